Context: an optimization exercise on an open-source flow, tuned for small area, a short achievable clock period and few clock cycles per item. The choices shown serve that exercise and are no tape-out recipe. At most, simulation tests tie the RTL to the original design; equivalence was not proved. Order is by start time. A run may have started before the one above it ended, and the first run may already hold edits. The series may have gaps, and a smaller design here may also do less where the tests do not look. Function not checked in run 1: the RTL went through the layout flow alone.

===== design/flow/config.mk =====
export PLATFORM = sky130hd
export DESIGN_NAME = rule_engine
export DESIGN_NICKNAME = rule_engine
export VERILOG_FILES = /design/flow/design.v
export SDC_FILE = /design/flow/constraint.sdc
export NUM_CORES = 4
export LEC_CHECK = 0
export CAP_MARGIN = 20
export CORE_MARGIN = 2
export CORE_UTILIZATION = 32
export GPL_ROUTABILITY_DRIVEN = 1
export PLACE_DENSITY = 0.45
export SLEW_MARGIN = 20

===== design/flow/constraint.sdc =====
create_clock -name core_clock -period 16.0 [get_ports {clk}]
set_input_delay 3.2000 -clock core_clock [delete_from_list [all_inputs] [get_ports {clk}]]
set_output_delay 3.2000 -clock core_clock [all_outputs]
set_load 0.01 [all_outputs]

===== design/flow/design.v =====
module rule_engine (
    input  wire        clk,
    input  wire        rst,             
    input  wire        start,           
    input  wire [1:0]  fault_override,  
    input  wire [1:0]  fault_action,    
    output wire        ready,
    output reg         done,            
    output reg  [1:0]  verdict,         
    output reg  [7:0]  rule_code,
    output reg         fault,           
    output reg  [5:0]  last_pc,         
    output reg  [10:0] cycles,          
    output wire [5:0]  i_addr,
    input  wire [31:0] i_data,
    output wire [3:0]  k_addr,
    input  wire [63:0] k_data,
    output wire [5:0]  f_sel,
    input  wire [63:0] f_data,
    input  wire        f_absent
);
    localparam OP_PASS = 6'h00, OP_FLAG = 6'h01, OP_HOLD = 6'h02, OP_LDF = 6'h03,
               OP_LDK  = 6'h04, OP_LDI  = 6'h05, OP_MOV  = 6'h06, OP_ADD = 6'h07,
               OP_SUB  = 6'h08, OP_MUL  = 6'h09, OP_DIV  = 6'h0A, OP_MDV = 6'h0B,
               OP_MIN  = 6'h0C, OP_MAX  = 6'h0D, OP_ABS  = 6'h0E, OP_AND = 6'h0F,
               OP_OR   = 6'h10, OP_SHL  = 6'h11, OP_SHR  = 6'h12, OP_JMP = 6'h13,
               OP_BR   = 6'h14, OP_BRI  = 6'h15, OP_BAB  = 6'h16, OP_BBS = 6'h17;
    localparam S_IDLE = 3'd0, S_FETCH = 3'd1, S_DECODE = 3'd2, S_EXEC = 3'd3,
               S_LOAD = 3'd4, S_MUL  = 3'd5, S_DIV = 3'd6;
    localparam [63:0] SMAX = 64'h7FFF_FFFF_FFFF_FFFF;
    localparam [63:0] SMIN = 64'h8000_0000_0000_0000;
    reg [2:0]  state;
    reg [5:0]  pc;
    reg [31:0] ir;
    reg [10:0] cyc;
    reg [1:0]  fo, fa;
    reg [63:0] x [0:15];
    reg [7:0]   cnt;
    reg         neg;         
    reg [63:0]  mc;          
    reg [63:0]  ph, pl;      
    reg [63:0]  dv;          
    reg [63:0]  rem;         
    reg [127:0] q;           
    integer i;
    wire [5:0]  op   = ir[31:26];
    wire [3:0]  xd   = ir[25:22];
    wire [3:0]  xa   = ir[21:18];
    wire [3:0]  xb   = ir[17:14];
    wire [2:0]  cond = ir[25:23];
    wire [5:0]  tgt  = ir[5:0];
    wire [5:0]  shamt = ir[5:0];
    wire [63:0] ra = x[xa];
    wire [63:0] rb = x[xb];
    wire [63:0] rd = x[xd];
    wire [63:0] imm16 = {{48{ir[15]}}, ir[15:0]};
    wire [63:0] imm10 = {{54{ir[17]}}, ir[17:8]};
    assign ready  = (state == S_IDLE);
    assign i_addr = pc;
    assign k_addr = ir[3:0];
    assign f_sel  = (op == OP_BAB) ? ir[13:8] : ir[5:0];
    function [4:0] cost;
        input [5:0] o;
        begin
            case (o)
                OP_PASS, OP_FLAG, OP_HOLD: cost = 5'd2;
                OP_LDF:                    cost = 5'd4;
                OP_MUL:                    cost = 5'd3;
                OP_DIV:                    cost = 5'd20;
                OP_MDV:                    cost = 5'd24;
                OP_JMP, OP_BR, OP_BRI, OP_BAB, OP_BBS: cost = 5'd2;
                default:                   cost = 5'd1;
            endcase
        end
    endfunction
    function cmp;
        input [2:0]  c;
        input [63:0] a, b;
        begin
            case (c)
                3'd0: cmp = (a == b);
                3'd1: cmp = (a != b);
                3'd2: cmp = ($signed(a) <  $signed(b));
                3'd3: cmp = ($signed(a) <= $signed(b));
                3'd4: cmp = ($signed(a) >  $signed(b));
                default: cmp = ($signed(a) >= $signed(b));
            endcase
        end
    endfunction
    function [63:0] sat_mag;
        input [127:0] m;
        input         n;
        begin
            if (!n)
                sat_mag = (m > {64'd0, SMAX}) ? SMAX : m[63:0];
            else
                sat_mag = (m > {64'd0, SMIN}) ? SMIN : (~m[63:0] + 64'd1);
        end
    endfunction
    wire [63:0] abs_a = ra[63] ? (~ra + 64'd1) : ra;
    wire [63:0] abs_b = rb[63] ? (~rb + 64'd1) : rb;
    wire [63:0] abs_d = rd[63] ? (~rd + 64'd1) : rd;
    wire [64:0] sum  = {ra[63], ra} + {rb[63], rb};
    wire [64:0] diff = {ra[63], ra} - {rb[63], rb};
    wire [63:0] add_s = (sum[64]  != sum[63])  ? (sum[64]  ? SMIN : SMAX) : sum[63:0];
    wire [63:0] sub_s = (diff[64] != diff[63]) ? (diff[64] ? SMIN : SMAX) : diff[63:0];
    wire        a_lt_b = $signed(ra) < $signed(rb);
    wire [64:0] mstep = {1'b0, ph} + (pl[0] ? {1'b0, mc} : 65'd0);
    wire [64:0] rsh   = {rem, q[127]};
    wire [64:0] trial = rsh - {1'b0, dv};
    wire        take  = ~trial[64];
    always @(posedge clk) begin
        done <= 1'b0;
        if (rst) begin
            state <= S_IDLE;
            pc    <= 6'd0;
            ir    <= 32'd0;
        end else begin
            case (state)
            S_IDLE: begin
                if (start) begin
                    pc  <= 6'd0;
                    cyc <= 11'd32;
                    fo  <= fault_override;
                    fa  <= fault_action;
                    for (i = 0; i < 16; i = i + 1)
                        x[i] <= 64'd0;
                    state <= S_FETCH;
                end
            end
            S_FETCH: state <= S_DECODE;
            S_DECODE: begin
                ir    <= i_data;
                state <= S_EXEC;
            end
            S_EXEC: begin
                cyc   <= cyc + {6'd0, cost(op)};
                pc    <= pc + 6'd1;
                state <= S_FETCH;
                case (op)
                OP_PASS, OP_FLAG, OP_HOLD: begin
                    done      <= 1'b1;
                    verdict   <= (op == OP_PASS) ? 2'd0 : (op == OP_FLAG) ? 2'd1 : 2'd2;
                    rule_code <= (op == OP_PASS) ? 8'd0 : ir[7:0];
                    fault     <= 1'b0;
                    last_pc   <= pc;
                    cycles    <= cyc + {6'd0, cost(op)};
                    state     <= S_IDLE;
                end
                OP_LDF, OP_LDK, OP_BAB: begin
                    pc    <= pc;
                    state <= S_LOAD;
                end
                OP_LDI: x[xd] <= imm16;
                OP_MOV: x[xd] <= ra;
                OP_ADD: x[xd] <= add_s;
                OP_SUB: x[xd] <= sub_s;
                OP_MIN: x[xd] <= a_lt_b ? ra : rb;
                OP_MAX: x[xd] <= a_lt_b ? rb : ra;
                OP_ABS: x[xd] <= (ra == SMIN) ? SMAX : abs_a;
                OP_AND: x[xd] <= ra & rb;
                OP_OR:  x[xd] <= ra | rb;
                OP_SHL: x[xd] <= ra << shamt;
                OP_SHR: x[xd] <= $signed(ra) >>> shamt;
                OP_MUL, OP_MDV: begin
                    if (op == OP_MDV && rb == 64'd0) begin
                        done      <= 1'b1;
                        fault     <= 1'b1;
                        rule_code <= 8'hFF;
                        verdict   <= (fo == 2'd1) ? 2'd2 : (fo == 2'd2) ? 2'd1 : (fo == 2'd3) ? 2'd0 :
                                     (fa == 2'd1) ? 2'd1 : (fa == 2'd2) ? 2'd0 : 2'd2;
                        last_pc   <= pc;
                        cycles    <= cyc + {6'd0, cost(op)};
                        state     <= S_IDLE;
                    end else begin
                        pc    <= pc;
                        mc    <= (op == OP_MUL) ? abs_b : abs_d;
                        pl    <= abs_a;
                        ph    <= 64'd0;
                        dv    <= abs_b;
                        neg   <= (op == OP_MUL) ? (ra[63] ^ rb[63]) : (rd[63] ^ ra[63] ^ rb[63]);
                        cnt   <= 8'd64;
                        state <= S_MUL;
                    end
                end
                OP_DIV: begin
                    if (rb == 64'd0) begin
                        done      <= 1'b1;
                        fault     <= 1'b1;
                        rule_code <= 8'hFF;
                        verdict   <= (fo == 2'd1) ? 2'd2 : (fo == 2'd2) ? 2'd1 : (fo == 2'd3) ? 2'd0 :
                                     (fa == 2'd1) ? 2'd1 : (fa == 2'd2) ? 2'd0 : 2'd2;
                        last_pc   <= pc;
                        cycles    <= cyc + {6'd0, cost(op)};
                        state     <= S_IDLE;
                    end else begin
                        pc    <= pc;
                        dv    <= abs_b;
                        rem   <= 64'd0;
                        q     <= {abs_a, 64'd0};
                        neg   <= ra[63] ^ rb[63];
                        cnt   <= 8'd64;
                        state <= S_DIV;
                    end
                end
                OP_JMP: pc <= tgt;
                OP_BR:  if (cmp(cond, ra, rb))    pc <= tgt;
                OP_BRI: if (cmp(cond, ra, imm10)) pc <= tgt;
                OP_BBS: if (ra[ir[13:8]])         pc <= tgt;
                default: ;
                endcase
            end
            S_LOAD: begin
                pc    <= pc + 6'd1;
                state <= S_FETCH;
                case (op)
                OP_LDK: x[xd] <= k_data;
                OP_LDF: x[xd] <= f_absent ? 64'd0 : f_data;
                default: if (f_absent) pc <= tgt;    
                endcase
            end
            S_MUL: begin
                ph  <= mstep[64:1];
                pl  <= {mstep[0], pl[63:1]};
                cnt <= cnt - 8'd1;
                if (cnt == 8'd1) begin
                    if (op == OP_MUL) begin
                        x[xd] <= sat_mag({mstep[64:1], mstep[0], pl[63:1]}, neg);
                        pc    <= pc + 6'd1;
                        state <= S_FETCH;
                    end else begin
                        rem   <= 64'd0;
                        q     <= {mstep[64:1], mstep[0], pl[63:1]};
                        cnt   <= 8'd128;
                        state <= S_DIV;
                    end
                end
            end
            S_DIV: begin
                rem <= take ? trial[63:0] : rsh[63:0];
                q   <= {q[126:0], take};
                cnt <= cnt - 8'd1;
                if (cnt == 8'd1) begin
                    x[xd] <= sat_mag({q[126:0], take}, neg);
                    pc    <= pc + 6'd1;
                    state <= S_FETCH;
                end
            end
            default: state <= S_IDLE;
            endcase
        end
    end
endmodule

===== design/flow/run.sh =====
#!/bin/bash
# synth_recipe.tcl (not shown) runs the flow's synth.tcl, then flattens the netlist and writes it again
# the make line also repeats each setting of config.mk as NAME=value (left out here)
make -C /OpenROAD-flow-scripts/flow DESIGN_CONFIG=/design/flow/config.mk WORK_HOME=/design/flow/orfs CLKGATE_MAP_FILE= SYNTH_SCRIPT=/design/flow/synth_recipe.tcl finish

==> flow_summary.json, run 1 <==
{
  "crit_path_end_kind": "flop",
  "antenna_found_initial": 141,
  "drc": 0,
  "drtPass1Iterations": 6,
  "synthesis.area_um2": 131000,
  "cp_num_buf_inv": 5,
  "vias_per_cell": 6.92,
  "finalSetupViolations": 0,
  "grt.total_usage_pct": 45.1,
  "fin_crit_sh_pct": 74.8,
  "yosysWarnings": 1,
  "die_area_um2": 415000,
  "critPathMaxFanout": 70,
  "start_util_pct": 32.1,
  "htree_levels": 4,
  "rsz0062_at_grt": "no",
  "async_reset_ff_share_pct": 0,
  "drv_cap": 0,
  "stdcell_area_um2": 149000,
  "tns_ns": 0,
  "rows": 235,
  "cts_setup_buffers": 0,
  "fin_crit_ns": 11.97,
  "grt_overflow": 0,
  "post-place-cells": 18300,
  "cpLargestDelayFamily": "compound AO/OA/AOI/OAI gates",
  "clock.fmax_mhz": 83.5,
  "synth_seq_area_share_pct": 35.8,
  "syn-instance-count": 13100,
  "slowest_delay_ns": 1.26,
  "synth_nets": 13700,
  "hold_path_class": "flop to flop",
  "clk_pin_slew_worst_paths_ns": 0.06,
  "grt_max_degree": 119,
  "syn_avg_cell_area_um2": 10.0,
  "design.portCount": 214,
  "ant_nets": 0,
  "synth_edf_count": 1524,
  "first_iter_violations": 20500,
  "cts_root_buf": "clkbuf_16",
  "cts-hold-fix-buffers": 0,
  "core_um2": 409000,
  "clkLatencyLatePin_ns": 1.01,
  "grt_pass1_wl_mm": 1240,
  "synth_cell_type_count": 148,
  "fp.dieW_um": 644,
  "synth_ff_type": "edfxtp_1",
  "post_cts_resized": 0,
  "worstPathArrival_ns": 12.58,
  "routed_wl_mm": 966,
  "clockBufferDepth": 4,
  "status": "timing/DRC/antenna clean",
  "critPathLaunchType": "flop",
  "dpl_cell_area_um2": 142000,
  "num_vias": 130000,
  "cts_sinks": 1583,
  "drv_slew": 0,
  "nFillCells": 41000,
  "port_buffers": 213,
  "fin_skew_ns": 0.113,
  "fin_cells": 18800,
  "finalHoldViolations": 0,
  "place_congestion": 1.11,
  "ys_ff_latch": 1583,
  "drive_gt1_share_pct": 19.4,
  "numCtsBuffers": 193,
  "path_cells": "buf_12 > buf_4 > mux4_2 > a22oi_1 > and2_1 > clkinv_1 > ha_1 > a21o_1 > a21oi_1 > nor2_1 > o211ai_1 > o211ai_1 > a21oi_1 > nand2_1 > a221o_1 > buf_4 > o211ai_1 > o2111ai_1 > a221oi_1 > o21ai_1 > o311ai_4 > buf_4 > nor2_1",
  "post_drt_wl_per_cell_um": 51.4,
  "final_nets": 13600,
  "die_h_um": 644,
  "worst_slew_pin_slew_ns": 1.42,
  "areaGrowthSynthToFinish_pct": 13.5,
  "crit_slowest_cell": "clkinv_1",
  "critPathKind": "flop to flop",
  "dp_hpwl_mm": 741,
  "grt_pass1_vias": 120000,
  "slew_headroom_pct": 4.85,
  "cts_tree": "done",
  "critPathRequiredTime_ns": 16.61
}
==> path summary, 6_finish.rpt <==
kind | start | endpoint | slack [ns] | cells past startpoint
hold reg to reg | ir[18] | flop | 0.45 | 2
setup reg to reg | flop | x[0][28] | 4.03 | 23
setup / recovery | flop | x[0][28] | 4.03 | 23
hold / removal | ir[18] | flop | 0.45 | 2
==> synthesized netlist by cell type (36+ instances only) <==
master,number,area (um2)
a211oi_1,180,1350
a21boi_0,64,480
a21o_1,163,1220
a21oi_1,979,4900
a221o_1,45,450
a221oi_1,65,569
a22o_1,53,464
a22oi_1,89,668
a31oi_1,105,657
and2_1,151,945
and3_1,72,450
buf_1,108,405
buf_2,181,906
buf_4,65,488
buf_6,43,484
clkbuf_1,663,2490
dfxtp_1,59,1180
edfxtp_1,1524,45800
ha_1,426,5330
inv_1,351,1320
mux2_2,101,1140
mux2i_1,217,2170
mux4_2,939,21100
nand2_1,1058,3970
nand2b_1,66,413
nand3_1,253,1270
nand4_1,123,769
nor2_1,1695,6360
nor2b_1,89,557
nor3_1,400,2000
nor4_1,120,751
o2111ai_1,40,350
o211ai_1,142,1070
o21a_1,70,526
o21ai_0,701,3510
o21ai_1,45,225
o21bai_1,69,518
o221ai_1,61,534
o22ai_1,64,400
o31ai_1,105,788
or2_2,56,350
or3_1,81,507
or4_1,36,270
xnor2_1,335,2930
xor2_1,81,709
==> per-layer routing <==
metal | global-route usage [%] | part of all wire [%]
met1 | 56.0 | 38
met2 | 66.4 | 42
met3 | 14.2 | 11
met4 | 31.8 | 8.6
met5 | 0 | 0.030
==> cell type report <==
type	count	area, um2	area share [%]
antenna	133	333	0.224
clock buffer	227	5080	3.42
clock inverter	122	1330	0.893
inverter	402	1530	1.03
multi-input combinational	10000	79300	53.3
sequential	1583	47000	31.6
tap	5451	6820	4.58
timing repair buffer	869	7390	4.96
==> stage by stage <==
stage                     setup WS [ns]  util, %  hold slack [ns]
after CTS                          4.47     36.2            0.455
after global routing               4.36     36.3            0.480
after detailed placement           4.48     34.7            0.443
final                              4.03     36.4            0.451
after floorplan                    1.99        -            0.436
after global placement             3.77     34.6            0.435
==> flip-flops by register name (all words and copies together) (netlist names), 32 cells and up, named ones only <==
| signal | cells |
|---|---|
| mc | 64 |
| pl | 64 |
| q | 128 |
| ir | 32 |
| dv | 64 |
| rem | 64 |
| x | 1024 |
| ph | 64 |
==> cells by family (layout without fill, tap and decap cells) <==
logic type,after synthesis,after routing,synth area share (%)
muxes,1274,1274,18.9
AOI/OAI and AO/OA,3467,3467,17.7
xor gates and xnor gates,416,416,2.78
buffers and inverters,1478,1620,4.99
DFF,1583,1583,35.8
other,0,133,0
adders and majority gates,431,431,4.14
and+or+nand+nor,4412,4412,15.7
==> worst min-delay path: cells and delay by family, from the launching register on <==
kind / cells / cell delay, ns
AO/OA/AOI/OAI: 1 / 0.07
flip-flops: 1 / 0.29
AND/OR/NAND/NOR: 1 / 0.05
==> layout by cell type (no fill, tap or decap), types with 103 or more instances in the layout <==
master,count
ha_1,426
inv_1,343
a31oi_1,103
a21oi_1,966
nor4_1,111
nand2_1,1019
buf_4,627
nor2_1,1667
o211ai_1,142
nor3_1,388
clkdlybuf4s50_1,212
a21o_1,163
mux2i_1,206
diode_2,133
xnor2_1,295
nand4_1,123
o21ai_0,659
clkbuf_16,197
edfxtp_1,1524
mux4_2,939
a211oi_1,170
and2_1,148
nand3_1,248
Power of run 1 is not shown: the default activity estimate is doubtful for this run.
==> run 2, diff against run 1 <==
==> design/flow/design.v (replaced) <==
module rule_engine (
    input  wire        clk,
    input  wire        rst,             
    input  wire        start,           
    input  wire [1:0]  fault_override,  
    input  wire [1:0]  fault_action,    
    output wire        ready,
    output wire        done,            
    output wire [1:0]  verdict,         
    output wire [7:0]  rule_code,
    output wire        fault,           
    output wire [5:0]  last_pc,         
    output wire [10:0] cycles,          
    output wire [5:0]  i_addr,
    input  wire [31:0] i_data,
    output wire [3:0]  k_addr,
    input  wire [63:0] k_data,
    output wire [5:0]  f_sel,
    input  wire [63:0] f_data,
    input  wire        f_absent
);
    localparam OP_PASS = 6'h00, OP_FLAG = 6'h01, OP_HOLD = 6'h02, OP_LDF = 6'h03,
               OP_LDK  = 6'h04, OP_LDI  = 6'h05, OP_MOV  = 6'h06, OP_ADD = 6'h07,
               OP_SUB  = 6'h08, OP_MUL  = 6'h09, OP_DIV  = 6'h0A, OP_MDV = 6'h0B,
               OP_MIN  = 6'h0C, OP_MAX  = 6'h0D, OP_ABS  = 6'h0E, OP_AND = 6'h0F,
               OP_OR   = 6'h10, OP_SHL  = 6'h11, OP_SHR  = 6'h12, OP_JMP = 6'h13,
               OP_BR   = 6'h14, OP_BRI  = 6'h15, OP_BAB  = 6'h16, OP_BBS = 6'h17;
    localparam M0 = 4'd0, M1 = 4'd1, MSTEP = 4'd2, CHECK = 4'd3, NRM_H = 4'd4,
               NRM_L = 4'd5, DSTEP = 4'd6, FINAL = 4'd7, ALIGN = 4'd8, BULK = 4'd9,
               SH_L = 4'd10, SH_H = 4'd11;
    localparam [63:0] SMAX = 64'h7FFF_FFFF_FFFF_FFFF;
    localparam [63:0] SMIN = 64'h8000_0000_0000_0000;
    function [4:0] cost;
        input [5:0] o;
        begin
            case (o)
                OP_PASS, OP_FLAG, OP_HOLD: cost = 5'd2;
                OP_LDF:                    cost = 5'd4;
                OP_MUL:                    cost = 5'd3;
                OP_DIV:                    cost = 5'd20;
                OP_MDV:                    cost = 5'd24;
                OP_JMP, OP_BR, OP_BRI, OP_BAB, OP_BBS: cost = 5'd2;
                default:                   cost = 5'd1;
            endcase
        end
    endfunction
    function [6:0] bitlen;
        input [63:0] v;
        reg [63:0] t;
        reg [6:0]  n;
        begin
            t = v; n = 7'd0;
            if (t[63:32] == 32'd0) begin n = n + 7'd32; t = t << 32; end
            if (t[63:48] == 16'd0) begin n = n + 7'd16; t = t << 16; end
            if (t[63:56] == 8'd0)  begin n = n + 7'd8;  t = t << 8;  end
            if (t[63:60] == 4'd0)  begin n = n + 7'd4;  t = t << 4;  end
            if (t[63:62] == 2'd0)  begin n = n + 7'd2;  t = t << 2;  end
            if (!t[63])            begin n = n + 7'd1;  t = t << 1;  end
            if (!t[63])            n = n + 7'd1;
            bitlen = 7'd64 - n;
        end
    endfunction
    reg         run;             
    reg  [1:0]  fo, fa_set;      
    reg         fault_pend;      
    reg  [5:0]  fa;              
    reg  [5:0]  fpc;             
    reg  [5:0]  want;            
    reg         fstop;           
    reg         v0;
    reg  [31:0] ir0;
    reg  [5:0]  pc0;
    reg  [5:0]  fsel0;
    reg         v1;
    reg  [31:0] ir1;
    reg  [5:0]  pc1;
    reg  [3:0]  ra_sel, rb_sel;
    reg  [6:0]  shamt1;
    reg  [10:0] cyc_e;           
    reg  [10:0] cyc_p2;          
    reg  [63:0] x [0:15];
    reg  [15:0] rv;              
    reg  [3:0]  md;
    reg  [63:0] H, L;
    reg  [6:0]  cnt, kk;
    reg  [6:0]  mb;              
    reg  [6:0]  samt;            
    reg         sgn, ovf, capd;
    wire [5:0]  op1   = ir1[31:26];
    wire [3:0]  xd1   = ir1[25:22];
    wire [3:0]  xb1   = ir1[17:14];
    wire [2:0]  cond1 = ir1[25:23];
    wire [5:0]  tgt1  = ir1[5:0];
    wire [63:0] imm16 = {{48{ir1[15]}}, ir1[15:0]};
    wire [63:0] imm10 = {{54{ir1[17]}}, ir1[17:8]};
    wire is_mul = (op1 == OP_MUL);
    wire is_div = (op1 == OP_DIV);
    wire is_mdv = (op1 == OP_MDV);
    wire is_md  = is_mul | is_div | is_mdv;
    wire is_end1 = (op1 == OP_PASS) | (op1 == OP_FLAG) | (op1 == OP_HOLD);
    wire is_brc1 = (op1 == OP_BR) | (op1 == OP_BRI) | (op1 == OP_BBS) | (op1 == OP_BAB);
    wire [63:0] ra = rv[ra_sel] ? x[ra_sel] : 64'd0;
    wire [63:0] rb = rv[rb_sel] ? x[rb_sel] : 64'd0;
    wire za = (ra == 64'd0);
    wire zb = (rb == 64'd0);
    reg  [63:0] opa, opb;
    reg         cin;
    always @* begin
        opa = ra; opb = rb; cin = 1'b0;
        if (is_md) begin
            case (md)
                M0: begin opa = ra ^ {64{ra[63]}}; opb = 64'd0; cin = ra[63]; end
                M1, MSTEP: begin
                    opa = H;
                    opb = L[0] ? (rb ^ {64{rb[63]}}) : 64'd0;
                    cin = L[0] & rb[63];
                end
                CHECK: begin opa = H; opb = rb[63] ? rb : ~rb; cin = ~rb[63]; end
                DSTEP: begin opa = {H[62:0], L[63]}; opb = rb[63] ? rb : ~rb; cin = ~rb[63]; end
                default: begin opa = L ^ {64{sgn}}; opb = 64'd0; cin = sgn; end
            endcase
        end else begin
            case (op1)
                OP_SUB, OP_MIN, OP_MAX, OP_BR: begin opb = ~rb; cin = 1'b1; end
                OP_BRI: begin opb = ~imm10; cin = 1'b1; end
                OP_ABS: begin opa = ra ^ {64{ra[63]}}; opb = 64'd0; cin = ra[63]; end
                default: ;
            endcase
        end
    end
    wire [64:0] sum = {1'b0, opa} + {1'b0, opb} + {64'd0, cin};
    wire [63:0] s   = sum[63:0];
    wire        c64 = sum[64];
    wire        lt  = opa[63] ^ opb[63] ^ c64;           
    wire        aov = (opa[63] == opb[63]) & (s[63] != opa[63]);
    wire [63:0] addsat = aov ? (opa[63] ? SMIN : SMAX) : s;
    wire [63:0] abssat = (ra[63] & s[63]) ? SMAX : s;
    reg  [63:0] sh_hi, sh_lo_v;
    always @* begin
        sh_hi = (op1 == OP_SHL) ? ra : {64{ra[63]}};
        sh_lo_v = ((op1 == OP_SHR) | (op1 == OP_BBS)) ? ra : 64'd0;
        if (is_md) begin
            case (md)
                ALIGN, SH_L: begin sh_hi = H;     sh_lo_v = L;     end
                SH_H:        begin sh_hi = 64'd0; sh_lo_v = H;     end
                NRM_H:       begin sh_hi = 64'd0; sh_lo_v = L;     end
                default:     begin sh_hi = L;     sh_lo_v = 64'd0; end    
            endcase
        end
    end
    wire [6:0]  sh_amt = is_md ? samt : shamt1;
    wire [127:0] sh_all = {sh_hi, sh_lo_v} >> sh_amt;
    wire [63:0] fout = sh_all[63:0];
    wire [63:0] bcmp = (op1 == OP_BRI) ? imm10 : rb;
    wire        eq   = (ra == bcmp);
    reg         cond_ok;
    always @* begin
        case (cond1)
            3'd0: cond_ok = eq;
            3'd1: cond_ok = !eq;
            3'd2: cond_ok = lt;
            3'd3: cond_ok = lt | eq;
            3'd4: cond_ok = !(lt | eq);
            default: cond_ok = !lt;
        endcase
    end
    reg taken;
    always @* begin
        case (op1)
            OP_BR, OP_BRI: taken = cond_ok;
            OP_BBS:        taken = fout[0];
            OP_BAB:        taken = f_absent;
            default:       taken = 1'b0;
        endcase
    end
    wire redirect = run & v1 & taken;
    wire fault0  = (is_div | is_mdv) & zb;
    wire short0  = !fault0 & (za | (is_mul & zb));
    wire [6:0]  blL = bitlen((md == ALIGN || md == BULK) ? H : L);
    wire [7:0]  dnum = {1'b0, blL} - {1'b0, mb} + 8'd1;               
    wire        dpos = !dnum[7] & (dnum != 8'd0);
    wire md_zero = (md == M0 & short0) | (md == M1 & is_mdv & zb) | (md == M1 & is_div & !dpos);
    wire md_fin  = md_zero | (md == FINAL);
    wire fault_now = run & !fault_pend & v1 & is_md & (md == M0) & fault0;
    wire e_fin  = v1 & (!is_md | md_fin);
    wire e_adv  = !v1 | e_fin;
    wire adv0   = v0 & e_adv & !redirect;
    wire [6:0]  blB = bitlen(rb ^ {64{rb[63]}});
    wire [63:0] mdres = (ovf | L[63]) ? (sgn ? SMIN : SMAX) : s;
    reg [63:0] wd;
    reg        wr;
    always @* begin
        wr = 1'b1;
        case (op1)
            OP_LDF:         wd = f_absent ? 64'd0 : f_data;
            OP_LDK:         wd = k_data;
            OP_LDI:         wd = imm16;
            OP_MOV:         wd = ra;
            OP_ADD, OP_SUB: wd = addsat;
            OP_MIN:         wd = lt ? ra : rb;
            OP_MAX:         wd = lt ? rb : ra;
            OP_ABS:         wd = abssat;
            OP_AND:         wd = ra & rb;
            OP_OR:          wd = ra | rb;
            OP_SHL, OP_SHR: wd = fout;
            OP_MUL, OP_DIV, OP_MDV: begin
                wd = md_zero ? 64'd0 : mdres;
                wr = md_fin & !fault0;
            end
            default: begin wd = 64'd0; wr = 1'b0; end
        endcase
    end
    wire wen = run & !fault_pend & v1 & wr;
    wire e_safe  = !v1 | (!is_md & !is_brc1) | (is_md & md == FINAL);
    wire [5:0] op0 = ir0[31:26];
    wire is_end0 = (op0 == OP_PASS) | (op0 == OP_FLAG) | (op0 == OP_HOLD);
    wire done_e  = v1 & is_end1;
    wire done_f  = v0 & is_end0 & e_safe;
    assign done  = run & (fault_pend | done_e | done_f);
    assign ready = !run | done;
    wire [1:0] fverd = (fo == 2'd1) ? 2'd2 : (fo == 2'd2) ? 2'd1 : (fo == 2'd3) ? 2'd0 :
                       (fa_set == 2'd1) ? 2'd1 : (fa_set == 2'd2) ? 2'd0 : 2'd2;
    wire from1 = fault_pend | done_e;
    wire [31:0] irx = done_e ? ir1 : ir0;
    assign verdict   = fault_pend ? fverd : irx[27:26];
    assign rule_code = fault_pend ? 8'hFF : ((irx[31:26] == OP_PASS) ? 8'd0 : irx[7:0]);
    assign fault     = fault_pend;
    assign last_pc   = from1 ? pc1 : pc0;
    assign cycles    = from1 ? cyc_e : cyc_p2;
    wire [5:0] i_op   = i_data[31:26];
    wire i_is_jmp = (i_op == OP_JMP);
    wire i_is_end = (i_op == OP_PASS) | (i_op == OP_FLAG) | (i_op == OP_HOLD);
    wire acc = !fstop & (fpc == want) & (!v0 | adv0);
    wire [5:0] want_n  = redirect ? tgt1 : acc ? (i_is_jmp ? i_data[5:0] : want + 6'd1) : want;
    wire       fstop_n = redirect ? 1'b0 : (fstop | (acc & i_is_end));
    wire [5:0] fa_n    = fstop_n ? 6'd0 : ((fa == want_n) ? want_n + 6'd1 : want_n);
    assign i_addr = fa;
    assign k_addr = ir0[3:0];
    assign f_sel  = fsel0;
    wire [5:0] op0c = ir0[31:26];
    always @(posedge clk) begin
        fpc <= fa;
        if (wen) begin
            x[xd1]  <= wd;
            rv[xd1] <= 1'b1;
        end
        if (rst) begin
            run        <= 1'b0;
            v0         <= 1'b0;
            v1         <= 1'b0;
            fault_pend <= 1'b0;
            fstop      <= 1'b0;
            fa         <= 6'd0;
        end else if (!run || done) begin
            v0         <= 1'b0;
            v1         <= 1'b0;
            fault_pend <= 1'b0;
            fstop      <= 1'b0;
            if (start) begin
                run    <= 1'b1;
                fa     <= 6'd1;
                want   <= 6'd0;
                rv     <= 16'd0;
                cyc_e  <= 11'd32;
                cyc_p2 <= 11'd34;
                fo     <= fault_override;
                fa_set <= fault_action;
            end else begin
                run    <= 1'b0;
                fa     <= 6'd0;
            end
        end else begin
            if (v1 & is_md & !fault_pend) begin
                case (md)
                M0: if (!fault0 && !short0) begin
                        L      <= s;
                        H      <= 64'd0;
                        sgn    <= ra[63] ^ rb[63];
                        ovf    <= 1'b0;
                        mb     <= blB;
                        rb_sel <= is_mdv ? xd1 : xb1;
                        md     <= M1;
                    end
                M1: begin
                        if (is_div) begin
                            samt <= dnum[6:0];
                            kk   <= dnum[6:0];
                            md   <= NRM_H;
                        end else begin
                            H   <= {c64, s[63:1]};
                            L   <= {s[0], L[63:1]};
                            kk  <= blL;
                            cnt <= blL - 7'd1;
                            if (is_mdv) sgn <= sgn ^ rb[63];
                            if (blL == 7'd1) begin
                                md     <= is_mul ? ALIGN : BULK;
                                rb_sel <= xb1;
                                samt   <= 7'd63;
                            end else
                                md <= MSTEP;
                        end
                    end
                MSTEP: begin
                        H    <= {c64, s[63:1]};
                        L    <= {s[0], L[63:1]};
                        cnt  <= cnt - 7'd1;
                        samt <= 7'd64 - kk;
                        if (cnt == 7'd1) begin
                            md     <= is_mul ? ALIGN : BULK;
                            rb_sel <= xb1;
                        end
                    end
                ALIGN: begin                         
                        L   <= fout;
                        ovf <= ({1'b0, blL} + {1'b0, kk}) >= 8'd65;
                        md  <= FINAL;
                    end
                BULK: begin                          
                        if (!dpos) begin
                            cnt <= kk;
                            md  <= DSTEP;
                        end else if ({1'b0, kk} + dnum <= 8'd64) begin
                            samt <= dnum[6:0];
                            capd <= 1'b0;
                            md   <= SH_L;
                        end else begin
                            samt <= 7'd64 - kk;
                            capd <= 1'b1;
                            md   <= SH_L;
                        end
                    end
                SH_L: begin
                        L  <= fout;
                        md <= SH_H;
                    end
                SH_H: begin
                        H   <= fout;
                        kk  <= kk + samt;
                        cnt <= kk + samt;
                        md  <= capd ? CHECK : DSTEP;
                    end
                CHECK: begin
                        if (c64) begin               
                            if (kk == 7'd64) begin
                                ovf <= 1'b1;
                                md  <= FINAL;
                            end else begin
                                H  <= {1'b0, H[63:1]};
                                L  <= {H[0], L[63:1]};
                                kk <= kk + 7'd1;
                            end
                        end else begin
                            cnt <= kk;
                            md  <= DSTEP;
                        end
                    end
                NRM_H: begin                         
                        H  <= fout;
                        md <= NRM_L;
                    end
                NRM_L: begin                         
                        L   <= fout;
                        cnt <= kk;
                        md  <= DSTEP;
                    end
                DSTEP: begin
                        H   <= c64 ? s : {H[62:0], L[63]};
                        L   <= {L[62:0], c64};
                        cnt <= cnt - 7'd1;
                        if (cnt == 7'd1)
                            md <= FINAL;
                    end
                default: ;
                endcase
            end
            if (fault_now) begin
                fault_pend <= 1'b1;
                v0         <= 1'b0;
                fstop      <= 1'b1;
                fa         <= 6'd0;
            end else begin
                if (adv0) begin
                    ir1    <= ir0;
                    pc1    <= pc0;
                    v1     <= 1'b1;
                    ra_sel <= ir0[21:18];
                    rb_sel <= ir0[17:14];
                    md     <= M0;
                    shamt1 <= (op0c == OP_SHL) ? (7'd64 - {1'b0, ir0[5:0]}) :
                              (op0c == OP_BBS) ? {1'b0, ir0[13:8]} : {1'b0, ir0[5:0]};
                    cyc_e  <= cyc_e + {6'd0, cost(op0c)};
                    cyc_p2 <= cyc_e + {6'd0, cost(op0c)} + 11'd2;
                end else if (e_fin)
                    v1 <= 1'b0;
                if (acc) begin
                    ir0   <= i_data;
                    pc0   <= fpc;
                    fsel0 <= (i_op == OP_BAB) ? i_data[13:8] : i_data[5:0];
                end
                v0    <= (acc & !redirect) | (v0 & !adv0 & !redirect);
                want  <= want_n;
                fstop <= fstop_n;
                fa    <= fa_n;
            end
        end
    end
endmodule
--- a/design/flow/config.mk
+++ b/design/flow/config.mk
@@ -6,4 +6,5 @@
 export NUM_CORES = 4
 export LEC_CHECK = 0
+export ABC_CLOCK_PERIOD_IN_PS = 4000
 export CAP_MARGIN = 20
 export CORE_MARGIN = 2
@@ -11,3 +12,4 @@
 export GPL_ROUTABILITY_DRIVEN = 1
 export PLACE_DENSITY = 0.45
+export SETUP_SLACK_MARGIN = 5
 export SLEW_MARGIN = 20
==> run 2 against run 1 <==
- critical path depth up 4
- wire length down 35%
- register-to-register slack better by 1.1 ns
- via count down 28%
- global-route usage down 6.0 points
- non-clock buffer count down 68
- clock-buffer cell count down 35
- first-iteration DRC count down 29%
- utilization up 0.90 points
- fmax up 10%
- worst setup slack better by 1.1 ns
- highest routed layer unchanged
==> flow_summary.json, run 2 <==
{
  "synth_nets": 9762,
  "ant_nets": 0,
  "slowest_delay_ns": 0.80,
  "drv_cap": 0,
  "routed_wl_mm": 630,
  "synthesis.area_um2": 98400,
  "clkLatencyLatePin_ns": 0.90,
  "drc": 0,
  "design.portCount": 214,
  "status": "timing/DRC/antenna clean",
  "critPathLaunchType": "flop",
  "final_nets": 9833,
  "yosysWarnings": 1,
  "worstPathArrival_ns": 11.33,
  "critPathKind": "flop to flop",
  "netlist.area_leader.share_pct": 40.0,
  "port_buffers": 213,
  "rows": 203,
  "dpl_cell_area_um2": 107000,
  "rsz0062_at_grt": "no",
  "grt_overflow": 0,
  "hold_path_class": "flop to flop",
  "crit_slowest_cell": "mux4_2",
  "num_vias": 94100,
  "worst_slew_pin_slew_ns": 1.39,
  "final_common_cell": "edfxtp_1",
  "yosysTopAreaCell": "edfxtp_1",
  "slew_headroom_pct": 6.42,
  "grt_max_degree": 149,
  "grt_pass1_wl_mm": 823,
  "fin_util_pct": 37.3,
  "yosys-top-cells-count": "1311 x edfxtp_1, 958 x o21ai_0, 925 x nand2_1, 633 x nor2_1, 629 x clkbuf_1",
  "synth_cell_type_count": 114,
  "die_h_um": 559,
  "cts_root_buf": "clkbuf_16",
  "antenna_found_initial": 92,
  "ys_ff_latch": 1357,
  "synth_edf_count": 1311,
  "core_um2": 306000,
  "tns_ns": 0,
  "first_iter_violations": 14600,
  "fin_skew_ns": 0.0741,
  "cts-hold-fix-buffers": 0,
  "areaGrowthSynthToFinish_pct": 16.0,
  "crit_path_end_kind": "flop",
  "finalHoldViolations": 0,
  "cts_tree": "done",
  "critPathRequiredTime_ns": 16.49,
  "drive_gt1_share_pct": 18.6,
  "fp.dieW_um": 559,
  "syn_avg_cell_area_um2": 10.4,
  "htree_levels": 4,
  "async_reset_ff_share_pct": 0,
  "largest_reg_flops": 1024,
  "drv_slew": 0,
  "cts_sinks": 1357,
  "drtPass1Iterations": 9,
  "top_register": "x",
  "synth_seq_area_share_pct": 40.9,
  "clock.fmax_mhz": 92.2,
  "cpLargestDelayFamily": "compound AO/OA/AOI/OAI gates",
  "start_util_pct": 32.2,
  "fin_crit_sh_pct": 67.8,
  "path_common_cell": "buf_4",
  "yosysMostFrequentCell": "edfxtp_1",
  "mostFrequentLayoutCells": "1311 x edfxtp_1, 921 x o21ai_0, 904 x nand2_1",
  "die_area_um2": 312000,
  "synth_area_leaders": "edfxtp_1 40%, mux4_2 12%, o21ai_0 4.9%, mux2i_1 4.0%, nand2_1 3.5%",
  "stdcell_area_um2": 114000,
  "cp_num_buf_inv": 7,
  "place_congestion": 1.04,
  "synth_ff_type": "edfxtp_1",
  "clockBufferDepth": 4,
  "vias_per_cell": 6.82,
  "fin_crit_ns": 10.85,
  "numCtsBuffers": 164,
  "clk_pin_slew_worst_paths_ns": 0.06,
  "post_drt_wl_per_cell_um": 45.6,
  "grt_pass1_vias": 87000,
  "critPathMaxFanout": 29,
  "top_regs": "x x1024, H x64, L x64",
  "dp_hpwl_mm": 466,
  "grt.total_usage_pct": 39.1,
  "syn-instance-count": 9459,
  "finalSetupViolations": 0
}
run 2: cell count changes after synthesis, moves of 213 or more:
| cell | delta |
|---|---|
| mux4_2 | -406 |
| edfxtp_1 | -213 |
| nor2_1 | -1062 |
| o21ai_0 | +257 |
| a22oi_1 | +223 |
| inv_1 | -250 |
| a21oi_1 | -389 |
| nor3_1 | -304 |
| ha_1 | -301 |
run 2: cells by family (layout without fill, tap and decap cells):
kind of cell	count (synthesis)	in the layout	share of synthesized area [%]
compound gates	3197	3198	21.4
xor+xnor	376	376	3.35
fa+ha+maj	135	135	1.79
buf+inv	1000	1199	4.27
flops	1357	1357	40.9
mux	1008	1008	17.2
other cells	0	45	0
simple gates	2386	2386	11.1
run 2: final cells by class:
cell class | count | area, um2
fill | 30200 | 192000
clock inverter | 103 | 1200
tap | 4100 | 5130
inverter | 103 | 388
multi-input combinational | 7103 | 55700
timing repair buffer | 801 | 7100
antenna | 45 | 113
sequential | 1357 | 40300
clock buffer | 192 | 4270
run 2: worst paths after layout:
check,startpoint,slack (ns),endpoint,depth (start not counted)
setup / recovery,flop,5.15,x[9][51],27
hold / removal,ir0[22],0.42,ir1[22],0
setup reg to reg,flop,5.15,x[9][51],27
hold reg to reg,ir0[22],0.42,ir1[22],0
run 2: per-stage QoR:
stage | hold slack, ns | instances | worst slack [ns]
after floorplan | 0.393 | 9459 | 4.93
after global placement | 0.408 | 13400 | 2.84
after detailed placement | 0.408 | 13400 | 2.89
after CTS | 0.422 | 13700 | 5.01
after global routing | 0.429 | 13800 | 4.98
final | 0.420 | 13800 | 5.15
run 2: per-layer routing:
metal / vias up / routed length (um) / GRT usage, %
met2: 6679 / 263000 / 56.6
met1: 48200 / 238000 / 48.4
met5: - / 218 / 0
li1: 37600 / - / -
met4: 34 / 56300 / 28.5
met3: 1692 / 71800 / 13.3
run 2: repair_timing:
item | CTS | global route
setup buffers | 20 | 30
pin swaps | 12 | 8
setup endpoints to repair | 2294 | 2112
cloned | 1 | 0
gates resized for setup | 61 | 38
Testbench counts for the RTL of run 2, summed over its fixed seeds: cycles 23,160, rows 1,200.
Power of run 2 is not shown: the default activity estimate is doubtful for this run.
==> run 3, diff against run 2 <==
==> design/flow/design.v (replaced) <==
module rule_engine (
    input  wire        clk,
    input  wire        rst,             
    input  wire        start,           
    input  wire [1:0]  fault_override,  
    input  wire [1:0]  fault_action,    
    output wire        ready,
    output wire        done,            
    output wire [1:0]  verdict,         
    output wire [7:0]  rule_code,
    output wire        fault,           
    output wire [5:0]  last_pc,         
    output wire [10:0] cycles,          
    output wire [5:0]  i_addr,
    input  wire [31:0] i_data,
    output wire [3:0]  k_addr,
    input  wire [63:0] k_data,
    output wire [5:0]  f_sel,
    input  wire [63:0] f_data,
    input  wire        f_absent
);
    localparam OP_PASS = 6'h00, OP_FLAG = 6'h01, OP_HOLD = 6'h02, OP_LDF = 6'h03,
               OP_LDK  = 6'h04, OP_LDI  = 6'h05, OP_MOV  = 6'h06, OP_ADD = 6'h07,
               OP_SUB  = 6'h08, OP_MUL  = 6'h09, OP_DIV  = 6'h0A, OP_MDV = 6'h0B,
               OP_MIN  = 6'h0C, OP_MAX  = 6'h0D, OP_ABS  = 6'h0E, OP_AND = 6'h0F,
               OP_OR   = 6'h10, OP_SHL  = 6'h11, OP_SHR  = 6'h12, OP_JMP = 6'h13,
               OP_BR   = 6'h14, OP_BRI  = 6'h15, OP_BAB  = 6'h16, OP_BBS = 6'h17;
    localparam M0 = 4'd0, M1 = 4'd1, MSTEP = 4'd2, CHECK = 4'd3, NRM_H = 4'd4,
               NRM_L = 4'd5, DSTEP = 4'd6, FINAL = 4'd7, ALIGN = 4'd8, BULK = 4'd9,
               SH_L = 4'd10, SH_H = 4'd11, DDEC = 4'd12, BULK2 = 4'd13, CHKD = 4'd14;
    localparam [63:0] SMAX = 64'h7FFF_FFFF_FFFF_FFFF;
    localparam [63:0] SMIN = 64'h8000_0000_0000_0000;
    function [4:0] cost;
        input [5:0] o;
        begin
            case (o)
                OP_PASS, OP_FLAG, OP_HOLD: cost = 5'd2;
                OP_LDF:                    cost = 5'd4;
                OP_MUL:                    cost = 5'd3;
                OP_DIV:                    cost = 5'd20;
                OP_MDV:                    cost = 5'd24;
                OP_JMP, OP_BR, OP_BRI, OP_BAB, OP_BBS: cost = 5'd2;
                default:                   cost = 5'd1;
            endcase
        end
    endfunction
    function [6:0] bitlen;
        input [63:0] v;
        reg [63:0] t;
        reg [6:0]  n;
        begin
            t = v; n = 7'd0;
            if (t[63:32] == 32'd0) begin n = n + 7'd32; t = t << 32; end
            if (t[63:48] == 16'd0) begin n = n + 7'd16; t = t << 16; end
            if (t[63:56] == 8'd0)  begin n = n + 7'd8;  t = t << 8;  end
            if (t[63:60] == 4'd0)  begin n = n + 7'd4;  t = t << 4;  end
            if (t[63:62] == 2'd0)  begin n = n + 7'd2;  t = t << 2;  end
            if (!t[63])            begin n = n + 7'd1;  t = t << 1;  end
            if (!t[63])            n = n + 7'd1;
            bitlen = 7'd64 - n;
        end
    endfunction
    function is_end;
        input [5:0] o;
        is_end = (o == OP_PASS) | (o == OP_FLAG) | (o == OP_HOLD);
    endfunction
    reg         run;             
    reg  [1:0]  fverd;           
    reg         endR, endX, simpleX;    
    reg  [1:0]  verdR, verdX;
    reg  [7:0]  codeR, codeX;
    reg         fault_pend;      
    reg  [5:0]  fa;              
    reg  [5:0]  fpc;             
    reg  [5:0]  want;            
    reg         fstop;           
    reg         v0;
    reg  [31:0] ir0;
    reg  [5:0]  pc0;
    reg  [5:0]  fsel0;
    reg  [4:0]  cost0;
    reg         vR;
    reg  [31:0] irR;
    reg  [5:0]  pcR;
    reg  [5:0]  fselR;
    reg  [4:0]  costR;           
    reg         vX;
    reg  [31:0] irX;
    reg  [5:0]  pcX;
    reg  [6:0]  shamtX;
    reg  [63:0] opA, opB;
    reg         opBs;            
    reg  [10:0] cycX;            
    reg  [10:0] cycX2;           
    reg  [63:0] x [0:15];
    reg  [15:0] rv;              
    reg  [3:0]  md;
    reg  [63:0] H, L;
    reg  [6:0]  cnt, kk;
    reg  [6:0]  mb;              
    reg  [6:0]  samt;            
    reg         sgn, ovf, capd, chk;
    wire [5:0]  opX   = irX[31:26];
    wire [3:0]  xdX   = irX[25:22];
    wire [3:0]  xbX   = irX[17:14];
    wire [2:0]  condX = irX[25:23];
    wire [5:0]  tgtX  = irX[5:0];
    wire is_mul = (opX == OP_MUL);
    wire is_div = (opX == OP_DIV);
    wire is_mdv = (opX == OP_MDV);
    wire is_md  = is_mul | is_div | is_mdv;
    wire is_brcX = (opX == OP_BR) | (opX == OP_BRI) | (opX == OP_BBS) | (opX == OP_BAB);
    wire za = (opA == 64'd0);
    wire zb = (opB == 64'd0);
    localparam C_PA_OPA = 0, C_PA_H = 1, C_PA_HL = 2, C_PA_L = 3,
               C_PB_OPB = 4, C_PB_NOPB = 5, C_PB_NOPA = 6, C_PB_MUL = 7, C_PB_DIV = 8,
               C_CI_ONE = 9, C_CI_MUL = 10, C_CI_CHK = 11, C_CI_DIV = 12, C_CI_SGN = 13,
               C_W_F = 14, C_W_K = 15, C_W_B = 16, C_W_A = 17, C_W_ADD = 18, C_W_MIN = 19,
               C_W_MAX = 20, C_W_ABS = 21, C_W_AND = 22, C_W_OR = 23, C_W_SH = 24, C_W_MD = 25;
    function [25:0] ctl_of;
        input [5:0] o;
        input [3:0] m;
        reg [25:0] c;
        begin
            c = 26'd0;
            if (o == OP_MUL || o == OP_DIV || o == OP_MDV) begin
                c[C_W_MD] = 1'b1;
                case (m)
                    M0:        begin c[C_PB_NOPA] = 1'b1; c[C_CI_ONE] = 1'b1; end
                    M1, MSTEP: begin c[C_PA_H] = 1'b1; c[C_PB_MUL] = 1'b1; c[C_CI_MUL] = 1'b1; end
                    CHECK:     begin c[C_PA_H] = 1'b1; c[C_PB_NOPB] = 1'b1; c[C_CI_CHK] = 1'b1; end
                    DSTEP:     begin c[C_PA_HL] = 1'b1; c[C_PB_DIV] = 1'b1; c[C_CI_DIV] = 1'b1; end
                    default:   begin c[C_PA_L] = 1'b1; c[C_CI_SGN] = 1'b1; end
                endcase
            end else begin
                case (o)
                    OP_SUB, OP_MIN, OP_MAX, OP_BR, OP_BRI:
                        begin c[C_PA_OPA] = 1'b1; c[C_PB_NOPB] = 1'b1; c[C_CI_ONE] = 1'b1; end
                    OP_ABS: begin c[C_PB_NOPA] = 1'b1; c[C_CI_ONE] = 1'b1; end
                    default: begin c[C_PA_OPA] = 1'b1; c[C_PB_OPB] = 1'b1; end
                endcase
                case (o)
                    OP_LDF:         c[C_W_F]   = 1'b1;
                    OP_LDK:         c[C_W_K]   = 1'b1;
                    OP_LDI:         c[C_W_B]   = 1'b1;
                    OP_MOV:         c[C_W_A]   = 1'b1;
                    OP_ADD, OP_SUB: c[C_W_ADD] = 1'b1;
                    OP_MIN:         c[C_W_MIN] = 1'b1;
                    OP_MAX:         c[C_W_MAX] = 1'b1;
                    OP_ABS:         c[C_W_ABS] = 1'b1;
                    OP_AND:         c[C_W_AND] = 1'b1;
                    OP_OR:          c[C_W_OR]  = 1'b1;
                    OP_SHL, OP_SHR: c[C_W_SH]  = 1'b1;
                    default: ;
                endcase
            end
            ctl_of = c;
        end
    endfunction
    reg  [25:0] ctl;
    wire [63:0] pa = ({64{ctl[C_PA_OPA]}} & opA) | ({64{ctl[C_PA_H]}} & H) |
                     ({64{ctl[C_PA_HL]}} & {H[62:0], L[63]}) | ({64{ctl[C_PA_L]}} & (L ^ {64{sgn}}));
    wire [63:0] pb = ({64{ctl[C_PB_OPB] | (ctl[C_PB_MUL] & L[0]) | (ctl[C_PB_DIV] & H[63])}} & opB) |
                     ({64{ctl[C_PB_NOPB] | (ctl[C_PB_DIV] & !H[63])}} & ~opB) |
                     ({64{ctl[C_PB_NOPA]}} & ~opA);
    wire        cin = ctl[C_CI_ONE] | (ctl[C_CI_MUL] & L[0] & opBs) | (ctl[C_CI_CHK] & !opBs) |
                      (ctl[C_CI_DIV] & (H[63] ? opBs : !opBs)) | (ctl[C_CI_SGN] & sgn);
    wire [63:0]  kg0 = pa & pb;
    wire [63:0]  kp0 = pa ^ pb;
    wire [447:0] kgg, kpp;
    assign kgg[63:0] = {kg0[63:1], kg0[0] | (kp0[0] & cin)};
    assign kpp[63:0] = kp0;
    genvar klv, kbi;
    generate
        for (klv = 0; klv < 6; klv = klv + 1) begin : ks_lv
            for (kbi = 0; kbi < 64; kbi = kbi + 1) begin : ks_bit
                if (kbi >= (1 << klv)) begin : op
                    assign kgg[(klv+1)*64 + kbi] = kgg[klv*64 + kbi] |
                                                   (kpp[klv*64 + kbi] & kgg[klv*64 + kbi - (1 << klv)]);
                    assign kpp[(klv+1)*64 + kbi] = kpp[klv*64 + kbi] & kpp[klv*64 + kbi - (1 << klv)];
                end else begin : pass
                    assign kgg[(klv+1)*64 + kbi] = kgg[klv*64 + kbi];
                    assign kpp[(klv+1)*64 + kbi] = kpp[klv*64 + kbi];
                end
            end
        end
    endgenerate
    wire [63:0] s   = kp0 ^ {kgg[446:384], cin};
    wire        c64 = kgg[447];
    wire        lt  = pa[63] ^ pb[63] ^ c64;             
    wire        aov = (pa[63] == pb[63]) & (s[63] != pa[63]);
    wire [63:0] addsat = aov ? (pa[63] ? SMIN : SMAX) : s;
    wire [63:0] abssat = opA[63] ? (s[63] ? SMAX : s) : opA;
    reg  [63:0] sh_hi, sh_lo;
    always @* begin
        sh_hi = (opX == OP_SHL) ? opA : {64{opA[63]}};
        sh_lo = ((opX == OP_SHR) | (opX == OP_BBS)) ? opA : 64'd0;
        if (is_md) begin
            case (md)
                ALIGN, SH_L: begin sh_hi = H;     sh_lo = L;     end
                SH_H:        begin sh_hi = 64'd0; sh_lo = H;     end
                NRM_H:       begin sh_hi = 64'd0; sh_lo = L;     end
                default:     begin sh_hi = L;     sh_lo = 64'd0; end    
            endcase
        end
    end
    wire [6:0]   sh_amt = is_md ? samt : shamtX;
    wire [127:0] sh_all = {sh_hi, sh_lo} >> sh_amt;
    wire [63:0]  fout   = sh_all[63:0];
    wire eq = (opA == opB);
    reg  cond_ok;
    always @* begin
        case (condX)
            3'd0: cond_ok = eq;
            3'd1: cond_ok = !eq;
            3'd2: cond_ok = lt;
            3'd3: cond_ok = lt | eq;
            3'd4: cond_ok = !(lt | eq);
            default: cond_ok = !lt;
        endcase
    end
    reg taken;
    always @* begin
        case (opX)
            OP_BR, OP_BRI: taken = cond_ok;
            OP_BBS:        taken = fout[0];
            OP_BAB:        taken = f_absent;
            default:       taken = 1'b0;
        endcase
    end
    wire redirect = run & vX & taken;
    wire [6:0]  blL  = bitlen((md == ALIGN || md == BULK) ? H : L);
    wire [7:0]  dnum = {1'b0, blL} - {1'b0, mb} + 8'd1;               
    reg  [7:0]  dq;                                                   
    wire        dpos = !dq[7] & (dq != 8'd0);
    wire [6:0]  blB  = bitlen(opB ^ {64{opB[63]}});      
    wire fault0  = (is_div | is_mdv) & zb;
    wire short0  = !fault0 & (za | (is_mul & zb));
    wire zd      = zb & !opBs;                           
    wire md_zero = (md == M0 & short0) | (md == M1 & is_mdv & zd);
    wire md_last = (md == DSTEP) & (cnt == 7'd1) & !sgn & !ovf & !L[62];
    wire md_fin  = md_zero | md_last | (md == FINAL);
    wire fault_now = run & !fault_pend & vX & is_md & (md == M0) & fault0;
    wire        mulov = is_mul & !dq[7] & (dq > 8'd1);       
    wire [63:0] mdres = (ovf | L[63] | mulov) ? (sgn ? SMIN : SMAX) : s;
    reg [3:0] md_seq;
    always @* begin
        md_seq = md;
        case (md)
            M0:    if (!fault0 && !short0) md_seq = M1;
            M1:    md_seq = is_div ? DDEC : (blL == 7'd1) ? (is_mul ? ALIGN : BULK) : MSTEP;
            MSTEP: if (cnt == 7'd1) md_seq = is_mul ? ALIGN : BULK;
            ALIGN: md_seq = FINAL;
            DDEC:  md_seq = dpos ? NRM_H : FINAL;
            BULK:  md_seq = BULK2;
            BULK2: md_seq = dpos ? SH_L : DSTEP;
            SH_L:  md_seq = SH_H;
            SH_H:  md_seq = capd ? CHECK : DSTEP;
            CHECK: md_seq = CHKD;
            CHKD:  md_seq = chk ? ((kk == 7'd64) ? FINAL : CHECK) : DSTEP;
            NRM_H: md_seq = NRM_L;
            NRM_L: md_seq = DSTEP;
            DSTEP: if (cnt == 7'd1) md_seq = FINAL;
            default: ;
        endcase
    end
    wire x_fin = vX & (!is_md | md_fin);
    wire [63:0] wd = ({64{ctl[C_W_F] & !f_absent}} & f_data) | ({64{ctl[C_W_K]}} & k_data) |
                     ({64{ctl[C_W_B]}} & opB) | ({64{ctl[C_W_A]}} & opA) |
                     ({64{ctl[C_W_ADD]}} & addsat) | ({64{ctl[C_W_ABS]}} & abssat) |
                     ({64{ctl[C_W_MIN]}} & (lt ? opA : opB)) | ({64{ctl[C_W_MAX]}} & (lt ? opB : opA)) |
                     ({64{ctl[C_W_AND]}} & (opA & opB)) | ({64{ctl[C_W_OR]}} & (opA | opB)) |
                     ({64{ctl[C_W_SH]}} & fout) | ({64{ctl[C_W_MD] & !md_zero & !md_last}} & mdres) |
                     ({64{ctl[C_W_MD] & md_last}} & {L[62:0], !s[63]});
    reg wr;
    always @* begin
        case (opX)
            OP_LDF, OP_LDK, OP_LDI, OP_MOV, OP_ADD, OP_SUB, OP_MIN, OP_MAX, OP_ABS,
            OP_AND, OP_OR, OP_SHL, OP_SHR: wr = 1'b1;
            OP_MUL, OP_DIV, OP_MDV:        wr = md_fin & !(md == M0 & fault0);
            default:                       wr = 1'b0;
        endcase
    end
    wire wen = run & !fault_pend & vX & wr;
    wire [5:0]  opR  = irR[31:26];
    wire [3:0]  selA = irR[21:18];
    wire        md_hold = vX & is_md & !md_fin;
    wire [3:0]  mdselB  = (is_mdv & ((md == M0) | (md == M1) | (md == MSTEP))) ? xdX : xbX;
    wire [3:0]  selB = md_hold ? mdselB : irR[17:14];
    wire [63:0] rdA  = rv[selA] ? x[selA] : 64'd0;
    wire [63:0] rdB  = rv[selB] ? x[selB] : 64'd0;
    wire [63:0] opA_n = (wen & (xdX == selA)) ? wd : rdA;
    wire        immR  = (opR == OP_BRI) | (opR == OP_LDI);
    wire        fwdB  = wen & (xdX == selB) & !md_hold & !immR;    
    wire [63:0] opB_o = md_hold ? (rdB ^ {64{rdB[63]}}) :
                        (opR == OP_BRI) ? {{54{irR[17]}}, irR[17:8]} :
                        (opR == OP_LDI) ? {{48{irR[15]}}, irR[15:0]} : rdB;
    wire [63:0] opB_n = fwdB ? wd : opB_o;
    wire        opBs_n = fwdB ? wd[63] : rdB[63];
    wire safeX  = !vX | simpleX | (is_md & (md == FINAL | md_last));
    wire done_x = vX & endX;
    wire done_r = vR & endR & safeX;
    assign done  = run & (fault_pend | done_x | done_r);
    assign ready = !run | done;
    function [1:0] fault_verdict;
        input [1:0] ovr, act;
        fault_verdict = (ovr == 2'd1) ? 2'd2 : (ovr == 2'd2) ? 2'd1 : (ovr == 2'd3) ? 2'd0 :
                        (act == 2'd1) ? 2'd1 : (act == 2'd2) ? 2'd0 : 2'd2;
    endfunction
    wire fromX = fault_pend | done_x;
    assign verdict   = fault_pend ? fverd : (done_x ? verdX : verdR);
    assign rule_code = fault_pend ? 8'hFF : (done_x ? codeX : codeR);
    assign fault     = fault_pend;
    assign last_pc   = fromX ? pcX : pcR;
    assign cycles    = fromX ? cycX : cycX2;
    wire x_adv  = !vX | x_fin;
    wire advR   = vR & x_adv;
    wire adv0   = v0 & (!vR | advR);
    wire [5:0] nx_op = advR ? opR : opX;
    wire [3:0] nx_md = advR ? M0 : md_seq;
    wire [5:0]  i_op = i_data[31:26];
    wire acc    = !fstop & (fpc == want) & (!v0 | adv0);
    wire byp    = acc & !v0 & (!vR | advR);      
    wire [5:0] want_n  = acc ? ((i_op == OP_JMP) ? i_data[5:0] : want + 6'd1) : want;
    wire       fstop_n = fstop | (acc & is_end(i_op));
    wire [5:0] i_tgt   = i_data[5:0];
    wire [5:0] want1   = want + 6'd1;
    wire [5:0] fa_jmp  = (fa == i_tgt) ? i_tgt + 6'd1 : i_tgt;
    wire [5:0] fa_seq  = (fa == want1) ? want + 6'd2 : want1;
    wire [5:0] fa_hold = (fa == want) ? want1 : want;
    wire [5:0] fa_n    = fstop_n ? 6'd0 :
                         !acc ? fa_hold : ((i_op == OP_JMP) ? fa_jmp : fa_seq);
    wire [5:0] fa_red  = (fa == tgtX) ? tgtX + 6'd1 : tgtX;
    assign i_addr = fa;
    assign k_addr = irR[3:0];
    assign f_sel  = fselR;
    wire [5:0] i_fsel = (i_op == OP_BAB) ? i_data[13:8] : i_data[5:0];
    wire [5:0] op0 = ir0[31:26];
    always @(posedge clk) begin
        fpc <= fa;
        dq   <= dnum;
        opA  <= opA_n;
        opB  <= opB_n;
        opBs <= opBs_n;
        if (wen) begin
            x[xdX]  <= wd;
            rv[xdX] <= 1'b1;
        end
        if (rst) begin
            run        <= 1'b0;
            v0         <= 1'b0;
            vR         <= 1'b0;
            vX         <= 1'b0;
            fault_pend <= 1'b0;
            fstop      <= 1'b0;
            fa         <= 6'd0;
        end else if (!run || done) begin
            v0         <= 1'b0;
            vR         <= 1'b0;
            vX         <= 1'b0;
            fault_pend <= 1'b0;
            fstop      <= 1'b0;
            if (start) begin
                run    <= 1'b1;
                fa     <= 6'd1;
                want   <= 6'd0;
                rv     <= 16'd0;
                cycX   <= 11'd32;
                cycX2  <= 11'd34;
                fverd  <= fault_verdict(fault_override, fault_action);
            end else begin
                run    <= 1'b0;
                fa     <= 6'd0;
            end
        end else begin
            md  <= nx_md;
            ctl <= ctl_of(nx_op, nx_md);
            if (vX & is_md & !fault_pend) begin
                case (md)
                M0: if (!fault0 && !short0) begin
                        L      <= opA[63] ? s : opA;
                        H      <= 64'd0;
                        sgn    <= opA[63] ^ opB[63];
                        ovf    <= 1'b0;
                        mb     <= blB;
                    end
                M1: if (!is_div) begin
                        H   <= {c64, s[63:1]};
                        L   <= {s[0], L[63:1]};
                        kk  <= blL;
                        cnt <= blL - 7'd1;
                        if (is_mdv) sgn <= sgn ^ opBs;
                        samt <= 7'd64 - blL;
                        if (is_mul) mb <= 7'd64 - blL;       
                    end
                MSTEP: begin
                        H    <= {c64, s[63:1]};
                        L    <= {s[0], L[63:1]};
                        cnt  <= cnt - 7'd1;
                        samt <= 7'd64 - kk;
                        if (is_mul) mb <= 7'd64 - kk;
                    end
                ALIGN: L <= fout;                        
                DDEC: begin
                        samt <= dq[6:0];
                        kk   <= dq[6:0];
                        if (!dpos)                       
                            L <= 64'd0;
                    end
                BULK2: begin                             
                        if (!dpos)
                            cnt <= kk;
                        else if ({1'b0, kk} + dq <= 8'd64) begin
                            samt <= dq[6:0];
                            capd <= 1'b0;
                        end else begin
                            samt <= 7'd64 - kk;
                            capd <= 1'b1;
                        end
                    end
                SH_L: L <= fout;
                SH_H: begin
                        H   <= fout;
                        kk  <= kk + samt;
                        cnt <= kk + samt;
                    end
                CHECK: chk <= c64;                       
                CHKD: begin
                        if (chk) begin                   
                            if (kk == 7'd64)
                                ovf <= 1'b1;
                            else begin
                                H  <= {1'b0, H[63:1]};
                                L  <= {H[0], L[63:1]};
                                kk <= kk + 7'd1;
                            end
                        end else
                            cnt <= kk;
                    end
                NRM_H: H <= fout;                        
                NRM_L: begin                             
                        L   <= fout;
                        cnt <= kk;
                    end
                DSTEP: begin                             
                        H   <= s;
                        L   <= {L[62:0], !s[63]};
                        cnt <= cnt - 7'd1;
                    end
                default: ;
                endcase
            end
            if (fault_now) begin
                fault_pend <= 1'b1;
                v0         <= 1'b0;
                vR         <= 1'b0;
                fstop      <= 1'b1;
                fa         <= 6'd0;
            end else begin
                if (advR) begin
                    irX    <= irR;
                    pcX    <= pcR;
                    endX   <= endR;
                    verdX  <= verdR;
                    codeX  <= codeR;
                    simpleX <= !(opR == OP_MUL || opR == OP_DIV || opR == OP_MDV ||
                                 opR == OP_BR || opR == OP_BRI || opR == OP_BBS || opR == OP_BAB);
                    if (!redirect) begin             
                        cycX  <= cycX + {6'd0, costR};
                        cycX2 <= cycX + {6'd0, costR} + 11'd2;
                    end
                    shamtX <= (opR == OP_SHL) ? (7'd64 - {1'b0, irR[5:0]}) :
                              (opR == OP_BBS) ? {1'b0, irR[13:8]} : {1'b0, irR[5:0]};
                end
                if (adv0) begin
                    irR   <= ir0;
                    pcR   <= pc0;
                    fselR <= fsel0;
                    costR <= cost0;
                    endR  <= is_end(op0);
                    verdR <= ir0[27:26];
                    codeR <= (op0 == OP_PASS) ? 8'd0 : ir0[7:0];
                end else if (byp) begin
                    irR   <= i_data;
                    pcR   <= fpc;
                    fselR <= i_fsel;
                    costR <= cost(i_op);
                    endR  <= is_end(i_op);
                    verdR <= i_data[27:26];
                    codeR <= (i_op == OP_PASS) ? 8'd0 : i_data[7:0];
                end
                if (acc) begin
                    ir0   <= i_data;
                    pc0   <= fpc;
                    fsel0 <= i_fsel;
                    cost0 <= cost(i_op);
                end
                if (redirect) begin
                    v0    <= 1'b0;
                    vR    <= 1'b0;
                    vX    <= 1'b0;
                    want  <= tgtX;
                    fstop <= 1'b0;
                    fa    <= fa_red;
                end else begin
                    v0    <= (acc & !byp) | (v0 & !adv0);
                    vR    <= adv0 | byp | (vR & !advR);
                    vX    <= advR | (vX & !x_fin);
                    want  <= want_n;
                    fstop <= fstop_n;
                    fa    <= fa_n;
                end
            end
        end
    end
endmodule
==> design/flow/flow/run.sh (new file) <==
#!/bin/bash
set -euo pipefail
bash standard.sh SETUP_SLACK_MARGIN=10 TNS_END_PERCENT=10 finish > flow_make.log 2>&1
==> design/flow/standard.sh (new file) <==
#!/bin/bash
# synth_recipe.tcl (not shown) runs the flow's synth.tcl, then flattens the netlist and writes it again
# the make line also repeats each setting of config.mk as NAME=value (left out here)
make -C /OpenROAD-flow-scripts/flow DESIGN_CONFIG=/design/flow/config.mk WORK_HOME=/design/flow/orfs CLKGATE_MAP_FILE= SYNTH_SCRIPT=/design/flow/synth_recipe.tcl "${@:-finish}"
removed: design/flow/run.sh
==> run 3 against run 2 <==
- worst setup slack improved by 4.4 ns
- critical path type is now input pin to flop
- sequential cell count grew 207
- register-to-register slack improved by 4.5 ns
- fmax is 69% higher
- hold slack improved by 0.00071 ns
- via count increased by 4.6%
- first-iteration DRC count is 9.3% higher
- synthesized cell count rose by 1.1%
- global-route usage decreased by 1.5 points
- non-clock buffer count rose by 245
==> flow_summary.json, run 3 <==
{
  "synth_ff_type": "edfxtp_1",
  "clockBufferDepth": 4,
  "port_buffers": 213,
  "synth_edf_count": 1389,
  "fin_skew_ns": 0.0850,
  "post_drt_wl_per_cell_um": 45.6,
  "first_iter_violations": 15900,
  "clock.fmax_mhz": 156,
  "hp-start": "irR[23]",
  "fin_crit_sh_pct": 40.2,
  "status": "timing/DRC/antenna clean",
  "rsz0062_at_grt": "yes",
  "synthesis.area_um2": 106000,
  "fin_cells": 14400,
  "drv_slew": 0,
  "dp_hpwl_mm": 463,
  "cpLargestDelayFamily": "compound AO/OA/AOI/OAI gates",
  "hold_path_class": "flop to flop",
  "final_nets": 10300,
  "fin_crit_ns": 6.43,
  "areaGrowthSynthToFinish_pct": 20.2,
  "largest_reg_flops": 1024,
  "synth_nets": 9986,
  "cts-hold-fix-buffers": 0,
  "grt_pass1_wl_mm": 859,
  "tns_ns": 0,
  "grt_overflow": 0,
  "critPathLaunch": "f_absent",
  "syn_avg_cell_area_um2": 11.1,
  "drc": 0,
  "critPathRequiredTime_ns": 16.61,
  "nFillCells": 32000,
  "grt.total_usage_pct": 37.7,
  "fin_util_pct": 38.6,
  "slowest_delay_ns": 0.82,
  "critPathKind": "input pin to flop",
  "ys_ff_latch": 1564,
  "rows": 211,
  "crit_path_end_kind": "flop",
  "vias_per_cell": 6.83,
  "worst_slew_pin_slew_ns": 1.40,
  "drive_gt1_share_pct": 23.8,
  "start_util_pct": 32.1,
  "numCtsBuffers": 185,
  "drtPass1Iterations": 15,
  "yosys-top-cells-count": "1389 x edfxtp_1, 791 x nand2_1, 662 x clkbuf_1, 616 x mux4_2, 602 x a21oi_1",
  "place_congestion": 1.14,
  "async_reset_ff_share_pct": 0,
  "grt_max_degree": 142,
  "fin_hold_ws_ns": 0.421,
  "num_vias": 98400,
  "mostFrequentLayoutCells": "1389 x edfxtp_1, 767 x nand2_1, 671 x buf_4",
  "die_area_um2": 336000,
  "yosysTopAreaCell": "edfxtp_1",
  "netlist.area_leader.share_pct": 39.4,
  "ant_nets": 0,
  "top_register": "x",
  "critPathLaunchType": "input pin",
  "critPathMaxFanout": 31,
  "clkLatencyLatePin_ns": 0.93,
  "post-place-cells": 13700,
  "grt_pass1_vias": 92100,
  "synth_cell_type_count": 110,
  "routed_wl_mm": 657,
  "slew_headroom_pct": 5.79,
  "die_h_um": 579,
  "cts_tree": "done",
  "synth_area_leaders": "edfxtp_1 39%, mux4_2 13%, mux2i_1 3.4%, dfxtp_1 3.3%, ha_1 2.9%",
  "worstPathArrival_ns": 7.04,
  "yosysMostFrequentCell": "edfxtp_1",
  "r2r-start": "ctl[12]",
  "crit_slowest_cell": "a222oi_1",
  "htree_levels": 4,
  "yosysWarnings": 1,
  "synth_seq_area_share_pct": 42.7,
  "cp_num_buf_inv": 4,
  "final_common_cell": "edfxtp_1",
  "path_cells": "clkdlybuf4s50_1 > nor2b_4 > buf_6 > buf_6 > a222oi_1 > o211ai_1 > a221oi_1 > o211ai_1 > a2111oi_4 > nand4_1 > buf_4",
  "finalHoldViolations": 0,
  "cts_sinks": 1564,
  "antenna_found_initial": 46,
  "fp.dieW_um": 579,
  "cts_root_buf": "clkbuf_16",
  "core_um2": 330000,
  "drv_cap": 0,
  "clk_pin_slew_worst_paths_ns": 0.06,
  "syn-instance-count": 9567,
  "design.portCount": 214,
  "finalSetupViolations": 0
}
run 3: timing repair:
item / CTS / global route
gates resized for setup: 470 / 201
pin swaps: 119 / 71
setup endpoints to repair: 2132 / 1382
cloned: 28 / 20
hold endpoints to repair: 0 / 0
setup buffers: 185 / 84
run 3: logic make-up (layout without fill, tap and decap cells):
logic type / Yosys count / after routing / share of synthesized area, %
xor gates and xnor gates: 266 / 266 / 2.20
buffers and inverters: 1206 / 1632 / 4.50
muxes: 1114 / 1117 / 18.0
DFF: 1564 / 1564 / 42.7
and+or+nand+nor: 2142 / 2145 / 9.40
adders and majority gates: 253 / 253 / 3.03
other: 0 / 45 / 0
AOI/OAI and AO/OA: 3022 / 3024 / 20.2
run 3: worst paths after layout:
check                           endpoint  depth (start not counted)  slack [ns]
worst max-delay path            x[1][12]                         11        9.57
worst min-delay path             irX[23]                          0        0.42
worst max register to register   opB[37]                         23        9.66
worst min register to register   irX[23]                          0        0.42
run 3: final cells by class:
type	count	area, um2	share of cell area (%)
clock inverters	93	977	0.767
clock buffers	246	5000	3.93
repair buffers	1046	10300	8.11
repair inverters	3	23.8	0.0187
multi-input cells	6805	59200	46.5
inverters	244	956	0.751
flip-flops and latches	1564	45200	35.5
diodes	45	113	0.0884
well taps	4366	5460	4.29
run 3: stage by stage:
stage	setup slack (ns)	instance area, um2
floorplan	9.47	106000
global placement	6.88	115000
global route	9.76	127000
detailed placement	7.53	115000
finish	9.57	127000
CTS	9.81	125000
run 3: metal layers:
| layer | global-route usage, % | wire [um] | up-vias |
|---|---|---|---|
| met2 | 55.7 | 280000 | 6864 |
| met4 | 26.1 | 57100 | 28 |
| met3 | 8.80 | 65700 | 1749 |
| met1 | 48.7 | 254000 | 50900 |
| li1 | - | - | 38900 |
| met5 | 0.0425 | 195 | - |
run 3: worst reg2reg max path, cell delays in order, from the launching register on:
cell and delay (ns):
edfxtp_1 0.43, buf_12 0.18, a21oi_2 0.15, nand2_2 0.12, buf_4 0.18, bufbuf_16 0.29
nand2_1 0.07, o221ai_1 0.12, ha_1 0.28, a21oi_1 0.20, o21ai_0 0.13, a21o_1 0.19
a21o_1 0.25, a22o_1 0.22, a31o_2 0.27, o211ai_1 0.40, nand2_1 0.14, xor2_1 0.93
mux2i_1 0.50, o221ai_1 0.45, a21oi_2 0.18, nand4_1 0.14, buf_4 0.23, a2bb2oi_1 0.16
Testbench counts for the RTL of run 3, summed over its fixed seeds: cycles 23,071, rows 1,200.
Power of run 3 is not shown: the default activity estimate is doubtful for this run.
==> run 4, diff against run 3 <==
--- a/design/flow/design.v
+++ b/design/flow/design.v
@@ -45,18 +45,37 @@
         end
     endfunction
-    function [6:0] bitlen;
+    function [6:0] clz64;
         input [63:0] v;
-        reg [63:0] t;
-        reg [6:0]  n;
+        reg [31:0] z1, c1;
+        reg [15:0] z2; reg [31:0] c2;
+        reg [7:0]  z3; reg [23:0] c3;
+        reg [3:0]  z4; reg [15:0] c4;
+        reg [1:0]  z5; reg [9:0]  c5;
+        integer i;
         begin
-            t = v; n = 7'd0;
-            if (t[63:32] == 32'd0) begin n = n + 7'd32; t = t << 32; end
-            if (t[63:48] == 16'd0) begin n = n + 7'd16; t = t << 16; end
-            if (t[63:56] == 8'd0)  begin n = n + 7'd8;  t = t << 8;  end
-            if (t[63:60] == 4'd0)  begin n = n + 7'd4;  t = t << 4;  end
-            if (t[63:62] == 2'd0)  begin n = n + 7'd2;  t = t << 2;  end
-            if (!t[63])            begin n = n + 7'd1;  t = t << 1;  end
-            if (!t[63])            n = n + 7'd1;
-            bitlen = 7'd64 - n;
+            for (i = 0; i < 32; i = i + 1) begin
+                z1[i] = ~(v[2*i+1] | v[2*i]);
+                c1[i] = ~v[2*i+1];
+            end
+            for (i = 0; i < 16; i = i + 1) begin
+                z2[i] = z1[2*i+1] & z1[2*i];
+                c2[2*i +: 2] = z1[2*i+1] ? {1'b1, c1[2*i]} : {1'b0, c1[2*i+1]};
+            end
+            for (i = 0; i < 8; i = i + 1) begin
+                z3[i] = z2[2*i+1] & z2[2*i];
+                c3[3*i +: 3] = z2[2*i+1] ? {1'b1, c2[2*(2*i) +: 2]} : {1'b0, c2[2*(2*i+1) +: 2]};
+            end
+            for (i = 0; i < 4; i = i + 1) begin
+                z4[i] = z3[2*i+1] & z3[2*i];
+                c4[4*i +: 4] = z3[2*i+1] ? {1'b1, c3[3*(2*i) +: 3]} : {1'b0, c3[3*(2*i+1) +: 3]};
+            end
+            for (i = 0; i < 2; i = i + 1) begin
+                z5[i] = z4[2*i+1] & z4[2*i];
+                c5[5*i +: 5] = z4[2*i+1] ? {1'b1, c4[4*(2*i) +: 4]} : {1'b0, c4[4*(2*i+1) +: 4]};
+            end
+            if (z5[1] & z5[0])
+                clz64 = 7'd64;
+            else
+                clz64 = z5[1] ? {2'b01, c5[4:0]} : {2'b00, c5[9:5]};
         end
     endfunction
@@ -68,4 +87,5 @@
     reg  [1:0]  fverd;           
     reg         endR, endX, simpleX;    
+    reg         safe_q;                  
     reg  [1:0]  verdR, verdX;
     reg  [7:0]  codeR, codeX;
@@ -98,5 +118,5 @@
     reg  [63:0] H, L;
     reg  [6:0]  cnt, kk;
-    reg  [6:0]  mb;              
+    reg  [7:0]  nb;              
     reg  [6:0]  samt;            
     reg         sgn, ovf, capd, chk;
@@ -111,19 +131,28 @@
     wire is_md  = is_mul | is_div | is_mdv;
     wire is_brcX = (opX == OP_BR) | (opX == OP_BRI) | (opX == OP_BBS) | (opX == OP_BAB);
-    wire za = (opA == 64'd0);
-    wire zb = (opB == 64'd0);
+    wire zb = (opB == 64'd0);                             
+    reg  zA_q, zB_q, nzB_q;                               
     localparam C_PA_OPA = 0, C_PA_H = 1, C_PA_HL = 2, C_PA_L = 3,
                C_PB_OPB = 4, C_PB_NOPB = 5, C_PB_NOPA = 6, C_PB_MUL = 7, C_PB_DIV = 8,
                C_CI_ONE = 9, C_CI_MUL = 10, C_CI_CHK = 11, C_CI_DIV = 12, C_CI_SGN = 13,
                C_W_F = 14, C_W_K = 15, C_W_B = 16, C_W_A = 17, C_W_ADD = 18, C_W_MIN = 19,
-               C_W_MAX = 20, C_W_ABS = 21, C_W_AND = 22, C_W_OR = 23, C_W_SH = 24, C_W_MD = 25;
-    function [25:0] ctl_of;
+               C_W_MAX = 20, C_W_ABS = 21, C_W_AND = 22, C_W_OR = 23, C_W_SH = 24, C_W_MD = 25,
+               C_SH_HA = 26, C_SH_HF = 27, C_SH_HH = 28, C_SH_HL = 29,
+               C_SH_LA = 30, C_SH_LL = 31, C_SH_LH = 32, C_SH_MD = 33;
+    function [33:0] ctl_of;
         input [5:0] o;
         input [3:0] m;
-        reg [25:0] c;
+        reg [33:0] c;
         begin
-            c = 26'd0;
+            c = 34'd0;
             if (o == OP_MUL || o == OP_DIV || o == OP_MDV) begin
                 c[C_W_MD] = 1'b1;
+                c[C_SH_MD] = 1'b1;
+                case (m)
+                    ALIGN, SH_L: begin c[C_SH_HH] = 1'b1; c[C_SH_LL] = 1'b1; end
+                    SH_H:        c[C_SH_LH] = 1'b1;
+                    NRM_H:       c[C_SH_LL] = 1'b1;
+                    default:     c[C_SH_HL] = 1'b1;                      
+                endcase
                 case (m)
                     M0:        begin c[C_PB_NOPA] = 1'b1; c[C_CI_ONE] = 1'b1; end
@@ -154,9 +183,11 @@
                     default: ;
                 endcase
+                if (o == OP_SHL) c[C_SH_HA] = 1'b1; else c[C_SH_HF] = 1'b1;
+                if (o == OP_SHR || o == OP_BBS) c[C_SH_LA] = 1'b1;
             end
             ctl_of = c;
         end
     endfunction
-    reg  [25:0] ctl;
+    reg  [33:0] ctl;
     wire [63:0] pa = ({64{ctl[C_PA_OPA]}} & opA) | ({64{ctl[C_PA_H]}} & H) |
                      ({64{ctl[C_PA_HL]}} & {H[62:0], L[63]}) | ({64{ctl[C_PA_L]}} & (L ^ {64{sgn}}));
@@ -192,18 +223,8 @@
     wire [63:0] addsat = aov ? (pa[63] ? SMIN : SMAX) : s;
     wire [63:0] abssat = opA[63] ? (s[63] ? SMAX : s) : opA;
-    reg  [63:0] sh_hi, sh_lo;
-    always @* begin
-        sh_hi = (opX == OP_SHL) ? opA : {64{opA[63]}};
-        sh_lo = ((opX == OP_SHR) | (opX == OP_BBS)) ? opA : 64'd0;
-        if (is_md) begin
-            case (md)
-                ALIGN, SH_L: begin sh_hi = H;     sh_lo = L;     end
-                SH_H:        begin sh_hi = 64'd0; sh_lo = H;     end
-                NRM_H:       begin sh_hi = 64'd0; sh_lo = L;     end
-                default:     begin sh_hi = L;     sh_lo = 64'd0; end    
-            endcase
-        end
-    end
-    wire [6:0]   sh_amt = is_md ? samt : shamtX;
+    wire [63:0] sh_hi = ({64{ctl[C_SH_HA]}} & opA) | ({64{ctl[C_SH_HF] & opA[63]}}) |
+                        ({64{ctl[C_SH_HH]}} & H) | ({64{ctl[C_SH_HL]}} & L);
+    wire [63:0] sh_lo = ({64{ctl[C_SH_LA]}} & opA) | ({64{ctl[C_SH_LL]}} & L) | ({64{ctl[C_SH_LH]}} & H);
+    wire [6:0]  sh_amt = ctl[C_SH_MD] ? samt : shamtX;
     wire [127:0] sh_all = {sh_hi, sh_lo} >> sh_amt;
     wire [63:0]  fout   = sh_all[63:0];
@@ -230,12 +251,13 @@
     end
     wire redirect = run & vX & taken;
-    wire [6:0]  blL  = bitlen((md == ALIGN || md == BULK) ? H : L);
-    wire [7:0]  dnum = {1'b0, blL} - {1'b0, mb} + 8'd1;               
+    wire [6:0]  clzL = clz64((md == ALIGN || md == BULK) ? H : L);
+    wire [6:0]  blL  = 7'd64 - clzL;
+    wire [7:0]  dnum = nb - {1'b0, clzL};                            
     reg  [7:0]  dq;                                                   
     wire        dpos = !dq[7] & (dq != 8'd0);
-    wire [6:0]  blB  = bitlen(opB ^ {64{opB[63]}});      
+    wire [6:0]  clzE = clz64({opB[62:0] ^ opB[63:1], 1'b1});
     wire fault0  = (is_div | is_mdv) & zb;
-    wire short0  = !fault0 & (za | (is_mul & zb));
-    wire zd      = zb & !opBs;                           
+    wire short0  = is_mul ? (zA_q | zB_q) : (zA_q & nzB_q);
+    wire zd      = zB_q;                                 
     wire md_zero = (md == M0 & short0) | (md == M1 & is_mdv & zd);
     wire md_last = (md == DSTEP) & (cnt == 7'd1) & !sgn & !ovf & !L[62];
@@ -248,6 +270,7 @@
         md_seq = md;
         case (md)
-            M0:    if (!fault0 && !short0) md_seq = M1;
-            M1:    md_seq = is_div ? DDEC : (blL == 7'd1) ? (is_mul ? ALIGN : BULK) : MSTEP;
+            M0:    md_seq = M1;
+            M1:    md_seq = is_div ? DDEC : clzL[6] ? FINAL :        
+                            (blL == 7'd1) ? (is_mul ? ALIGN : BULK) : MSTEP;
             MSTEP: if (cnt == 7'd1) md_seq = is_mul ? ALIGN : BULK;
             ALIGN: md_seq = FINAL;
@@ -278,5 +301,5 @@
             OP_LDF, OP_LDK, OP_LDI, OP_MOV, OP_ADD, OP_SUB, OP_MIN, OP_MAX, OP_ABS,
             OP_AND, OP_OR, OP_SHL, OP_SHR: wr = 1'b1;
-            OP_MUL, OP_DIV, OP_MDV:        wr = md_fin & !(md == M0 & fault0);
+            OP_MUL, OP_DIV, OP_MDV:        wr = md_fin;
             default:                       wr = 1'b0;
         endcase
@@ -285,4 +308,5 @@
     wire [5:0]  opR  = irR[31:26];
     wire [3:0]  selA = irR[21:18];
+    wire        fwdA = wen & (xdX == selA);
     wire        md_hold = vX & is_md & !md_fin;
     wire [3:0]  mdselB  = (is_mdv & ((md == M0) | (md == M1) | (md == MSTEP))) ? xdX : xbX;
@@ -290,5 +314,6 @@
     wire [63:0] rdA  = rv[selA] ? x[selA] : 64'd0;
     wire [63:0] rdB  = rv[selB] ? x[selB] : 64'd0;
-    wire [63:0] opA_n = (wen & (xdX == selA)) ? wd : rdA;
+    wire        zB_n = !(wen & (xdX == selB)) & (rdB == 64'd0);
+    wire [63:0] opA_n = fwdA ? wd : rdA;
     wire        immR  = (opR == OP_BRI) | (opR == OP_LDI);
     wire        fwdB  = wen & (xdX == selB) & !md_hold & !immR;    
@@ -298,8 +323,11 @@
     wire [63:0] opB_n = fwdB ? wd : opB_o;
     wire        opBs_n = fwdB ? wd[63] : rdB[63];
-    wire safeX  = !vX | simpleX | (is_md & (md == FINAL | md_last));
+    wire safeX  = safe_q;
     wire done_x = vX & endX;
     wire done_r = vR & endR & safeX;
-    assign done  = run & (fault_pend | done_x | done_r);
+    reg  ffast;                  
+    wire fault_fast = vX & ffast;
+    wire flt    = fault_pend | fault_fast;
+    assign done  = run & (flt | done_x | done_r);
     assign ready = !run | done;
     function [1:0] fault_verdict;
@@ -308,8 +336,8 @@
                         (act == 2'd1) ? 2'd1 : (act == 2'd2) ? 2'd0 : 2'd2;
     endfunction
-    wire fromX = fault_pend | done_x;
-    assign verdict   = fault_pend ? fverd : (done_x ? verdX : verdR);
-    assign rule_code = fault_pend ? 8'hFF : (done_x ? codeX : codeR);
-    assign fault     = fault_pend;
+    wire fromX = flt | done_x;
+    assign verdict   = flt ? fverd : (done_x ? verdX : verdR);
+    assign rule_code = flt ? 8'hFF : (done_x ? codeX : codeR);
+    assign fault     = flt;
     assign last_pc   = fromX ? pcX : pcR;
     assign cycles    = fromX ? cycX : cycX2;
@@ -319,4 +347,8 @@
     wire [5:0] nx_op = advR ? opR : opX;
     wire [3:0] nx_md = advR ? M0 : md_seq;
+    wire vXn    = run & !rst & !done & !redirect & (advR | (vX & !x_fin));
+    wire mdR    = (opR == OP_MUL) | (opR == OP_DIV) | (opR == OP_MDV);
+    wire simpleR = !(mdR | (opR == OP_BR) | (opR == OP_BRI) | (opR == OP_BBS) | (opR == OP_BAB));
+    wire safe_n = !vXn | (advR ? simpleR : simpleX) | ((advR ? mdR : is_md) & (nx_md == FINAL));
     wire [5:0]  i_op = i_data[31:26];
     wire acc    = !fstop & (fpc == want) & (!v0 | adv0);
@@ -338,13 +370,132 @@
     wire [5:0] op0 = ir0[31:26];
     always @(posedge clk) begin
-        fpc <= fa;
-        dq   <= dnum;
-        opA  <= opA_n;
-        opB  <= opB_n;
-        opBs <= opBs_n;
+        fpc   <= fa;
+        dq    <= dnum;
+        opA   <= opA_n;
+        opB   <= opB_n;
+        opBs  <= opBs_n;
+        zA_q  <= !fwdA & (rdA == 64'd0);
+        zB_q  <= zB_n;
+        ffast <= advR & ((opR == OP_DIV) | (opR == OP_MDV)) & zB_n;
+        nzB_q <= !(wen & (xdX == selB)) & (rdB != 64'd0);
         if (wen) begin
             x[xdX]  <= wd;
             rv[xdX] <= 1'b1;
         end
+        md  <= nx_md;
+        ctl <= ctl_of(nx_op, nx_md);
+        safe_q <= safe_n;
+        if (vX & is_md) begin
+            case (md)
+            M0: begin
+                    L      <= opA[63] ? s : opA;
+                    H      <= 64'd0;
+                    sgn    <= opA[63] ^ opB[63];
+                    ovf    <= 1'b0;
+                    nb     <= 8'd2 + {1'b0, clzE};
+                end
+            M1: if (!is_div) begin
+                    H   <= {c64, s[63:1]};
+                    L   <= {s[0], L[63:1]};
+                    kk  <= blL;
+                    cnt <= blL - 7'd1;
+                    if (is_mdv) sgn <= sgn ^ opBs;
+                    samt <= 7'd64 - blL;
+                    if (is_mul) nb <= 8'd1 + {1'b0, blL};    
+                end
+            MSTEP: begin
+                    H   <= {c64, s[63:1]};
+                    L   <= {s[0], L[63:1]};
+                    cnt <= cnt - 7'd1;
+                    samt <= 7'd64 - kk;
+                    if (is_mul) nb <= 8'd1 + {1'b0, kk};
+                end
+            ALIGN: L <= fout;                        
+            DDEC: begin
+                    samt <= dq[6:0];
+                    kk   <= dq[6:0];
+                    if (!dpos)                       
+                        L <= 64'd0;
+                end
+            BULK2: begin                             
+                    if (!dpos)
+                        cnt <= kk;
+                    else if ({1'b0, kk} + dq <= 8'd64) begin
+                        samt <= dq[6:0];
+                        capd <= 1'b0;
+                    end else begin
+                        samt <= 7'd64 - kk;
+                        capd <= 1'b1;
+                    end
+                end
+            SH_L: L <= fout;
+            SH_H: begin
+                    H   <= fout;
+                    kk  <= kk + samt;
+                    cnt <= kk + samt;
+                end
+            CHECK: chk <= c64;                       
+            CHKD: begin
+                    if (chk) begin                   
+                        if (kk == 7'd64)
+                            ovf <= 1'b1;
+                        else begin
+                            H  <= {1'b0, H[63:1]};
+                            L  <= {H[0], L[63:1]};
+                            kk <= kk + 7'd1;
+                        end
+                    end else
+                        cnt <= kk;
+                end
+            NRM_H: H <= fout;                        
+            NRM_L: begin                             
+                    L   <= fout;
+                    cnt <= kk;
+                end
+            DSTEP: begin                             
+                    H   <= s;
+                    L   <= {L[62:0], !s[63]};
+                    cnt <= cnt - 7'd1;
+                end
+            default: ;
+            endcase
+        end
+        if (advR) begin
+            irX    <= irR;
+            pcX    <= pcR;
+            endX   <= endR;
+            verdX  <= verdR;
+            codeX  <= codeR;
+            simpleX <= simpleR;
+            shamtX <= (opR == OP_SHL) ? (7'd64 - {1'b0, irR[5:0]}) :
+                      (opR == OP_BBS) ? {1'b0, irR[13:8]} : {1'b0, irR[5:0]};
+            if (!redirect) begin             
+                cycX  <= cycX + {6'd0, costR};
+                cycX2 <= cycX + {6'd0, costR} + 11'd2;
+            end
+        end
+        if (adv0) begin
+            irR   <= ir0;
+            pcR   <= pc0;
+            fselR <= fsel0;
+            costR <= cost0;
+            endR  <= is_end(op0);
+            verdR <= ir0[27:26];
+            codeR <= (op0 == OP_PASS) ? 8'd0 : ir0[7:0];
+        end else if (byp) begin
+            irR   <= i_data;
+            pcR   <= fpc;
+            fselR <= i_fsel;
+            costR <= cost(i_op);
+            endR  <= is_end(i_op);
+            verdR <= i_data[27:26];
+            codeR <= (i_op == OP_PASS) ? 8'd0 : i_data[7:0];
+        end
+        if (acc) begin
+            ir0   <= i_data;
+            pc0   <= fpc;
+            fsel0 <= i_fsel;
+            cost0 <= cost(i_op);
+        end
         if (rst) begin
             run        <= 1'b0;
@@ -373,142 +524,28 @@
                 fa     <= 6'd0;
             end
+        end else if (fault_now) begin
+            fault_pend <= 1'b1;
+            v0         <= 1'b0;
+            vR         <= 1'b0;
+            fstop      <= 1'b1;
+            fa         <= 6'd0;
+        end else if (redirect) begin
+            v0    <= 1'b0;
+            vR    <= 1'b0;
+            vX    <= 1'b0;
+            want  <= tgtX;
+            fstop <= 1'b0;
+            fa    <= fa_red;
         end else begin
-            md  <= nx_md;
-            ctl <= ctl_of(nx_op, nx_md);
-            if (vX & is_md & !fault_pend) begin
-                case (md)
-                M0: if (!fault0 && !short0) begin
-                        L      <= opA[63] ? s : opA;
-                        H      <= 64'd0;
-                        sgn    <= opA[63] ^ opB[63];
-                        ovf    <= 1'b0;
-                        mb     <= blB;
-                    end
-                M1: if (!is_div) begin
-                        H   <= {c64, s[63:1]};
-                        L   <= {s[0], L[63:1]};
-                        kk  <= blL;
-                        cnt <= blL - 7'd1;
-                        if (is_mdv) sgn <= sgn ^ opBs;
-                        samt <= 7'd64 - blL;
-                        if (is_mul) mb <= 7'd64 - blL;       
-                    end
-                MSTEP: begin
-                        H    <= {c64, s[63:1]};
-                        L    <= {s[0], L[63:1]};
-                        cnt  <= cnt - 7'd1;
-                        samt <= 7'd64 - kk;
-                        if (is_mul) mb <= 7'd64 - kk;
-                    end
-                ALIGN: L <= fout;                        
-                DDEC: begin
-                        samt <= dq[6:0];
-                        kk   <= dq[6:0];
-                        if (!dpos)                       
-                            L <= 64'd0;
-                    end
-                BULK2: begin                             
-                        if (!dpos)
-                            cnt <= kk;
-                        else if ({1'b0, kk} + dq <= 8'd64) begin
-                            samt <= dq[6:0];
-                            capd <= 1'b0;
-                        end else begin
-                            samt <= 7'd64 - kk;
-                            capd <= 1'b1;
-                        end
-                    end
-                SH_L: L <= fout;
-                SH_H: begin
-                        H   <= fout;
-                        kk  <= kk + samt;
-                        cnt <= kk + samt;
-                    end
-                CHECK: chk <= c64;                       
-                CHKD: begin
-                        if (chk) begin                   
-                            if (kk == 7'd64)
-                                ovf <= 1'b1;
-                            else begin
-                                H  <= {1'b0, H[63:1]};
-                                L  <= {H[0], L[63:1]};
-                                kk <= kk + 7'd1;
-                            end
-                        end else
-                            cnt <= kk;
-                    end
-                NRM_H: H <= fout;                        
-                NRM_L: begin                             
-                        L   <= fout;
-                        cnt <= kk;
-                    end
-                DSTEP: begin                             
-                        H   <= s;
-                        L   <= {L[62:0], !s[63]};
-                        cnt <= cnt - 7'd1;
-                    end
-                default: ;
-                endcase
-            end
-            if (fault_now) begin
-                fault_pend <= 1'b1;
-                v0         <= 1'b0;
-                vR         <= 1'b0;
-                fstop      <= 1'b1;
-                fa         <= 6'd0;
+            v0    <= (acc & !byp) | (v0 & !adv0);
+            vR    <= adv0 | byp | (vR & !advR);
+            vX    <= advR | (vX & !x_fin);
+            want  <= want_n;
+            if (advR & ((opR == OP_DIV) | (opR == OP_MDV)) & zB_n) begin
+                fstop <= 1'b1;               
+                fa    <= 6'd0;
             end else begin
-                if (advR) begin
-                    irX    <= irR;
-                    pcX    <= pcR;
-                    endX   <= endR;
-                    verdX  <= verdR;
-                    codeX  <= codeR;
-                    simpleX <= !(opR == OP_MUL || opR == OP_DIV || opR == OP_MDV ||
-                                 opR == OP_BR || opR == OP_BRI || opR == OP_BBS || opR == OP_BAB);
-                    if (!redirect) begin             
-                        cycX  <= cycX + {6'd0, costR};
-                        cycX2 <= cycX + {6'd0, costR} + 11'd2;
-                    end
-                    shamtX <= (opR == OP_SHL) ? (7'd64 - {1'b0, irR[5:0]}) :
-                              (opR == OP_BBS) ? {1'b0, irR[13:8]} : {1'b0, irR[5:0]};
-                end
-                if (adv0) begin
-                    irR   <= ir0;
-                    pcR   <= pc0;
-                    fselR <= fsel0;
-                    costR <= cost0;
-                    endR  <= is_end(op0);
-                    verdR <= ir0[27:26];
-                    codeR <= (op0 == OP_PASS) ? 8'd0 : ir0[7:0];
-                end else if (byp) begin
-                    irR   <= i_data;
-                    pcR   <= fpc;
-                    fselR <= i_fsel;
-                    costR <= cost(i_op);
-                    endR  <= is_end(i_op);
-                    verdR <= i_data[27:26];
-                    codeR <= (i_op == OP_PASS) ? 8'd0 : i_data[7:0];
-                end
-                if (acc) begin
-                    ir0   <= i_data;
-                    pc0   <= fpc;
-                    fsel0 <= i_fsel;
-                    cost0 <= cost(i_op);
-                end
-                if (redirect) begin
-                    v0    <= 1'b0;
-                    vR    <= 1'b0;
-                    vX    <= 1'b0;
-                    want  <= tgtX;
-                    fstop <= 1'b0;
-                    fa    <= fa_red;
-                end else begin
-                    v0    <= (acc & !byp) | (v0 & !adv0);
-                    vR    <= adv0 | byp | (vR & !advR);
-                    vX    <= advR | (vX & !x_fin);
-                    want  <= want_n;
-                    fstop <= fstop_n;
-                    fa    <= fa_n;
-                end
+                fstop <= fstop_n;
+                fa    <= fa_n;
             end
         end
==> design/flow/flow/run.sh (replaced) <==
#!/bin/bash
set -euo pipefail
bash standard.sh SETUP_SLACK_MARGIN=10.5 TNS_END_PERCENT=10 finish > flow_make.log 2>&1
--- a/design/flow/config.mk
+++ b/design/flow/config.mk
@@ -6,5 +6,4 @@
 export NUM_CORES = 4
 export LEC_CHECK = 0
-export ABC_CLOCK_PERIOD_IN_PS = 4000
 export CAP_MARGIN = 20
 export CORE_MARGIN = 2
==> run 4 against run 3 <==
- critical path depth down 2
- register-to-register slack improved by 0.53 ns
- global-route usage is 4.4 points lower
- fmax grew 7.2%
- synthesized cell count grew 3.8%
- sequential share of layout area hardly changed
- highest routed layer unchanged
- still clean on timing, DRC and antenna
- clock-buffer cell count is 17 lower
- first-iteration DRC count up 2.9%
==> flow_summary.json, run 4 <==
{
  "hp-start": "irR[23]",
  "hold_path_depth": 0,
  "start_util_pct": 32.1,
  "clockBufferDepth": 4,
  "port_buffers": 213,
  "rows": 210,
  "synth_seq_area_share_pct": 42.8,
  "drv_cap": 0,
  "final_nets": 10600,
  "antenna_found_initial": 28,
  "dp_hpwl_mm": 386,
  "drc": 0,
  "synth_nets": 10400,
  "critPathRequiredTime_ns": 16.77,
  "syn_avg_cell_area_um2": 10.6,
  "critPathKind": "input pin to flop",
  "clkLatencyLatePin_ns": 0.91,
  "status": "timing/DRC/antenna clean",
  "grt_pass1_wl_mm": 777,
  "dp_slack_ns": 6.96,
  "cts_sinks": 1578,
  "syn-instance-count": 9926,
  "design.portCount": 214,
  "drive_gt1_share_pct": 21.8,
  "finalSetupViolations": 0,
  "cts_tree": "done",
  "critPathMaxFanout": 18,
  "critPathLaunchType": "input pin",
  "areaGrowthSynthToFinish_pct": 20.8,
  "crit_path_end_kind": "flop",
  "synth_edf_count": 1342,
  "largest_reg_flops": 1024,
  "synthesis.area_um2": 105000,
  "tns_ns": 0,
  "synth_cell_type_count": 126,
  "final_common_cell": "edfxtp_1",
  "top_register": "x",
  "yosysTopAreaCell": "edfxtp_1",
  "mostFrequentLayoutCells": "1342 x edfxtp_1, 1044 x nand2_1, 635 x a21oi_1",
  "post_drt_wl_per_cell_um": 39.5,
  "grt.total_usage_pct": 33.3,
  "reg2regPathDepth": 23,
  "min_to": "irX[23]",
  "fin_cells": 14600,
  "place_congestion": 1.02,
  "ant_nets": 0,
  "r2r-start": "H[63]",
  "clock.fmax_mhz": 167,
  "routed_wl_mm": 578,
  "hold_path_class": "flop to flop",
  "num_vias": 96800,
  "r2r_slack_ns": 10.19,
  "synth_ff_type": "edfxtp_1",
  "reg2reg_to": "opA[14]",
  "drtPass1Iterations": 14,
  "core_um2": 327000,
  "setup_ws_ns": 10.00,
  "finalHoldViolations": 0,
  "drv_slew": 0,
  "slew_headroom_pct": 6.71,
  "fin_crit_ns": 6.00,
  "worstPathArrival_ns": 6.77,
  "yosysMostFrequentCell": "edfxtp_1",
  "cts_root_buf": "clkbuf_16",
  "netlist.area_leader.share_pct": 38.3,
  "numCtsBuffers": 185,
  "grt_pass1_vias": 91800,
  "die_h_um": 577,
  "worst_slew_pin_slew_ns": 1.40,
  "htree_levels": 4,
  "cts-hold-fix-buffers": 0,
  "first_iter_violations": 16400,
  "grt_max_degree": 74,
  "die_area_um2": 333000,
  "yosysWarnings": 1,
  "yosys-top-cells-count": "1342 x edfxtp_1, 1069 x nand2_1, 683 x a21oi_1, 682 x clkbuf_1, 606 x o21ai_0",
  "rsz0062_at_grt": "yes",
  "fin_crit_sh_pct": 37.5,
  "async_reset_ff_share_pct": 0,
  "ys_ff_latch": 1578,
  "vias_per_cell": 6.61,
  "fp.dieW_um": 577,
  "fin_skew_ns": 0.0505,
  "clk_pin_slew_worst_paths_ns": 0.06,
  "grt_overflow": 0,
  "post-place-cells": 13900,
  "synth_area_leaders": "edfxtp_1 38%, mux4_2 9.2%, mux2i_1 4.9%, dfxtp_1 4.5%, nand2_1 3.8%"
}
## run 4: changes by cell type in the layout (fill, tap and decap cells not counted), moves of 60 or more
cell and change:
inv_1 +67, o21ai_0 +113, a22o_1 -72, a222oi_1 +229, buf_4 -181, nand2_1 +277
mux4_2 -187, nand3_1 +132, o211ai_1 -104, a221oi_1 -60, a22oi_1 -72, mux2i_1 +163
a21oi_1 +66, nor2_1 -86
## run 4: stage by stage
| step | instance area (um2) | hold slack (ns) | util, % |
|---|---|---|---|
| final | 127000 | 0.423 | 38.8 |
| after CTS | 126000 | 0.427 | 38.4 |
| after detailed placement | 112000 | 0.411 | 34.3 |
| after global placement | 112000 | 0.405 | 34.3 |
| after global routing | 127000 | 0.438 | 38.8 |
| after floorplan | 105000 | 0.400 | - |
## run 4: timing repair
item	in CTS	in global routing
gates cloned	67	15
pin swaps	163	60
setup endpoints to repair	1944	1237
setup buffers	289	37
resized for setup	741	148
## run 4: routing by layer
layer	track usage, %	vias up	routed length [um]
li1	-	39500	-
met1	42.2	49200	218000
met2	51.4	6681	254000
met3	6.84	1468	59700
met4	21.8	24	46300
met5	0	-	161
## run 4: how the worst max path moves through the flow
| stage | endpoint | startpoint | slack, ns | cells after the start |
|---|---|---|---|---|
| after global placement | fa[0] | md[2] | 6.99 | 18 |
| after CTS | cycles[8] | vX | 10.33 | 7 |
| after global routing | opB[48] | H[63] | 10.13 | 26 |
| after floorplan | x[12][0] | irX[28] | 10.15 | 9 |
| final | opA[50] | f_absent | 10.00 | 9 |
| after detailed placement | fa[0] | md[2] | 6.96 | 18 |
## run 4: logic make-up (layout without fill, tap and decap cells)
logic type | after synthesis | after routing | share of synthesized area [%]
adders and majority gates | 279 | 279 | 3.36
muxes | 1140 | 1143 | 16.3
AOI/OAI and AO/OA | 2863 | 2866 | 19.0
and+or+nand+nor | 2452 | 2461 | 10.8
DFF | 1578 | 1578 | 42.8
other | 0 | 17 | 0
buffers and inverters | 1280 | 1618 | 4.84
xor gates and xnor gates | 334 | 334 | 2.78
## run 4: area by class of cell
| type | count | area [um2] |
|---|---|---|
| repair buffers | 935 | 10400 |
| repair inverters | 14 | 105 |
| clock buffers | 229 | 4950 |
| fillers | 31800 | 200000 |
| multi-input cells | 7083 | 58500 |
| diodes | 17 | 42.5 |
| well taps | 4346 | 5440 |
| inverters | 335 | 1380 |
| flip-flops and latches | 1578 | 45100 |
| clock inverters | 105 | 1010 |
## run 4: critical path, stage by stage
cell and delay [ns]:
dlygate4sd2_1 0.26, nor2b_4 0.09, buf_4 0.19, a222oi_1 1.15
nand2_1 0.40, a221oi_1 0.62, nand4_1 0.19, a21o_4 0.33
mux2_2 0.31
Testbench counts for the RTL of run 4, summed over its fixed seeds: cycles 22,958, rows 1,200.
Power of run 4 is not shown: the default activity estimate is doubtful for this run.
==> run 5, diff against run 4 <==
--- a/design/flow/design.v
+++ b/design/flow/design.v
@@ -289,6 +289,6 @@
     end
     wire x_fin = vX & (!is_md | md_fin);
-    wire [63:0] wd = ({64{ctl[C_W_F] & !f_absent}} & f_data) | ({64{ctl[C_W_K]}} & k_data) |
-                     ({64{ctl[C_W_B]}} & opB) | ({64{ctl[C_W_A]}} & opA) |
+    wire [63:0] wd_in  = ctl[C_W_F] ? (f_data & {64{!f_absent}}) : k_data;
+    wire [63:0] wd_int = ({64{ctl[C_W_B]}} & opB) | ({64{ctl[C_W_A]}} & opA) |
                      ({64{ctl[C_W_ADD]}} & addsat) | ({64{ctl[C_W_ABS]}} & abssat) |
                      ({64{ctl[C_W_MIN]}} & (lt ? opA : opB)) | ({64{ctl[C_W_MAX]}} & (lt ? opB : opA)) |
@@ -296,4 +296,5 @@
                      ({64{ctl[C_W_SH]}} & fout) | ({64{ctl[C_W_MD] & !md_zero & !md_last}} & mdres) |
                      ({64{ctl[C_W_MD] & md_last}} & {L[62:0], !s[63]});
+    wire [63:0] wd = (ctl[C_W_F] | ctl[C_W_K]) ? wd_in : wd_int;
     reg wr;
     always @* begin
==> run 5 against run 4 <==
- wire length up 0.73%
- design area increased by 2.6%
- utilization rose by 0.19 points
- fmax is 2.2% higher
- critical path type is now flop to flop
==> flow_summary.json, run 5 <==
{
  "status": "timing/DRC/antenna clean",
  "top_layer_used": "met5",
  "finalSetupViolations": 0,
  "final_common_cell": "nand2_1",
  "areaGrowthSynthToFinish_pct": 21.1,
  "port_buffers": 213,
  "numCtsBuffers": 189,
  "clkLatencyLatePin_ns": 0.91,
  "drc": 0,
  "routed-wl-met2_mm": 252,
  "grt_pass1_wl_mm": 786,
  "yosysWarnings": 1,
  "htree_levels": 4,
  "core_um2": 334000,
  "design.portCount": 214,
  "regArea_um2": 45100,
  "fin_crit_sh_pct": 36.7,
  "crit_path_end_kind": "flop",
  "netlist.area_leader.share_pct": 37.5,
  "synth_cell_type_count": 106,
  "drive_gt1_share_pct": 20.4,
  "critPathLaunch": "irX[31]",
  "routed_wl_mm": 582,
  "hold_path_depth": 0,
  "syn-instance-count": 10800,
  "synth_area_leaders": "edfxtp_1 37%, mux4_2 8.1%, nand2_1 5.9%, mux2i_1 5.1%, dfxtp_1 4.4%",
  "clockBufferDepth": 4,
  "r2r-start": "irX[31]",
  "reg2regPathDepth": 20,
  "finalHoldViolations": 0,
  "cts_sinks": 1578,
  "die_area_um2": 341000,
  "die_h_um": 584,
  "min_to": "irX[23]",
  "vias_per_cell": 6.45,
  "first_iter_violations": 14900,
  "grt_overflow": 0,
  "synth_ff_type": "edfxtp_1",
  "fin_skew_ns": 0.0983,
  "slew_headroom_pct": 10.2,
  "fp.dieW_um": 584,
  "cts_tree": "done",
  "antenna_found_initial": 40,
  "drtPass1Iterations": 13,
  "drv_cap": 0,
  "post_drt_wl_per_cell_um": 37.4,
  "met3_length_mm": 55.6,
  "r2r_slack_ns": 10.13,
  "hp-start": "irR[23]",
  "yosysMostFrequentCell": "nand2_1",
  "mostFrequentLayoutCells": "1665 x nand2_1, 1342 x edfxtp_1, 748 x a21oi_1",
  "place_congestion": 1.03,
  "grt.total_usage_pct": 32.8,
  "yosysTopAreaCell": "edfxtp_1",
  "wl_met1_mm": 225,
  "critPathRequiredTime_ns": 16.72,
  "ant_nets": 0,
  "fin_crit_ns": 5.87,
  "largest_reg_flops": 1024,
  "critPathLaunchType": "flop",
  "hold_path_class": "flop to flop",
  "yosys-top-cells-count": "1693 x nand2_1, 1342 x edfxtp_1, 806 x a21oi_1, 666 x clkbuf_1, 543 x mux2i_1",
  "ys_ff_latch": 1578,
  "start_util_pct": 32.2,
  "drv_slew": 0,
  "grt_max_degree": 137,
  "synth_edf_count": 1342,
  "cts-hold-fix-buffers": 0,
  "synth_nets": 11200,
  "grt_pass1_vias": 94800,
  "cts_root_buf": "clkbuf_16",
  "clk_pin_slew_worst_paths_ns": 0.07,
  "syn_avg_cell_area_um2": 9.96,
  "tns_ns": 0,
  "clock.fmax_mhz": 170,
  "reg2reg_to": "opB[6]",
  "synthesis.area_um2": 108000,
  "num_vias": 100000,
  "synth_seq_area_share_pct": 41.9,
  "dp_hpwl_mm": 391,
  "nFillCells": 32400,
  "top_register": "x",
  "critPathKind": "flop to flop",
  "async_reset_ff_share_pct": 0,
  "critPathMaxFanout": 11,
  "worst_slew_pin_slew_ns": 1.35,
  "worstPathArrival_ns": 6.59,
  "multi_input_area_um2": 61300,
  "rows": 212,
  "rsz0062_at_grt": "yes",
  "final_nets": 11500
}
run 5: changes by cell type after synthesis, moves of 101 or more:
cell	change
nand3_1	-140
nor2b_1	+102
o21ai_0	-101
nand2_1	+624
a222oi_1	-159
a21oi_1	+123
run 5: timing repair:
action | in CTS | in global routing
gates cloned | 60 | 17
pin swaps | 115 | 103
setup buffers | 280 | 82
resized for setup | 648 | 223
setup endpoints to repair | 1954 | 1291
run 5: worst max-delay path, stage by stage (launching register included):
cell and delay (ns):
edfxtp_1 0.43, buf_6 0.15, nor4b_4 0.29, buf_4 0.17, nand3_1 0.40, mux2i_2 0.45
and3_4 0.25, nor2_4 0.04, buf_12 0.15, buf_12 0.13, buf_12 0.14, buf_8 0.16
nand3_4 0.12, buf_12 0.18, buf_4 0.14, o22ai_1 0.13, nor4_4 0.70, nand2b_1 0.40
xor2_1 0.24, o21ai_0 0.75, o22ai_1 0.23
run 5: final cells by class:
class	count	area share [%]
antenna	21	0.0404
clock buffer	238	3.96
clock inverter	102	0.753
inverter	334	1.03
multi-input combinational	7921	47.1
sequential	1578	34.6
tap	4387	4.22
timing repair buffer	975	8.21
timing repair inverter	8	0.0461
run 5: worst max-delay path by stage:
| stage | endpoint | slack, ns | cells after the start |
|---|---|---|---|
| 2_1_floorplan | x[1][0] | 8.83 | 8 |
| 3_3_place_gp | x[8][50] | 7.51 | 23 |
| 3_5_place_dp | x[9][14] | 7.44 | 23 |
| 4_1_cts | cycles[7] | 10.25 | 5 |
| 5_1_grt | fa[2] | 10.15 | 24 |
| 6_report | opB[6] | 10.13 | 20 |
run 5: cell families (layout without fill, tap and decap cells):
kind of cell	Yosys count	after routing	share of synthesized area [%]
AND/OR/NAND/NOR	3154	3163	13.0
AO/OA/AOI/OAI	3018	3019	19.1
flip-flops	1578	1578	41.9
buffers and inverters	1314	1657	4.74
multiplexers	1153	1156	15.5
XOR/XNOR	303	303	2.47
adder cells (fa/ha/maj)	280	280	3.30
other	0	21	0
run 5: metal layers:
metal  global-route usage [%]  vias up
li1                         -    41900
met4                     22.7       24
met3                     6.41     1478
met1                     42.2    50700
met2                     49.5     6295
met5                        0        -
run 5: stage by stage:
step	hold slack [ns]	area (um2)	setup slack (ns)	cells	utilization, %
after global placement	0.408	115000	7.51	14800	34.4
after global routing	0.442	130000	10.15	15600	39.0
after CTS	0.442	128000	10.25	15400	38.4
after detailed placement	0.428	115000	7.44	14800	34.4
final	0.436	130000	10.13	15600	39.0
after floorplan	0.400	108000	8.83	10800	-
Testbench counts for the RTL of run 5, summed over its fixed seeds: cycles 22,958, rows 1,200.
Power of run 5 is not shown: the default activity estimate is doubtful for this run.
==> run 6, diff against run 5 <==
--- a/design/flow/design.v
+++ b/design/flow/design.v
@@ -330,5 +330,6 @@
     wire fault_fast = vX & ffast;
     wire flt    = fault_pend | fault_fast;
-    assign done  = run & (flt | done_x | done_r);
+    reg  flt_q, dx_q;
+    assign done  = run & (flt_q | dx_q | done_r);     
     assign ready = !run | done;
     function [1:0] fault_verdict;
@@ -337,8 +338,8 @@
                         (act == 2'd1) ? 2'd1 : (act == 2'd2) ? 2'd0 : 2'd2;
     endfunction
-    wire fromX = flt | done_x;
-    assign verdict   = flt ? fverd : (done_x ? verdX : verdR);
-    assign rule_code = flt ? 8'hFF : (done_x ? codeX : codeR);
-    assign fault     = flt;
+    wire fromX = flt_q | dx_q;
+    assign verdict   = flt_q ? fverd : (dx_q ? verdX : verdR);
+    assign rule_code = flt_q ? 8'hFF : (dx_q ? codeX : codeR);
+    assign fault     = flt_q;
     assign last_pc   = fromX ? pcX : pcR;
     assign cycles    = fromX ? cycX : cycX2;
@@ -379,4 +380,7 @@
         zB_q  <= zB_n;
         ffast <= advR & ((opR == OP_DIV) | (opR == OP_MDV)) & zB_n;
+        flt_q <= (!rst & run & !done & fault_now) |
+                 (vXn & advR & ((opR == OP_DIV) | (opR == OP_MDV)) & zB_n);
+        dx_q  <= vXn & (advR ? endR : endX);
         nzB_q <= !(wen & (xdX == selB)) & (rdB != 64'd0);
         if (wen) begin
==> run 6 against run 5 <==
- still clean on timing, DRC and antenna
- die area down 2.0%
- hold slack worse by 0.014 ns
- utilization down 0.43 points
- critical path depth down 6
- sequential share of layout area up 1.1 points
- design area down 3.0%
- clock-buffer cell count up 17
- register-to-register slack worse by 0.097 ns
- cell count down 4.9%
- via count down 4.9%
- non-clock buffer count down 108
- critical path type unchanged
- largest cell class unchanged
==> flow_summary.json, run 6 <==
{
  "core_um2": 327000,
  "drv_cap": 0,
  "finalHoldViolations": 0,
  "fin_cells": 14800,
  "largest_reg_flops": 1024,
  "synth_ff_type": "edfxtp_1",
  "grt.total_usage_pct": 31.8,
  "cts_root_buf": "clkbuf_16",
  "fin_crit_sh_pct": 37.3,
  "routed_wl_mm": 551,
  "yosysTopAreaCell": "edfxtp_1",
  "critPathLaunchType": "flop",
  "dp_slack_ns": 6.73,
  "num_vias": 95500,
  "start_util_pct": 32.2,
  "rows": 210,
  "synth_edf_count": 1341,
  "final_common_cell": "edfxtp_1",
  "nFillCells": 32000,
  "grt_pass1_vias": 91000,
  "yosys-top-cells-count": "1341 x edfxtp_1, 1216 x nand2_1, 697 x a21oi_1, 677 x clkbuf_1, 599 x mux2i_1",
  "ys_ff_latch": 1579,
  "syn_avg_cell_area_um2": 10.4,
  "fp.dieW_um": 578,
  "synth_cell_type_count": 114,
  "worst_slew_pin_slew_ns": 1.40,
  "antenna_found_initial": 24,
  "synthAdderAreaFrac_pct": 3.38,
  "numCtsBuffers": 191,
  "syn-instance-count": 10200,
  "drive_gt1_share_pct": 19.7,
  "post_drt_wl_per_cell_um": 37.2,
  "yosysMostFrequentCell": "edfxtp_1",
  "netlist.area_leader.share_pct": 38.2,
  "critPathKind": "flop to flop",
  "synth_xor_area_share_pct": 2.43,
  "slew_headroom_pct": 5.60,
  "critPathRequiredTime_ns": 16.65,
  "grt_pass1_wl_mm": 750,
  "drc": 0,
  "finalSetupViolations": 0,
  "synthesis.area_um2": 105000,
  "r2r_slack_ns": 10.04,
  "synth_nets": 10600,
  "async_reset_ff_share_pct": 0,
  "drv_slew": 0,
  "rsz0062_at_grt": "yes",
  "worstPathArrival_ns": 6.61,
  "port_buffers": 213,
  "tns_ns": 0,
  "synth_simple_gate_area_share_pct": 11.7,
  "dp_hpwl_mm": 378,
  "cts_sinks": 1579,
  "hold_path_class": "flop to flop",
  "die_h_um": 578,
  "first_iter_violations": 14700,
  "critPathMaxFanout": 55,
  "synth_comb_area_leader": "compound AO/OA/AOI/OAI gates",
  "clock.fmax_mhz": 168,
  "setup_ws_ns": 10.04,
  "status": "timing/DRC/antenna clean",
  "vias_per_cell": 6.45,
  "grt_overflow": 0,
  "fin_crit_ns": 5.96,
  "clkLatencyLatePin_ns": 0.92,
  "clockBufferDepth": 4,
  "fin_skew_ns": 0.0634,
  "cts_tree": "done",
  "final_nets": 10700,
  "place_congestion": 1.02,
  "synth_area_leaders": "edfxtp_1 38%, mux4_2 9.0%, mux2i_1 5.7%, dfxtp_1 4.5%, nand2_1 4.3%",
  "top_register": "x",
  "ant_nets": 0,
  "grt_max_degree": 107,
  "post-place-cells": 14100,
  "synth_compound_area_share_pct": 18.7,
  "crit_path_end_kind": "flop",
  "yosysWarnings": 1,
  "mostFrequentLayoutCells": "1341 x edfxtp_1, 1191 x nand2_1, 663 x a21oi_1",
  "areaGrowthSynthToFinish_pct": 19.8,
  "die_area_um2": 334000,
  "synth_seq_area_share_pct": 42.8,
  "design.portCount": 214,
  "cts-hold-fix-buffers": 0,
  "synthMuxAreaShare_pct": 16.3,
  "drtPass1Iterations": 10,
  "clk_pin_slew_worst_paths_ns": 0.06,
  "htree_levels": 4
}
## run 6: cell types whose count changed after synthesis, sizes merged, moves of 65 or more
cell / change
a21oi: -106
mux2: -65
nand2: -478
nand3: +71
nor2b: -80
o21ai: +77
o22ai: -67
## run 6: path summary, 6_finish.rpt
check / start / to / cells past startpoint
max reg2reg: ctl[30] / x[10][25] / 14
min: irR[24] / irX[24] / 0
max: ctl[30] / x[10][25] / 14
min reg2reg: irR[24] / irX[24] / 0
## run 6: logic make-up after synthesis
family | count (synthesis)
AOI/OAI and AO/OA | 2875
and+or+nand+nor | 2703
DFF | 1579
buffers and inverters | 1259
muxes | 1175
xor gates and xnor gates | 292
adders and majority gates | 281
## run 6: worst max-delay path, stage by stage, from the launching register on
cell	delay, ns
dfxtp_2	0.39
buf_4	0.33
a222oi_1	0.99
mux2i_1	0.32
mux2i_1	0.49
mux2i_1	0.32
a21oi_1	0.61
a21oi_1	0.16
a221o_2	0.58
a221oi_2	0.45
nand2_1	0.12
a211oi_1	0.26
a21o_2	0.31
clkinvlp_4	0.11
buf_4	0.19
## run 6: through the flow
step | instance area (um2) | hold slack, ns | utilization (%)
final | 126000 | 0.422 | 38.6
after global routing | 126000 | 0.429 | 38.5
after CTS | 125000 | 0.419 | 38.0
after detailed placement | 112000 | 0.406 | 34.3
after global placement | 112000 | 0.408 | 34.3
after floorplan | 105000 | 0.392 | -
## run 6: final cells by class
type / count / area [um2] / share of cell area, %
Inverter: 313 / 1290 / 1.02
Timing Repair Buffer: 867 / 9680 / 7.67
Timing Repair inverter: 11 / 82.6 / 0.0654
Tap cell: 4346 / 5440 / 4.31
Clock buffer: 255 / 5360 / 4.25
Multi-Input combinational cell: 7336 / 58400 / 46.2
Antenna cell: 11 / 27.5 / 0.0218
Sequential cell: 1579 / 45100 / 35.7
Clock inverter: 88 / 882 / 0.699
## run 6: metal layers
layer | routed length, um | up-vias | track usage (%) | part of all wire, %
met5 | 75 | - | 0 | 0.014
met4 | 42400 | 10 | 19.9 | 7.7
met3 | 53000 | 1272 | 6.98 | 9.6
met2 | 242000 | 6015 | 48.8 | 44
met1 | 213000 | 48500 | 40.7 | 39
li1 | - | 39800 | - | -
## run 6: what timing repair did
action	CTS	global route
cloned	59	13
pin swaps	117	68
resized for setup	588	167
setup endpoints to repair	1918	1764
setup buffers	200	78
Testbench counts for the RTL of run 6, summed over its fixed seeds: cycles 22,958, rows 1,200.
Power of run 6 is not shown: the default activity estimate is doubtful for this run.

-- separate check: timing with driven ports --
In the flow no input, the clock included, has a driving cell. The finished layouts below were timed again as built, in two steps. Step 1 (the two cells are an assumption about what drives the block):
set clk [get_ports {clk}]
set_driving_cell -lib_cell sky130_fd_sc_hd__clkbuf_16 $clk
set_driving_cell -lib_cell sky130_fd_sc_hd__buf_2 [delete_from_list [all_inputs] $clk]
Step 2 adds t to the input delays and takes it off the output delays; t is the mean of the earliest and latest rising clock arrival at the registers after step 1. Input paths then give back, and output paths get back, about the clock's delay inside the block. a / b / c = ideal / step 1 / step 2; a / b = the first two.
| run | t (ns) | slack for setup (ns) | worst hold slack (ns) | worst setup path at the end |
|---|---|---|---|---|
| run 1 | 1.069 | 4.030 / 4.030 / 4.030 | 0.451 / 0.451 / 0.451 | register to register |
| run 2 | 0.964 | 5.153 / 5.153 / 5.153 | 0.420 / 0.420 / 0.420 | register to register |
| run 3 | 0.996 | 9.569 / 9.571 / 8.575 | 0.421 / 0.421 / 0.421 | input to register |
| run 4 | 0.984 | 10.004 / 10.001 / 9.017 | 0.423 / 0.423 / 0.423 | input to register |
| run 5 | 0.968 | 10.132 / 10.132 / 9.484 | 0.436 / 0.436 / 0.436 | input to register |
| run 6 | 0.993 | 10.035 / 10.035 / 9.531 | 0.422 / 0.422 / 0.422 | input to register |
After both steps setup and hold are still met in every run listed. The setup slack of run 3, which loses most, moves by +0.002 ns with the drivers and by -0.994 ns with both steps.
